What follows belongs to an exercise in optimizing a design on an open flow for small area, a short achievable clock period and few clock cycles per item; a production flow would make more cautious choices.
In this exercise RTL edits were held to simulation tests only and were not proved equivalent to the original.
Runs are listed by start time; runs that overlapped did not see each other's results, and the first one shown may already differ from the original design.
The series may have gaps, and a smaller design here may also do less where the tests do not look.
No activity file was given, so power comes from the tool's default toggle rates.

==> design/flow/design.v <==
module tile_alu (
    input  wire        clk,
    input  wire        rst,
    input  wire        in_valid,
    output wire        in_ready,
    input  wire        in_first,      
    input  wire [7:0]  in_op,
    input  wire [1:0]  in_mod,
    input  wire [17:0] in_srca,       
    input  wire [17:0] in_srcb,       
    input  wire [39:0] in_a,          
    input  wire        in_at,
    input  wire [39:0] in_b,          
    input  wire        in_bt,
    input  wire [39:0] in_hi,         
    input  wire        in_ht,
    input  wire [39:0] in_d,          
    input  wire        in_dt,
    output reg         out_valid,
    output reg         out_wr,        
    output reg  [39:0] out_res,       
    output reg         out_t,         
    output reg         out_sat,       
    output reg         out_chk,       
    output reg         out_c,         
    output reg         out_ct         
);
    localparam [7:0] OP_NOP = 8'h01, OP_MOV = 8'h02, OP_ADD = 8'h03, OP_SUB = 8'h04,
                     OP_MIN = 8'h05, OP_MAX = 8'h06, OP_ABS = 8'h07, OP_NEG = 8'h08,
                     OP_CLAMP = 8'h09, OP_SEL = 8'h0A, OP_CMPLT = 8'h0B, OP_CMPLE = 8'h0C,
                     OP_SHL = 8'h10, OP_SHR = 8'h11, OP_LDI = 8'h18,
                     OP_MACZ = 8'h20, OP_MAC = 8'h21, OP_MSU = 8'h22, OP_ACCST = 8'h23,
                     OP_MULS32 = 8'h24, OP_INTEG = 8'h28, OP_CHK = 8'h38;
    localparam signed [39:0] MAX40 = 40'sh7F_FFFF_FFFF;
    localparam signed [39:0] MIN40 = 40'sh80_0000_0000;
    localparam signed [87:0] MAX88 = {1'b0, {87{1'b1}}};
    localparam signed [87:0] MIN88 = {1'b1, {87{1'b0}}};
    reg signed [87:0] acc;
    reg               acc_t;
    reg               c;
    reg               c_t;
    assign in_ready = 1'b1;
    wire signed [87:0] acc_cur   = in_first ? 88'sd0 : acc;
    wire               acc_t_cur = in_first ? 1'b0 : acc_t;
    wire               c_cur     = in_first ? 1'b0 : c;
    wire               c_t_cur   = in_first ? 1'b0 : c_t;
    wire signed [39:0] a_in = in_a;
    wire               uses_a  = (in_op != OP_NOP) && (in_op != OP_LDI) && (in_op != OP_ACCST);
    wire               mod_neg = uses_a && (in_mod == 2'b01);
    wire               a_is_min = (a_in == MIN40);
    wire signed [39:0] a_negsat = a_is_min ? MAX40 : -a_in;
    wire signed [39:0] a  = mod_neg ? a_negsat : a_in;
    wire               sat_mod = mod_neg && a_is_min;
    wire signed [39:0] b  = in_b;
    wire signed [39:0] hi = in_hi;
    wire signed [39:0] d  = in_d;
    wire signed [40:0] sum41  = {a[39], a} + {b[39], b};
    wire signed [40:0] diff41 = {a[39], a} - {b[39], b};
    wire               sum_ovf  = sum41[40] != sum41[39];
    wire               diff_ovf = diff41[40] != diff41[39];
    wire signed [39:0] sum_sat  = sum_ovf  ? (sum41[40]  ? MIN40 : MAX40) : sum41[39:0];
    wire signed [39:0] diff_sat = diff_ovf ? (diff41[40] ? MIN40 : MAX40) : diff41[39:0];
    wire               a2_is_min = (a == MIN40);
    wire signed [39:0] neg_sat = a2_is_min ? MAX40 : -a;
    wire signed [39:0] abs_sat = a[39] ? neg_sat : a;
    wire               a_lt_b = a < b;
    wire               a_le_b = a <= b;
    wire signed [39:0] min_ab = a_lt_b ? a : b;
    wire signed [39:0] max_ab = a_lt_b ? b : a;
    wire               bounds_bad = b > hi;
    wire signed [39:0] clamp_lo  = (a < b) ? b : a;
    wire signed [39:0] clamp_res = bounds_bad ? hi : ((clamp_lo > hi) ? hi : clamp_lo);
    wire signed [40:0] integ41  = {d[39], d} + {a[39], a};
    wire               integ_ovf = integ41[40] != integ41[39];
    wire signed [39:0] integ_x  = integ_ovf ? (integ41[40] ? MIN40 : MAX40) : integ41[39:0];
    wire signed [39:0] integ_lo = (integ_x < b) ? b : integ_x;
    wire signed [39:0] integ_v  = bounds_bad ? hi : ((integ_lo > hi) ? hi : integ_lo);
    wire               integ_c  = integ_v != integ_x;
    wire [40:0]        chk_abs  = diff41[40] ? -diff41 : diff41;   
    wire signed [41:0] chk_absx = {1'b0, chk_abs};
    wire signed [41:0] chk_tol  = {{2{d[39]}}, d};
    wire               chk_fail = in_at | in_bt | in_dt | (chk_absx > chk_tol);
    wire [5:0]         sh_n = in_srcb[5:0];
    wire signed [79:0] shl_wide = {{40{a[39]}}, a} <<< sh_n;
    wire               shl_ovf  = (shl_wide[79:39] != {41{1'b0}}) && (shl_wide[79:39] != {41{1'b1}});
    wire signed [39:0] shl_sat  = shl_ovf ? (shl_wide[79] ? MIN40 : MAX40) : shl_wide[39:0];
    wire signed [40:0] shr_ext   = {a, 1'b0};
    wire signed [40:0] shr_sh    = shr_ext >>> sh_n;
    wire [40:0]        shr_mask  = ~({41{1'b1}} << sh_n);
    wire               shr_guard = shr_sh[0];
    wire               shr_stick = |(shr_ext & shr_mask);
    wire signed [39:0] shr_q     = shr_sh[40:1];
    wire signed [39:0] shr_res   = shr_q + {39'd0, shr_guard & (shr_stick | shr_q[0])};
    wire signed [35:0] ldi_imm  = {in_srca, in_srcb};
    wire signed [47:0] ldi_wide = {{12{ldi_imm[35]}}, ldi_imm} <<< {in_mod, 2'b00};
    wire               ldi_ovf  = (ldi_wide[47:39] != {9{1'b0}}) && (ldi_wide[47:39] != {9{1'b1}});
    wire signed [39:0] ldi_sat  = ldi_ovf ? (ldi_wide[47] ? MIN40 : MAX40) : ldi_wide[39:0];
    wire signed [79:0] prod = a * b;
    wire signed [88:0] prod89 = {{9{prod[79]}}, prod};
    wire signed [88:0] acc89  = {acc_cur[87], acc_cur};
    wire signed [88:0] mac89  = acc89 + prod89;
    wire signed [88:0] msu89  = acc89 - prod89;
    wire               mac_ovf = mac89[88] != mac89[87];
    wire               msu_ovf = msu89[88] != msu89[87];
    wire signed [87:0] mac_sat = mac_ovf ? (mac89[88] ? MIN88 : MAX88) : mac89[87:0];
    wire signed [87:0] msu_sat = msu_ovf ? (msu89[88] ? MIN88 : MAX88) : msu89[87:0];
    wire signed [47:0] muls_q     = prod[79:32];
    wire               muls_guard = prod[31];
    wire               muls_stick = |prod[30:0];
    wire signed [48:0] muls_r     = {muls_q[47], muls_q} + {48'd0, muls_guard & (muls_stick | muls_q[0])};
    wire               muls_ovf   = (muls_r[48:39] != {10{1'b0}}) && (muls_r[48:39] != {10{1'b1}});
    wire signed [39:0] muls_sat   = muls_ovf ? (muls_r[48] ? MIN40 : MAX40) : muls_r[39:0];
    wire [6:0]         acs_n     = in_srcb[6:0];
    wire signed [88:0] acs_ext   = {acc_cur, 1'b0};
    wire signed [88:0] acs_sh    = acs_ext >>> acs_n;
    wire [88:0]        acs_mask  = ~({89{1'b1}} << acs_n);
    wire               acs_guard = acs_sh[0];
    wire               acs_stick = |(acs_ext & acs_mask);
    wire signed [87:0] acs_q     = acs_sh[88:1];
    wire signed [87:0] acs_r     = acs_q + {87'd0, acs_guard & (acs_stick | acs_q[0])};
    wire               acs_ovf   = (acs_r[87:39] != {49{1'b0}}) && (acs_r[87:39] != {49{1'b1}});
    wire signed [39:0] acs_sat   = acs_ovf ? (acs_r[87] ? MIN40 : MAX40) : acs_r[39:0];
    reg               n_wr;
    reg signed [39:0] n_res;
    reg               n_t;
    reg               n_sat;
    reg               n_chk;
    reg               n_c, n_ct;
    reg signed [87:0] n_acc;
    reg               n_acc_t;
    always @* begin
        n_wr    = 1'b0;
        n_res   = 40'sd0;
        n_t     = 1'b0;
        n_sat   = sat_mod;
        n_chk   = 1'b0;
        n_c     = c_cur;
        n_ct    = c_t_cur;
        n_acc   = acc_cur;
        n_acc_t = acc_t_cur;
        case (in_op)
            OP_MOV:    begin n_wr = 1'b1; n_res = a; n_t = in_at; end
            OP_ADD:    begin n_wr = 1'b1; n_res = sum_sat;  n_t = in_at | in_bt; n_sat = sat_mod | sum_ovf; end
            OP_SUB:    begin n_wr = 1'b1; n_res = diff_sat; n_t = in_at | in_bt; n_sat = sat_mod | diff_ovf; end
            OP_MIN:    begin n_wr = 1'b1; n_res = min_ab; n_t = in_at | in_bt; end
            OP_MAX:    begin n_wr = 1'b1; n_res = max_ab; n_t = in_at | in_bt; end
            OP_ABS:    begin n_wr = 1'b1; n_res = abs_sat; n_t = in_at; n_sat = sat_mod | (a[39] & a2_is_min); end
            OP_NEG:    begin n_wr = 1'b1; n_res = neg_sat; n_t = in_at; n_sat = sat_mod | a2_is_min; end
            OP_CLAMP:  begin n_wr = 1'b1; n_res = clamp_res; n_t = in_at | in_bt | in_ht; end
            OP_SEL:    begin
                           n_wr  = 1'b1;
                           n_res = c_cur ? a : b;
                           n_t   = (c_cur ? in_at : in_bt) | c_t_cur;
                       end
            OP_CMPLT:  begin n_c = a_lt_b; n_ct = in_at | in_bt; end
            OP_CMPLE:  begin n_c = a_le_b; n_ct = in_at | in_bt; end
            OP_SHL:    begin n_wr = 1'b1; n_res = shl_sat; n_t = in_at; n_sat = sat_mod | shl_ovf; end
            OP_SHR:    begin n_wr = 1'b1; n_res = shr_res; n_t = in_at; end
            OP_LDI:    begin n_wr = 1'b1; n_res = ldi_sat; n_t = 1'b0; n_sat = ldi_ovf; end
            OP_MACZ:   begin n_acc = {{8{prod[79]}}, prod}; n_acc_t = in_at | in_bt; end
            OP_MAC:    begin n_acc = mac_sat; n_acc_t = acc_t_cur | in_at | in_bt; n_sat = sat_mod | mac_ovf; end
            OP_MSU:    begin n_acc = msu_sat; n_acc_t = acc_t_cur | in_at | in_bt; n_sat = sat_mod | msu_ovf; end
            OP_ACCST:  begin n_wr = 1'b1; n_res = acs_sat; n_t = acc_t_cur; n_sat = acs_ovf; end
            OP_MULS32: begin n_wr = 1'b1; n_res = muls_sat; n_t = in_at | in_bt; n_sat = sat_mod | muls_ovf; end
            OP_INTEG:  begin
                           n_wr  = 1'b1;
                           n_res = integ_v;
                           n_t   = in_dt | in_at | in_bt | in_ht;
                           n_sat = sat_mod | integ_ovf;
                           n_c   = integ_c;
                           n_ct  = in_dt | in_at | in_bt | in_ht;
                       end
            OP_CHK:    begin n_chk = chk_fail; end
            default:   begin n_sat = sat_mod; end
        endcase
    end
    always @(posedge clk) begin
        if (rst) begin
            acc       <= 88'sd0;
            acc_t     <= 1'b0;
            c         <= 1'b0;
            c_t       <= 1'b0;
            out_valid <= 1'b0;
            out_wr    <= 1'b0;
            out_res   <= 40'd0;
            out_t     <= 1'b0;
            out_sat   <= 1'b0;
            out_chk   <= 1'b0;
            out_c     <= 1'b0;
            out_ct    <= 1'b0;
        end else begin
            out_valid <= in_valid;
            if (in_valid) begin
                acc     <= n_acc;
                acc_t   <= n_acc_t;
                c       <= n_c;
                c_t     <= n_ct;
                out_wr  <= n_wr;
                out_res <= n_res;
                out_t   <= n_t;
                out_sat <= n_sat;
                out_chk <= n_chk;
                out_c   <= n_c;
                out_ct  <= n_ct;
            end
        end
    end
endmodule
==> design/flow/run.sh <==
#!/bin/bash
# synth_recipe.tcl (not shown) runs the flow's synth.tcl, then flattens the netlist and writes it again
# the make line also repeats each setting of config.mk as NAME=value (left out here)
make -C /OpenROAD-flow-scripts/flow DESIGN_CONFIG=/design/flow/config.mk WORK_HOME=/design/flow/orfs CLKGATE_MAP_FILE= SYNTH_SCRIPT=/design/flow/synth_recipe.tcl finish
==> design/flow/config.mk <==
export PLATFORM = sky130hd
export DESIGN_NAME = tile_alu
export DESIGN_NICKNAME = tile_alu
export VERILOG_FILES = /design/flow/design.v
export SDC_FILE = /design/flow/constraint.sdc
export NUM_CORES = 4
export LEC_CHECK = 0
export CAP_MARGIN = 20
export CORE_MARGIN = 2
export CORE_UTILIZATION = 25
export PLACE_DENSITY = 0.4
export SLEW_MARGIN = 20
==> design/flow/constraint.sdc <==
create_clock -name core_clock -period 24.0 [get_ports {clk}]
set_input_delay 4.8000 -clock core_clock [delete_from_list [all_inputs] [get_ports {clk}]]
set_output_delay 4.8000 -clock core_clock [all_outputs]
set_load 0.01 [all_outputs]
==> flow_summary.toml, run 1 <==
[route]
ant_nets = 0
drtIter0Drc = 16619
wl_per_cell_um = 39.1
drc_errors = 0
wirelength_um = 828000
viasPerCell = 5.89
vias = 124757
first_pass_iters = 9

[setup_path]
critPathSlowestCell = "a211oi_1"
critPathArrivalTime_ns = 24.12
critical_path.max_stage_delay_ns = 0.99
crit_fanout = 21
cp-end-kind = "register"
critPathKind = "primary input to register"
required_ns = 24.46
critPathLaunchType = "primary input"

[logic_synthesis]
synth_edf_count = 0
synth_fp_nets = 17741
ys_warn_count = 1
postSynthCellCount = 15076
syn_avg_cell_area_um2 = 7.57
synthTopCellsByCount = "inv_1, fa_1, nand2_1"
synth_seq_area_share_pct = 2.39
synth_top_area_cell = "fa_1"
synth_cell_types = 121
yosys.area.top_type_share_pct = 29.7
synth_ff_type = "dfxtp_1"
async_flop_share_pct = 0
syn_area_mm2 = 0.114
synthTopCellsByArea = "fa_1, ha_1, inv_1"
ys_ff_latch = 136
synth_most_common_cell = "inv_1"

[cells_and_area]
fin_nets = 17771
layout-drive-gt1-share_pct = 8.57
n_fill_cell = 50300
synthToLayoutAreaGrowth_pct = 11.6
multiInputGateArea_mm2 = 0.100
stdcell_area_mm2 = 0.127
regArea_mm2 = 0.00272

[floorplan]
initial_core_util_pct = 25.1
design.die.area_mm2 = 0.462
io_pins = 262
core_mm2 = 0.455
die_h_um = 680
fp.dieW_um = 680
rows = 248

[sta]
hold_viol = 0
worstMarginPinSlew_ns = 1.37
setup_viol = 0
max_freq_mhz = 42.3
fin_crit_sh_pct = 98.6
slew_violations = 0
skew_ns = 0.0373
slew_headroom_pct = 5.99
period_needed_ns = 23.66
fin_setup_tns_ns = 0
rsz0062_at_grt = "false"

[cts]
tritoncts = "done"
clkLatencyLatePin_ns = 0.56
cts_root_buf = "clkbuf_16"
cts.sinks = 136
post_cts_buffers = 0
clkTransAtPathRegs_ns = 0.08
hold_buffers = 0
cts_resized = 0
cts_max_path_buffers = 2
cts_max_level = 4
cts_buffers = 17

[grt]
grt_util_all_layers_pct = 34.9
grt_antenna_before_repair = 93
overflow = 0
grt_busiest_layer = "met2"
met3_usage_pct = 8.09
grt_start_max_net_pins = 100
met2_usage_pct = 51.8
grt_pass1_wl_um = 1110000
use_met1_pct = 44.8
grt_pass1_vias = 121807

[place]
dp_hpwl_um = 681000
io_buffers = 260
placed_cell_area_mm2 = 0.127
gp_congestion = 1.09

[outcome]
status = "complete, no violations"

[job]
cap_violations = 0

[min_path]
min_path_type = "register to register"
## critical path: cells and delay by family
family          cells  cell delay [ns]
buf+inv            16             3.76
simple gates       13             5.37
xor+xnor            1             0.23
compound gates     16             5.07
fa+ha+maj          13             4.77
## stage by stage
step                      util, %  hold WS [ns]  instances  setup slack [ns]
after global placement       27.8         0.474      21074            0.0341
final                        28.0         0.502      21168             0.345
after floorplan                 -         0.454      15076              4.10
after CTS                    27.9         0.497      21114             0.997
after detailed placement     27.8         0.478      21082             0.492
after global routing         28.0         0.527      21127            0.0670
## layer usage
layer	vias to the layer above	wire length, um
met3	1729	75700
met4	32	70300
li1	51245	-
met5	-	217
met2	7335	346000
met1	64416	336000
## kinds of logic after synthesis
family | Yosys count | share of synthesized area (%)
AOI/OAI and AO/OA | 3791 | 21.7
xor gates and xnor gates | 592 | 4.58
adders and majority gates | 2468 | 38.2
buffers and inverters | 3069 | 10.3
DFF | 136 | 2.39
muxes | 369 | 4.26
other | 1 | 0.00329
and+or+nand+nor | 4650 | 18.6
## registers in the layout, indices dropped and copies added (netlist names)
signal / cells
out_wr: 1
out_t: 1
out_c: 1
acc_t: 1
out_chk: 1
out_res: 40
out_ct: 1
out_valid: 1
out_sat: 1
acc: 88
## final timing paths
path	start	end	slack [ns]	depth (start not counted)
min	acc_t	acc_t	0.50	2
max reg2reg	acc[87]	out_res[17]	13.94	20
max	in_a[0]	acc[80]	0.34	59
min reg2reg	acc_t	acc_t	0.50	2
## cell usage in the layout (no fill, tap or decap), types with 117 or more instances in the layout
cell type	instances
a21o_1	226
xor2_1	117
dfxtp_1	136
o22ai_1	175
nand3_1	227
a31oi_1	120
mux2i_1	204
nand2_1	1550
o21ai_0	765
nand4_1	162
buf_4	727
a21oi_1	1032
clkdlybuf4s50_1	215
nor2_1	1500
xnor2_1	452
fa_1	1694
ha_1	757
nor2b_1	161
a211oi_1	126
inv_1	2024
nor3_1	268
## layout make-up
type | count | area share, %
antenna | 49 | 0.0963
clock buffer | 17 | 0.334
clock inverter | 15 | 0.138
inverter | 2080 | 6.14
multi-input combinational | 11871 | 78.9
sequential | 136 | 2.14
tap | 6000 | 5.89
timing repair buffer | 1000 | 6.38
Testbench counts, summed over its fixed seeds: cycles 160,008, slots 160,000.
Power of run 1 is not shown: default switching activity piles up to over one toggle a cycle in this logic, so the estimate is an artifact.
--- run 2: outline of the changes from run 1 ---
design/flow/design.v: 208 -> 2975 lines; modules unchanged: 0
  tile_alu: edited, 208 -> 265 lines
  tile_alu_booth: new, 2710 lines, shown in part
==> module tile_alu as of run 2 <==
module tile_alu (
    input  wire        clk,
    input  wire        rst,
    input  wire        in_valid,
    output wire        in_ready,
    input  wire        in_first,      
    input  wire [7:0]  in_op,
    input  wire [1:0]  in_mod,
    input  wire [17:0] in_srca,       
    input  wire [17:0] in_srcb,       
    input  wire [39:0] in_a,          
    input  wire        in_at,
    input  wire [39:0] in_b,          
    input  wire        in_bt,
    input  wire [39:0] in_hi,         
    input  wire        in_ht,
    input  wire [39:0] in_d,          
    input  wire        in_dt,
    output reg         out_valid,
    output reg         out_wr,        
    output reg  [39:0] out_res,       
    output reg         out_t,         
    output reg         out_sat,       
    output reg         out_chk,       
    output reg         out_c,         
    output reg         out_ct         
);
    localparam [7:0] OP_NOP = 8'h01, OP_MOV = 8'h02, OP_ADD = 8'h03, OP_SUB = 8'h04,
                     OP_MIN = 8'h05, OP_MAX = 8'h06, OP_ABS = 8'h07, OP_NEG = 8'h08,
                     OP_CLAMP = 8'h09, OP_SEL = 8'h0A, OP_CMPLT = 8'h0B, OP_CMPLE = 8'h0C,
                     OP_SHL = 8'h10, OP_SHR = 8'h11, OP_LDI = 8'h18,
                     OP_MACZ = 8'h20, OP_MAC = 8'h21, OP_MSU = 8'h22, OP_ACCST = 8'h23,
                     OP_MULS32 = 8'h24, OP_INTEG = 8'h28, OP_CHK = 8'h38;
    localparam [39:0] MAX40 = 40'h7F_FFFF_FFFF;
    localparam [39:0] MIN40 = 40'h80_0000_0000;
    localparam [87:0] MAX88 = {1'b0, {87{1'b1}}};
    localparam [87:0] MIN88 = {1'b1, {87{1'b0}}};
    assign in_ready = 1'b1;
    wire i_nop   = in_op == OP_NOP;
    wire i_ldi   = in_op == OP_LDI;
    wire i_shl   = in_op == OP_SHL;
    wire i_shr   = in_op == OP_SHR;
    wire i_accst = in_op == OP_ACCST;
    wire        b_imm = i_ldi | i_shl | i_shr | i_accst;
    wire [39:0] b0_n  = b_imm ? {{4{in_srca[17]}}, in_srca, in_srcb} : in_b;
    reg         v0, first0;
    reg  [39:0] a0, b0, hi0, d0;
    reg         at0, bt0, ht0, dt0;
    reg  [1:0]  mod0;
    reg         mneg0;                         
    reg         o_mov, o_add, o_sub, o_min, o_max, o_abs, o_neg, o_clamp, o_sel, o_cmplt,
                o_cmple, o_shl, o_shr, o_ldi, o_macz, o_mac, o_msu, o_accst, o_muls,
                o_integ, o_chk;
    always @(posedge clk) begin
        v0 <= rst ? 1'b0 : in_valid;
        first0 <= in_first;
        a0 <= in_a;  b0 <= b0_n;  hi0 <= in_hi;  d0 <= in_d;
        at0 <= in_at; bt0 <= in_bt; ht0 <= in_ht; dt0 <= in_dt;
        mod0 <= in_mod;
        mneg0 <= (in_mod == 2'b01) & !(i_nop | i_ldi | i_accst);
        o_mov <= in_op == OP_MOV; o_add <= in_op == OP_ADD; o_sub <= in_op == OP_SUB;
        o_min <= in_op == OP_MIN; o_max <= in_op == OP_MAX; o_abs <= in_op == OP_ABS;
        o_neg <= in_op == OP_NEG; o_clamp <= in_op == OP_CLAMP; o_sel <= in_op == OP_SEL;
        o_cmplt <= in_op == OP_CMPLT; o_cmple <= in_op == OP_CMPLE;
        o_shl <= i_shl; o_shr <= i_shr; o_ldi <= i_ldi;
        o_macz <= in_op == OP_MACZ; o_mac <= in_op == OP_MAC; o_msu <= in_op == OP_MSU;
        o_accst <= i_accst; o_muls <= in_op == OP_MULS32; o_integ <= in_op == OP_INTEG;
        o_chk <= in_op == OP_CHK;
    end
    wire        a_is_min = a0 == MIN40;
    wire [39:0] a_negsat = a_is_min ? MAX40 : (~a0 + 40'd1);
    wire        mod01    = mod0 == 2'b01;
    wire        a_take_neg = o_neg ? !mod01 : (o_abs ? a0[39] : mneg0);
    wire [39:0] a_sel    = a_take_neg ? a_negsat : a0;
    wire [39:0] a1_n     = {a_sel[39:1], a_sel[0] | (o_neg & mod01 & a_is_min)};
    wire        sat1_n   = a_is_min & (mneg0 | o_abs | o_neg);
    wire [39:0] mx   = mneg0 ? ~a0 : a0;
    wire        mci  = mneg0 & !a_is_min;
    wire [88:0] ps, pc;
    tile_alu_booth mul (.a(mx), .b(b0), .neg(o_msu), .ci(mci), .ps(ps), .pc(pc));
    wire [6:0]  r1_n = o_shl ? (7'd39 - {1'b0, b0[5:0]}) :
                       o_ldi ? (7'd39 - {3'd0, mod0, 2'b00}) :
                       o_shr ? {1'b0, b0[5:0]} :
                       o_muls ? 7'd32 : b0[6:0];
    reg         v1, first1;
    reg  [88:0] ps1, pc1;
    reg  [39:0] a1, b1, hi1, d1;
    reg         at1, bt1, ht1, dt1, sat1;
    reg  [6:0]  r1;
    reg         bad1, bmin1, himax1, himin1;
    reg         p_mov, p_add, p_sub, p_min, p_max, p_absneg, p_clamp, p_sel, p_cmplt,
                p_cmple, p_shl, p_shr, p_ldi, p_accst, p_muls, p_integ, p_chk,
                p_accw, p_macz, p_accuse, p_place_hi, p_shx;
    always @(posedge clk) begin
        v1 <= rst ? 1'b0 : v0;
        first1 <= first0;
        ps1 <= ps; pc1 <= pc;
        a1 <= a1_n; b1 <= b0; hi1 <= hi0; d1 <= d0;
        at1 <= at0; bt1 <= bt0; ht1 <= ht0; dt1 <= dt0; sat1 <= sat1_n;
        r1 <= r1_n;
        bad1   <= ({~b0[39], b0[38:0]} > {~hi0[39], hi0[38:0]});
        bmin1  <= b0 == MIN40;
        himax1 <= hi0 == MAX40;
        himin1 <= hi0 == MIN40;
        p_mov <= o_mov; p_add <= o_add; p_sub <= o_sub; p_min <= o_min; p_max <= o_max;
        p_absneg <= o_abs | o_neg; p_clamp <= o_clamp; p_sel <= o_sel;
        p_cmplt <= o_cmplt; p_cmple <= o_cmple; p_shl <= o_shl; p_shr <= o_shr;
        p_ldi <= o_ldi; p_accst <= o_accst; p_muls <= o_muls; p_integ <= o_integ;
        p_chk <= o_chk;
        p_accw <= o_macz | o_mac | o_msu;
        p_macz <= o_macz;
        p_accuse <= (o_mac | o_msu) & !first0;
        p_place_hi <= o_shl | o_ldi;
        p_shx <= o_shl | o_shr | o_ldi | o_accst;
    end
    reg         c, c_t;                        
    wire        c_cur  = first1 ? 1'b0 : c;
    wire        ct_cur = first1 ? 1'b0 : c_t;
    wire        add_inv = !p_add;
    wire        add_cin = !(p_add | p_cmple);
    wire [40:0] add_b   = add_inv ? ~{b1[39], b1} : {b1[39], b1};
    wire [40:0] sum41   = {a1[39], a1} + add_b + {40'd0, add_cin};
    wire        sum_ovf = sum41[40] ^ sum41[39];
    wire [39:0] sum_sat = sum_ovf ? (sum41[40] ? MIN40 : MAX40) : sum41[39:0];
    wire        lt      = sum41[40];           
    wire [41:0] a42  = {{2{a1[39]}}, a1};
    wire [41:0] nb42 = ~{{2{b1[39]}}, b1};
    wire [41:0] d42  = {{2{d1[39]}}, d1};
    wire [41:0] nh42 = ~{{2{hi1[39]}}, hi1};
    wire [41:0] ck1s = a42 ^ nb42 ^ ~d42;                        
    wire [41:0] ck1c = (a42 & nb42) | (a42 & ~d42) | (nb42 & ~d42);
    wire [41:0] ck1  = ck1s + {ck1c[40:0], 1'b1};
    wire [41:0] ck2s = a42 ^ nb42 ^ d42;                         
    wire [41:0] ck2c = (a42 & nb42) | (a42 & d42) | (nb42 & d42);
    wire [41:0] ck2  = ck2s + {ck2c[40:0], 1'b1};
    wire        chk_fail = at1 | bt1 | dt1 | !ck1[41] | ck2[41];
    wire [40:0] integ41   = {d1[39], d1} + {a1[39], a1};
    wire        integ_ovf = integ41[40] ^ integ41[39];
    wire        integ_neg = integ41[40];
    wire [39:0] integ_x   = integ_ovf ? (integ_neg ? MIN40 : MAX40) : integ41[39:0];
    wire [41:0] j1s  = d42 ^ a42 ^ nb42;
    wire [41:0] j1c  = (d42 & a42) | (d42 & nb42) | (a42 & nb42);
    wire [41:0] j1   = j1s + {j1c[40:0], 1'b1};
    wire [41:0] j2s  = d42 ^ a42 ^ nh42;
    wire [41:0] j2c  = (d42 & a42) | (d42 & nh42) | (a42 & nh42);
    wire [41:0] j2   = j2s + {j2c[40:0], 1'b0};
    wire        j2_m1   = &(j2s ^ {j2c[40:0], 1'b0});
    wire        i_lt_b  = integ_ovf ? (integ_neg & !bmin1) : j1[41];
    wire        i_gt_hi = integ_ovf ? (!integ_neg & !himax1) : !j2[41];
    wire        i_eq_hi = integ_ovf ? (integ_neg ? himin1 : himax1) : j2_m1;
    wire        a_gt_hi = ({~a1[39], a1[38:0]} > {~hi1[39], hi1[38:0]});
    wire        y_lt_b    = p_integ ? i_lt_b : lt;
    wire        y_gt_hi   = p_integ ? i_gt_hi : a_gt_hi;
    wire [39:0] cy        = p_integ ? integ_x : a1;
    wire [39:0] clamp_res = bad1 ? hi1 : (y_lt_b ? b1 : (y_gt_hi ? hi1 : cy));
    wire        integ_c   = bad1 ? !i_eq_hi : (i_lt_b | i_gt_hi);
    wire        pick_a = p_mov | p_absneg | (p_min & lt) | (p_max & !lt) | (p_sel & c_cur);
    wire        pick_b = (p_min & !lt) | (p_max & lt) | (p_sel & !c_cur);
    wire        pick_s = p_add | p_sub;
    wire        pick_c = p_clamp | p_integ;
    wire [39:0] alu_res = ({40{pick_a}} & a1) | ({40{pick_b}} & b1) |
                          ({40{pick_s}} & sum_sat) | ({40{pick_c}} & clamp_res);
    wire        wr2_n  = p_mov | p_add | p_sub | p_min | p_max | p_absneg | p_clamp | p_sel |
                         p_shl | p_shr | p_ldi | p_accst | p_muls | p_integ;
    wire        tab    = at1 | bt1;
    wire        acct_cur;
    wire        t2_n   = p_sel ? ((c_cur ? at1 : bt1) | ct_cur) :
                         p_integ ? (tab | ht1 | dt1) :
                         p_clamp ? (tab | ht1) :
                         (p_mov | p_absneg | p_shl | p_shr) ? at1 :
                         p_accst ? acct_cur :
                         p_ldi ? 1'b0 : tab;
    wire        c_n    = (p_cmplt | p_cmple) ? lt : (p_integ ? integ_c : c_cur);
    wire        ct_n   = (p_cmplt | p_cmple) ? tab : (p_integ ? (tab | ht1 | dt1) : ct_cur);
    reg  [87:0] acc;
    reg         acc_t;
    wire [88:0] acc_row  = p_accuse ? {acc[87], acc} : 89'd0;
    wire [88:0] fa_s     = acc_row ^ ps1 ^ pc1;
    wire [88:0] fa_c     = (acc_row & ps1) | (acc_row & pc1) | (ps1 & pc1);
    wire [88:0] tot      = fa_s + {fa_c[87:0], 1'b0};
    wire        tot_ovf  = tot[88] ^ tot[87];
    wire [87:0] acc_sat  = tot_ovf ? (tot[88] ? MIN88 : MAX88) : tot[87:0];
    wire [87:0] acc_cur  = first1 ? 88'd0 : acc;
    assign      acct_cur = first1 ? 1'b0 : acc_t;
    wire        sat2_n = sat1 | ((p_add | p_sub) & sum_ovf) | (p_integ & integ_ovf) |
                         (p_accw & !p_macz & tot_ovf);
    wire [39:0] pv    = p_ldi ? b1 : a1;
    wire [87:0] sv    = p_accst ? acc_cur :
                        p_place_hi ? {{9{pv[39]}}, pv, 39'd0} : {{48{pv[39]}}, pv};
    wire [88:0] w0 = {sv, 1'b0};
    wire [88:0] w1 = r1[6] ? {{64{w0[88]}}, w0[88:64]} : w0;
    wire        k1 = r1[6] & (|w0[63:0]);
    wire [72:0] w2 = r1[5] ? {{16{w1[88]}}, w1[88:32]} : w1[72:0];
    wire        k2 = r1[5] & (|w1[31:0]);
    wire [56:0] w3 = r1[4] ? w2[72:16] : w2[56:0];
    wire        k3 = r1[4] & (|w2[15:0]);
    wire [47:0] fit_bits;
    genvar gj;
    generate
        for (gj = 0; gj < 48; gj = gj + 1) begin : g_fit
            assign fit_bits[gj] = (r1 > gj) | (sv[40 + gj] == sv[87]);
        end
    endgenerate
    wire        sfit = &fit_bits;
    reg         v2, wr2, t2, sat2, chk2, c2, ct2, rnd2;
    reg  [56:0] w2r;
    reg  [3:0]  r2;
    reg         st2, fit2, sg2;
    always @(posedge clk) begin
        if (rst) begin
            c <= 1'b0; c_t <= 1'b0;
            acc <= 88'd0; acc_t <= 1'b0;
        end else if (v1) begin
            c <= c_n; c_t <= ct_n;
            if (p_accw) begin
                acc   <= p_macz ? tot[87:0] : acc_sat;
                acc_t <= p_macz ? tab : (acct_cur | tab);
            end else if (first1) begin
                acc   <= 88'd0;
                acc_t <= 1'b0;
            end
        end
        v2 <= rst ? 1'b0 : v1;
        wr2 <= wr2_n; t2 <= t2_n; sat2 <= sat2_n; chk2 <= p_chk & chk_fail;
        c2 <= c_n; ct2 <= ct_n;
        rnd2 <= p_shx | p_muls;
        r2 <= r1[3:0];
        if (p_muls) begin
            w2r  <= tot[87:31];
            st2  <= |tot[30:0];
            fit2 <= (tot[79:72] == 8'h00) | (tot[79:72] == 8'hFF);
            sg2  <= tot[88];
        end else begin
            w2r  <= p_shx ? w3 : {17'd0, alu_res};
            st2  <= k1 | k2 | k3;
            fit2 <= sfit;
            sg2  <= sv[87];
        end
    end
    wire [48:0] w4 = r2[3] ? w2r[56:8] : w2r[48:0];
    wire        k4 = r2[3] & (|w2r[7:0]);
    wire [44:0] w5 = r2[2] ? w4[48:4] : w4[44:0];
    wire        k5 = r2[2] & (|w4[3:0]);
    wire [42:0] w6 = r2[1] ? w5[44:2] : w5[42:0];
    wire        k6 = r2[1] & (|w5[1:0]);
    wire [41:0] w7 = r2[0] ? w6[42:1] : w6[41:0];
    wire        k7 = r2[0] & w6[0];
    wire [40:0] rq   = w7[41:1];
    wire        rg   = w7[0];
    wire        rsk  = st2 | k4 | k5 | k6 | k7;
    wire        rinc = rg & (rsk | rq[0]);
    wire [40:0] rr   = rq + {40'd0, rinc};
    wire        rovf = !fit2 | (rr[40] ^ rr[39]);
    wire [39:0] rres = rovf ? (sg2 ? MIN40 : MAX40) : rr[39:0];
    always @(posedge clk) begin
        out_valid <= rst ? 1'b0 : v2;
        out_wr  <= wr2;
        out_res <= rnd2 ? rres : w2r[39:0];
        out_t   <= t2;
        out_sat <= sat2 | (rnd2 & rovf);
        out_chk <= chk2;
        out_c   <= c2;
        out_ct  <= ct2;
    end
endmodule
==> module tile_alu_booth as of run 2, first 36 of 2710 lines <==
module tile_alu_booth (
    input  wire [39:0] a,
    input  wire [39:0] b,
    input  wire        neg,
    input  wire        ci,
    output wire [88:0] ps,
    output wire [88:0] pc
);
    wire one0 = b[0] ^ 1'b0;
    wire two0 = (b[1] & ~b[0] & ~1'b0) | (~b[1] & b[0] & 1'b0);
    wire neg0 = b[1] ^ neg;
    wire pp0_0 = (one0 & a[0]) ^ neg0;
    wire pp0_1 = ((one0 & a[1]) | (two0 & a[0])) ^ neg0;
    wire pp0_2 = ((one0 & a[2]) | (two0 & a[1])) ^ neg0;
    wire pp0_3 = ((one0 & a[3]) | (two0 & a[2])) ^ neg0;
    wire pp0_4 = ((one0 & a[4]) | (two0 & a[3])) ^ neg0;
    wire pp0_5 = ((one0 & a[5]) | (two0 & a[4])) ^ neg0;
    wire pp0_6 = ((one0 & a[6]) | (two0 & a[5])) ^ neg0;
    wire pp0_7 = ((one0 & a[7]) | (two0 & a[6])) ^ neg0;
    wire pp0_8 = ((one0 & a[8]) | (two0 & a[7])) ^ neg0;
    wire pp0_9 = ((one0 & a[9]) | (two0 & a[8])) ^ neg0;
    wire pp0_10 = ((one0 & a[10]) | (two0 & a[9])) ^ neg0;
    wire pp0_11 = ((one0 & a[11]) | (two0 & a[10])) ^ neg0;
    wire pp0_12 = ((one0 & a[12]) | (two0 & a[11])) ^ neg0;
    wire pp0_13 = ((one0 & a[13]) | (two0 & a[12])) ^ neg0;
    wire pp0_14 = ((one0 & a[14]) | (two0 & a[13])) ^ neg0;
    wire pp0_15 = ((one0 & a[15]) | (two0 & a[14])) ^ neg0;
    wire pp0_16 = ((one0 & a[16]) | (two0 & a[15])) ^ neg0;
    wire pp0_17 = ((one0 & a[17]) | (two0 & a[16])) ^ neg0;
    wire pp0_18 = ((one0 & a[18]) | (two0 & a[17])) ^ neg0;
    wire pp0_19 = ((one0 & a[19]) | (two0 & a[18])) ^ neg0;
    wire pp0_20 = ((one0 & a[20]) | (two0 & a[19])) ^ neg0;
    wire pp0_21 = ((one0 & a[21]) | (two0 & a[20])) ^ neg0;
    wire pp0_22 = ((one0 & a[22]) | (two0 & a[21])) ^ neg0;
    wire pp0_23 = ((one0 & a[23]) | (two0 & a[22])) ^ neg0;
    wire pp0_24 = ((one0 & a[24]) | (two0 & a[23])) ^ neg0;
--- a/design/flow/config.mk
+++ b/design/flow/config.mk
@@ -7,6 +7,7 @@
 export LEC_CHECK = 0
+export ABC_CLOCK_PERIOD_IN_PS = 6000
 export CAP_MARGIN = 20
 export CORE_MARGIN = 2
-export CORE_UTILIZATION = 25
-export PLACE_DENSITY = 0.4
+export CORE_UTILIZATION = 40
+export PLACE_DENSITY = 0.5
 export SLEW_MARGIN = 20
==> run 2 against run 1 <==
Critical endpoint is now w2r[31]. Flip-flop and latch count grew 622. Clock skew grew 0.076 ns. Cell area shrank 22%. Clock-buffer cell count grew 98. Die area shrank 51%. Final cell count shrank 36%. Critical path type is now register to register. Hold slack lost 0.23 ns. Maximum frequency grew to 2.9 times the previous value. Setup slack gained 16 ns. Via count shrank 31%. Still clean on timing, DRC and antenna. Register-to-register slack gained 2.0 ns.
==> flow_summary.toml, run 2 <==
[logic_synthesis]
ys_ff_latch = 758
synth_most_common_cell = "inv_1"
muxShareOfSynthArea_pct = 3.27
synth_ff_type = "dfxtp_1"
synth_adder_area_share_pct = 27.9
synth-xor-area-share_pct = 11.5
synth_comb_area_leader = "adder cells"
postSynthCellCount = 10621
synth_seq_area_share_pct = 16.9
synth_edf_count = 0
async_flop_share_pct = 0
synthSimpleGateAreaFrac_pct = 10.5
ys_warn_count = 1
synthTopCellsByCount = "inv_1, fa_1, o22ai_1"
synth_fp_nets = 12278
synth_compound_area_share_pct = 20.9
synth_cell_types = 107
synth_top_area_cell = "fa_1"
syn_avg_cell_area_um2 = 8.43
yosys.area.top_type_share_pct = 20.5
syn_area_mm2 = 0.0895
synthTopCellsByArea = "fa_1, dfxtp_1, ha_1"

[sta]
max_freq_mhz = 124
hold_viol = 0
fin_setup_tns_ns = 0
slew_violations = 0
period_needed_ns = 8.04
setup_viol = 0
skew_ns = 0.113
fin_crit_sh_pct = 33.5
setup_slack_ns = 15.96
worstMarginPinSlew_ns = 1.25
slew_headroom_pct = 15.5
rsz0062_at_grt = "false"

[floorplan]
die_h_um = 477
rows = 173
fp.dieW_um = 477
io_pins = 262
core_mm2 = 0.222
design.die.area_mm2 = 0.228
initial_core_util_pct = 40.3

[cts]
clkLatencyLatePin_ns = 0.83
cts.sinks = 758
cts_buffers = 95
post_cts_buffers = 0
tritoncts = "done"
hold_buffers = 0
cts_max_level = 3
clkTransAtPathRegs_ns = 0.06
cts_max_path_buffers = 3
cts_resized = 0
cts_root_buf = "clkbuf_16"

[setup_path]
required_ns = 24.65
critPathLaunchType = "register"
crit_fanout = 18
reg2reg_slack_ns = 15.96
r2r.worst_path.cells = 21
critPathSlowestCell = "o21ai_2"
cp-end-kind = "register"
critPathKind = "register to register"
worstPathBufferInverterCount = 1
critPathArrivalTime_ns = 8.69
r2r_end = "w2r[31]"
reg2reg_from = "a1[8]"
path_cells = "ha_1 -> nor4_2 -> nand2_1 -> a21oi_1 -> o31ai_1 -> a211oi_1 -> o2111ai_1 -> a2111oi_0 -> o31ai_1 -> a21oi_1 -> nor2_1 -> xor2_1 -> ha_1 -> inv_1 -> nor2_1 -> o211ai_1 -> a31o_2 -> nand2_1 -> o21ai_2 -> a221oi_1 -> a211o_1"
critical_path.max_stage_delay_ns = 0.95
path_delay_family = "compound AO/OA/AOI/OAI gates"

[route]
drtIter0Drc = 10828
drc_errors = 0
viasPerCell = 6.33
wirelength_um = 476000
vias = 85870
wl_per_cell_um = 35.1
ant_nets = 0
first_pass_iters = 7

[pwr]
combPwrFrac_pct = 77.7
pwr_density_cell_mw_per_mm2 = 162
clkPwrFrac_pct = 9.9
cellLeakagePower_uw = 0.0429
p_sw_uw = 8790
swShare_pct = 54.6
vdd_drop_max_v = 0.000331
p_int_uw = 7310
pwr-share-seq_pct = 12.4

[cells_and_area]
mostFrequentLayoutCells = "inv_1, fa_1, o22ai_1"
fin_nets = 12158
final_common_cell = "inv_1"
synthToLayoutAreaGrowth_pct = 11.0
stdcell_area_mm2 = 0.0994
layout-drive-gt1-share_pct = 7.27
largest_reg_flops = 88
final_util_pct = 44.7
top_regs = "acc: 88 flops, pc1: 79 flops, ps1: 79 flops"
largest-register = "acc"

[min_path]
min_path_type = "register to register"
min-delay-start = "wr2"
hold_end = "out_wr"
min_path_cells = 0

[place]
gp_congestion = 1.03
post-place-ws_ns = 16.31
io_buffers = 260
placed_cell_area_mm2 = 0.0960
dp_hpwl_um = 354000

[grt]
grt_start_max_net_pins = 89
grt_util_all_layers_pct = 40.7
grt_pass1_vias = 85648
grt_antenna_before_repair = 35
grt_pass1_wl_um = 663000
overflow = 0

[outcome]
status = "complete, no violations"

[job]
cap_violations = 0
## run 2: how the worst max path moves through the flow
stage             start      end  slack, ns  depth (start not counted)
6_report          a1[8]  w2r[31]      15.96                         21
5_1_grt           a1[8]  w2r[31]      15.54                         21
4_1_cts           a1[8]  w2r[31]      16.19                         21
3_5_place_dp      a1[8]  w2r[31]      16.31                         21
3_3_place_gp      a1[8]  w2r[31]      16.57                         21
2_1_floorplan  in_op[3]    b0[0]      17.64                          7
## run 2: cells by family (layout without fill, tap and decap cells)
kind of cell	Yosys count	after routing
compound gates	2919	2919
xor+xnor	1176	1176
fa+ha+maj	1443	1443
buf+inv	2104	2057
flops	758	758
mux	208	208
other cells	1	19
simple gates	2012	2012
## run 2: final cells by class
cell class	instances	area [um^2]
Antenna cell	18	45.0
Clock buffer	115	2580
Clock inverter	55	793
Fill cell	22175	123000
Inverter	1336	5010
Multi-Input combinational cell	7759	67300
Sequential cell	758	15200
Tap cell	2975	3720
Timing Repair Buffer	551	4800
## run 2: stage by stage
step                      total power [uW]  hold slack, ns  std cells
after CTS                            15900           0.276      13548
after global routing                 17500           0.284      13550
after global placement               14000           0.312      13376
after detailed placement             14200           0.312      13378
final                                16100           0.277      13567
after floorplan                       9620           0.310      10621
## run 2: power groups by stage
stage,sequential (uW),combinational [uW],clock (uW)
global route,1990,13900,1650
global placement,2010,12000,0
detailed placement,2010,12200,0
finish,2000,12500,1590
floorplan,1830,7790,0
CTS,1980,12300,1610
## run 2: routing by layer
metal | global-route usage (%) | up-vias | wire length, um
li1 | - | 36204 | -
met1 | 50.1 | 42711 | 183000
met2 | 62.9 | 5321 | 208000
met3 | 8.72 | 1618 | 43000
met4 | 29.2 | 16 | 40800
met5 | 0.105 | - | 143
Testbench counts for the RTL of run 2, summed over its fixed seeds: cycles 160,032, slots 160,000.
==> run 3, diff against run 2 <==
==> design/flow/flow/run.sh (new file) <==
#!/bin/bash
set -uo pipefail
MARGIN=${MARGIN:-17}
bash standard.sh SETUP_SLACK_MARGIN=$MARGIN finish > standard.log 2>&1
status=$?
tail -20 standard.log
exit $status
==> design/flow/standard.sh (new file) <==
#!/bin/bash
# synth_recipe.tcl (not shown) runs the flow's synth.tcl, then flattens the netlist and writes it again
# the make line also repeats each setting of config.mk as NAME=value (left out here)
make -C /OpenROAD-flow-scripts/flow DESIGN_CONFIG=/design/flow/config.mk WORK_HOME=/design/flow/orfs CLKGATE_MAP_FILE= SYNTH_SCRIPT=/design/flow/synth_recipe.tcl "${@:-finish}"
removed: design/flow/run.sh
==> run 3 against run 2 <==
Register-to-register slack better by 1.3 ns. Clock skew down 0.0021 ns. Non-clock buffer count up 4. Largest power group unchanged.
==> flow_summary.toml, run 3 <==
[cells_and_area]
top_regs = "acc: 88 flops, pc1: 79 flops, ps1: 79 flops"
largest-register = "acc"
final-instance-count-excl-fill = 13574
largest_reg_flops = 88
layout-drive-gt1-share_pct = 7.48
regArea_mm2 = 0.0152
fin_nets = 12162
n_fill_cell = 22155
multiInputGateArea_mm2 = 0.0674
synthToLayoutAreaGrowth_pct = 11.2
mostFrequentLayoutCells = "inv_1, fa_1, o22ai_1"
final_common_cell = "inv_1"

[logic_synthesis]
ys_ff_latch = 758
postSynthCellCount = 10621
syn_avg_cell_area_um2 = 8.43
synth_adder_area_share_pct = 27.9
synth_seq_area_share_pct = 16.9
synth_compound_area_share_pct = 20.9
synth_fp_nets = 12278
synth_ff_type = "dfxtp_1"
synth_most_common_cell = "inv_1"
synth_cell_types = 107
synth-xor-area-share_pct = 11.5
ys_warn_count = 1
synth_comb_area_leader = "adder cells"
async_flop_share_pct = 0
muxShareOfSynthArea_pct = 3.27
synthTopCellsByCount = "inv_1, fa_1, o22ai_1"
syn_area_mm2 = 0.0895
synthSimpleGateAreaFrac_pct = 10.5
synth_edf_count = 0
yosys.area.top_type_share_pct = 20.5
synthTopCellsByArea = "fa_1, dfxtp_1, ha_1"
synth_top_area_cell = "fa_1"

[sta]
hold_viol = 0
rsz0062_at_grt = "false"
fin_setup_tns_ns = 0
setup_viol = 0
fin_crit_sh_pct = 28.1
slew_violations = 0
slew_headroom_pct = 11.4
skew_ns = 0.111
period_needed_ns = 6.74
max_freq_mhz = 148
whs_ns = 0.281
worstMarginPinSlew_ns = 1.31

[grt]
grt_antenna_before_repair = 36
overflow = 0
grt_pass1_wl_um = 664000
grt_start_max_net_pins = 89
grt_util_all_layers_pct = 40.7
grt_pass1_vias = 85628

[route]
first_pass_iters = 7
wl_per_cell_um = 35.0
ant_nets = 0
drtIter0Drc = 10588
vias = 85960
wirelength_um = 475000
drc_errors = 0
viasPerCell = 6.33

[setup_path]
path_cells = "inv_1 -> ha_1 -> or4_1 -> nor4_1 -> o31ai_1 -> a211oi_2 -> o2111ai_1 -> a2111oi_2 -> o31ai_1 -> a21oi_1 -> nor2_1 -> xor2_1 -> ha_1 -> buf_6 -> nor2b_1 -> mux2i_1 -> a31o_2 -> nand2_2 -> and4_1 -> a311o_1 -> or4b_1"
cp-end-kind = "register"
reg2reg_from = "d1[18]"
critPathKind = "register to register"
crit_fanout = 39
critPathLaunchType = "register"
critPathSlowestCell = "or4_1"
critPathArrivalTime_ns = 7.38
path_delay_family = "compound AO/OA/AOI/OAI gates"
worstPathBufferInverterCount = 2
crit_path_start = "d1[18]"
critical_path.max_stage_delay_ns = 0.60
required_ns = 24.64

[floorplan]
initial_core_util_pct = 40.3
rows = 173
design.die.area_mm2 = 0.228
die_h_um = 477
core_mm2 = 0.222
fp.dieW_um = 477
io_pins = 262

[place]
placed_cells_incl_taps = 13378
io_buffers = 260
dp_hpwl_um = 354000
gp_congestion = 1.03

[cts]
cts_max_level = 3
cts_root_buf = "clkbuf_16"
cts_max_path_buffers = 3
tritoncts = "done"
cts_buffers = 95
clkLatencyLatePin_ns = 0.82
cts.sinks = 758
clkTransAtPathRegs_ns = 0.06
hold_buffers = 0

[outcome]
status = "complete, no violations"

[pwr]
pwr_density_cell_mw_per_mm2 = 162
power_uw = 16200
cellLeakagePower_uw = 0.0429
vdd_drop_max_v = 0.000335

[job]
cap_violations = 0

[min_path]
min-delay-start = "wr2"
min_path_type = "register to register"
-- run 3: cell counts after synthesis --
No cell type changed its count.
-- run 3: metrics by stage --
stage	util, %	area, um^2	setup WS (ns)
finish	44.8	99600	17.26
global placement	43.2	96000	16.57
floorplan	-	89500	17.64
detailed placement	43.2	96000	16.31
CTS	44.7	99400	17.07
global route	44.8	99500	17.01
-- run 3: metal layers --
| metal | vias to the layer above | share of wire [%] | global-route usage [%] |
|---|---|---|---|
| met5 | - | 0.023 | 0.105 |
| met4 | 12 | 8.6 | 29.1 |
| met3 | 1622 | 9.2 | 8.77 |
| met2 | 5301 | 44 | 63.0 |
| met1 | 42825 | 38 | 50.2 |
| li1 | 36200 | - | - |
-- run 3: power by group --
part / leakage [uW] / internal (uW) / total [uW] / switching [uW]
Clock: 0.00160 / 905 / 1590 / 688
Sequential: 0.00632 / 1720 / 2000 / 279
Combinational: 0.0350 / 4700 / 12600 / 7860
Total: 0.0429 / 7330 / 16200 / 8820
-- run 3: what timing repair did --
action,CTS,global route
endpoints found under the hold margin,0,0
setup buffers,2,2
endpoints found under the setup margin,52,111
resized for setup,11,18
pin swaps,1,2
-- run 3: path summary, 6_finish.rpt --
check / end / slack, ns / cells after the start
worst max-delay path: w2r[36] / 17.26 / 21
worst min register to register: out_wr / 0.28 / 0
worst min-delay path: out_wr / 0.28 / 0
worst max register to register: w2r[36] / 17.26 / 21
-- run 3: final cells by class --
class / count / area share [%]
antenna: 21 / 0.0528
tap: 2975 / 3.74
timing repair buffer: 555 / 4.88
inverter: 1336 / 5.04
multi-input combinational: 7759 / 67.6
clock buffer: 115 / 2.59
clock inverter: 55 / 0.797
sequential: 758 / 15.3
-- run 3: worst register-to-register path, delay by kind of cell (launching register included) --
family	cells	cell delay, ns
mux	1	0.32
flops	1	0.41
fa+ha+maj	2	0.75
simple gates	7	2.15
buf+inv	2	0.43
xor+xnor	1	0.16
compound gates	8	2.38
-- run 3: cells by family after synthesis --
group	after synthesis
compound gates	2919
xor+xnor	1176
fa+ha+maj	1443
buf+inv	2104
flops	758
mux	208
other cells	1
simple gates	2012
==> run 4, diff against run 3 <==
--- a/design/flow/design.v
+++ b/design/flow/design.v
@@ -80,2 +80,67 @@
     tile_alu_booth mul (.a(mx), .b(b0), .neg(o_msu), .ci(mci), .ps(ps), .pc(pc));
+    reg         c, c_t;                        
+    wire        c_cur  = first0 ? 1'b0 : c;
+    wire        ct_cur = first0 ? 1'b0 : c_t;
+    wire [40:0] x41  = {mx[39], mx};
+    wire [41:0] x42  = {{2{mx[39]}}, mx};
+    wire [41:0] nb42 = ~{{2{b0[39]}}, b0};
+    wire [41:0] d42  = {{2{d0[39]}}, d0};
+    wire [41:0] nh42 = ~{{2{hi0[39]}}, hi0};
+    wire        add_cin = !(o_add | o_cmple);
+    wire [40:0] add_b   = o_add ? {b0[39], b0} : ~{b0[39], b0};
+    wire [40:0] ad_s    = x41 ^ add_b;
+    wire [40:0] ad_c    = x41 & add_b;
+    wire [40:0] sum41   = ad_s + {ad_c[39:0], mci} + {40'd0, add_cin};
+    wire        sum_ovf = sum41[40] ^ sum41[39];
+    wire [39:0] sum_sat = sum_ovf ? (sum41[40] ? MIN40 : MAX40) : sum41[39:0];
+    wire        lt      = sum41[40];           
+    wire [41:0] ck1s = x42 ^ nb42 ^ ~d42;                        
+    wire [41:0] ck1c = (x42 & nb42) | (x42 & ~d42) | (nb42 & ~d42);
+    wire [41:0] ck1  = ck1s + {ck1c[40:0], 1'b1} + {41'd0, mci};
+    wire [41:0] ck2s = x42 ^ nb42 ^ d42;                         
+    wire [41:0] ck2c = (x42 & nb42) | (x42 & d42) | (nb42 & d42);
+    wire [41:0] ck2  = ck2s + {ck2c[40:0], 1'b1} + {41'd0, mci};
+    wire        chk_fail = at0 | bt0 | dt0 | !ck1[41] | ck2[41];
+    wire [40:0] integ41   = {d0[39], d0} + x41 + {40'd0, mci};
+    wire        integ_ovf = integ41[40] ^ integ41[39];
+    wire        integ_neg = integ41[40];
+    wire [39:0] integ_x   = integ_ovf ? (integ_neg ? MIN40 : MAX40) : integ41[39:0];
+    wire [41:0] j1s  = d42 ^ x42 ^ nb42;
+    wire [41:0] j1c  = (d42 & x42) | (d42 & nb42) | (x42 & nb42);
+    wire [41:0] j1   = j1s + {j1c[40:0], 1'b1} + {41'd0, mci};
+    wire [41:0] j2s  = d42 ^ x42 ^ nh42;
+    wire [41:0] j2c  = (d42 & x42) | (d42 & nh42) | (x42 & nh42);
+    wire [41:0] j2   = j2s + {j2c[40:0], mci};
+    wire        j2_m1   = &(j2s ^ {j2c[40:0], mci});
+    wire        bmin    = b0 == MIN40;
+    wire        himax   = hi0 == MAX40;
+    wire        himin   = hi0 == MIN40;
+    wire        bad     = {~b0[39], b0[38:0]} > {~hi0[39], hi0[38:0]};
+    wire        i_lt_b  = integ_ovf ? (integ_neg & !bmin) : j1[41];
+    wire        i_gt_hi = integ_ovf ? (!integ_neg & !himax) : !j2[41];
+    wire        i_eq_hi = integ_ovf ? (integ_neg ? himin : himax) : j2_m1;
+    wire [40:0] ah      = {hi0[39], hi0} + ~x41 + {40'd0, !mci};
+    wire        a_gt_hi = ah[40];
+    wire        y_lt_b    = o_integ ? i_lt_b : lt;
+    wire        y_gt_hi   = o_integ ? i_gt_hi : a_gt_hi;
+    wire [39:0] cy        = o_integ ? integ_x : a1_n;
+    wire [39:0] clamp_res = bad ? hi0 : (y_lt_b ? b0 : (y_gt_hi ? hi0 : cy));
+    wire        integ_c   = bad ? !i_eq_hi : (i_lt_b | i_gt_hi);
+    wire        pick_a = o_mov | o_abs | o_neg | o_shl | o_shr | (o_min & lt) | (o_max & !lt) | (o_sel & c_cur);
+    wire        pick_b = o_ldi | (o_min & !lt) | (o_max & lt) | (o_sel & !c_cur);
+    wire        pick_s = o_add | o_sub;
+    wire        pick_c = o_clamp | o_integ;
+    wire [39:0] res1_n = ({40{pick_a}} & a1_n) | ({40{pick_b}} & b0) |
+                         ({40{pick_s}} & sum_sat) | ({40{pick_c}} & clamp_res);
+    wire        wr1_n  = o_mov | o_add | o_sub | o_min | o_max | o_abs | o_neg | o_clamp | o_sel |
+                         o_shl | o_shr | o_ldi | o_accst | o_muls | o_integ;
+    wire        tab    = at0 | bt0;
+    wire        t1_n   = o_sel ? ((c_cur ? at0 : bt0) | ct_cur) :
+                         o_integ ? (tab | ht0 | dt0) :
+                         o_clamp ? (tab | ht0) :
+                         (o_mov | o_abs | o_neg | o_shl | o_shr) ? at0 :
+                         o_ldi ? 1'b0 : tab;
+    wire        sat1_x = sat1_n | ((o_add | o_sub) & sum_ovf) | (o_integ & integ_ovf);
+    wire        c_n    = (o_cmplt | o_cmple) ? lt : (o_integ ? integ_c : c_cur);
+    wire        ct_n   = (o_cmplt | o_cmple) ? tab : (o_integ ? (tab | ht0 | dt0) : ct_cur);
     wire [6:0]  r1_n = o_shl ? (7'd39 - {1'b0, b0[5:0]}) :
@@ -86,10 +151,12 @@
     reg  [88:0] ps1, pc1;
-    reg  [39:0] a1, b1, hi1, d1;
-    reg         at1, bt1, ht1, dt1, sat1;
+    reg  [39:0] res1;
     reg  [6:0]  r1;
-    reg         bad1, bmin1, himax1, himin1;
-    reg         p_mov, p_add, p_sub, p_min, p_max, p_absneg, p_clamp, p_sel, p_cmplt,
-                p_cmple, p_shl, p_shr, p_ldi, p_accst, p_muls, p_integ, p_chk,
-                p_accw, p_macz, p_accuse, p_place_hi, p_shx;
+    reg         wr1, t1, sat1, chk1, c1, ct1;
+    reg         p_accst, p_muls, p_accw, p_macz, p_accuse, p_place_hi, p_shx;
     always @(posedge clk) begin
+        if (rst) begin
+            c <= 1'b0; c_t <= 1'b0;
+        end else if (v0) begin
+            c <= c_n; c_t <= ct_n;
+        end
         v1 <= rst ? 1'b0 : v0;
@@ -97,14 +164,7 @@
         ps1 <= ps; pc1 <= pc;
-        a1 <= a1_n; b1 <= b0; hi1 <= hi0; d1 <= d0;
-        at1 <= at0; bt1 <= bt0; ht1 <= ht0; dt1 <= dt0; sat1 <= sat1_n;
+        res1 <= res1_n;
         r1 <= r1_n;
-        bad1   <= ({~b0[39], b0[38:0]} > {~hi0[39], hi0[38:0]});
-        bmin1  <= b0 == MIN40;
-        himax1 <= hi0 == MAX40;
-        himin1 <= hi0 == MIN40;
-        p_mov <= o_mov; p_add <= o_add; p_sub <= o_sub; p_min <= o_min; p_max <= o_max;
-        p_absneg <= o_abs | o_neg; p_clamp <= o_clamp; p_sel <= o_sel;
-        p_cmplt <= o_cmplt; p_cmple <= o_cmple; p_shl <= o_shl; p_shr <= o_shr;
-        p_ldi <= o_ldi; p_accst <= o_accst; p_muls <= o_muls; p_integ <= o_integ;
-        p_chk <= o_chk;
+        wr1 <= wr1_n; t1 <= t1_n; sat1 <= sat1_x; chk1 <= o_chk & chk_fail;
+        c1 <= c_n; ct1 <= ct_n;
+        p_accst <= o_accst; p_muls <= o_muls;
         p_accw <= o_macz | o_mac | o_msu;
@@ -115,61 +175,2 @@
     end
-    reg         c, c_t;                        
-    wire        c_cur  = first1 ? 1'b0 : c;
-    wire        ct_cur = first1 ? 1'b0 : c_t;
-    wire        add_inv = !p_add;
-    wire        add_cin = !(p_add | p_cmple);
-    wire [40:0] add_b   = add_inv ? ~{b1[39], b1} : {b1[39], b1};
-    wire [40:0] sum41   = {a1[39], a1} + add_b + {40'd0, add_cin};
-    wire        sum_ovf = sum41[40] ^ sum41[39];
-    wire [39:0] sum_sat = sum_ovf ? (sum41[40] ? MIN40 : MAX40) : sum41[39:0];
-    wire        lt      = sum41[40];           
-    wire [41:0] a42  = {{2{a1[39]}}, a1};
-    wire [41:0] nb42 = ~{{2{b1[39]}}, b1};
-    wire [41:0] d42  = {{2{d1[39]}}, d1};
-    wire [41:0] nh42 = ~{{2{hi1[39]}}, hi1};
-    wire [41:0] ck1s = a42 ^ nb42 ^ ~d42;                        
-    wire [41:0] ck1c = (a42 & nb42) | (a42 & ~d42) | (nb42 & ~d42);
-    wire [41:0] ck1  = ck1s + {ck1c[40:0], 1'b1};
-    wire [41:0] ck2s = a42 ^ nb42 ^ d42;                         
-    wire [41:0] ck2c = (a42 & nb42) | (a42 & d42) | (nb42 & d42);
-    wire [41:0] ck2  = ck2s + {ck2c[40:0], 1'b1};
-    wire        chk_fail = at1 | bt1 | dt1 | !ck1[41] | ck2[41];
-    wire [40:0] integ41   = {d1[39], d1} + {a1[39], a1};
-    wire        integ_ovf = integ41[40] ^ integ41[39];
-    wire        integ_neg = integ41[40];
-    wire [39:0] integ_x   = integ_ovf ? (integ_neg ? MIN40 : MAX40) : integ41[39:0];
-    wire [41:0] j1s  = d42 ^ a42 ^ nb42;
-    wire [41:0] j1c  = (d42 & a42) | (d42 & nb42) | (a42 & nb42);
-    wire [41:0] j1   = j1s + {j1c[40:0], 1'b1};
-    wire [41:0] j2s  = d42 ^ a42 ^ nh42;
-    wire [41:0] j2c  = (d42 & a42) | (d42 & nh42) | (a42 & nh42);
-    wire [41:0] j2   = j2s + {j2c[40:0], 1'b0};
-    wire        j2_m1   = &(j2s ^ {j2c[40:0], 1'b0});
-    wire        i_lt_b  = integ_ovf ? (integ_neg & !bmin1) : j1[41];
-    wire        i_gt_hi = integ_ovf ? (!integ_neg & !himax1) : !j2[41];
-    wire        i_eq_hi = integ_ovf ? (integ_neg ? himin1 : himax1) : j2_m1;
-    wire        a_gt_hi = ({~a1[39], a1[38:0]} > {~hi1[39], hi1[38:0]});
-    wire        y_lt_b    = p_integ ? i_lt_b : lt;
-    wire        y_gt_hi   = p_integ ? i_gt_hi : a_gt_hi;
-    wire [39:0] cy        = p_integ ? integ_x : a1;
-    wire [39:0] clamp_res = bad1 ? hi1 : (y_lt_b ? b1 : (y_gt_hi ? hi1 : cy));
-    wire        integ_c   = bad1 ? !i_eq_hi : (i_lt_b | i_gt_hi);
-    wire        pick_a = p_mov | p_absneg | (p_min & lt) | (p_max & !lt) | (p_sel & c_cur);
-    wire        pick_b = (p_min & !lt) | (p_max & lt) | (p_sel & !c_cur);
-    wire        pick_s = p_add | p_sub;
-    wire        pick_c = p_clamp | p_integ;
-    wire [39:0] alu_res = ({40{pick_a}} & a1) | ({40{pick_b}} & b1) |
-                          ({40{pick_s}} & sum_sat) | ({40{pick_c}} & clamp_res);
-    wire        wr2_n  = p_mov | p_add | p_sub | p_min | p_max | p_absneg | p_clamp | p_sel |
-                         p_shl | p_shr | p_ldi | p_accst | p_muls | p_integ;
-    wire        tab    = at1 | bt1;
-    wire        acct_cur;
-    wire        t2_n   = p_sel ? ((c_cur ? at1 : bt1) | ct_cur) :
-                         p_integ ? (tab | ht1 | dt1) :
-                         p_clamp ? (tab | ht1) :
-                         (p_mov | p_absneg | p_shl | p_shr) ? at1 :
-                         p_accst ? acct_cur :
-                         p_ldi ? 1'b0 : tab;
-    wire        c_n    = (p_cmplt | p_cmple) ? lt : (p_integ ? integ_c : c_cur);
-    wire        ct_n   = (p_cmplt | p_cmple) ? tab : (p_integ ? (tab | ht1 | dt1) : ct_cur);
     reg  [87:0] acc;
@@ -183,8 +184,6 @@
     wire [87:0] acc_cur  = first1 ? 88'd0 : acc;
-    assign      acct_cur = first1 ? 1'b0 : acc_t;
-    wire        sat2_n = sat1 | ((p_add | p_sub) & sum_ovf) | (p_integ & integ_ovf) |
-                         (p_accw & !p_macz & tot_ovf);
-    wire [39:0] pv    = p_ldi ? b1 : a1;
+    wire        acct_cur = first1 ? 1'b0 : acc_t;
+    wire        sat2_n = sat1 | (p_accw & !p_macz & tot_ovf);
     wire [87:0] sv    = p_accst ? acc_cur :
-                        p_place_hi ? {{9{pv[39]}}, pv, 39'd0} : {{48{pv[39]}}, pv};
+                        p_place_hi ? {{9{res1[39]}}, res1, 39'd0} : {{48{res1[39]}}, res1};
     wire [88:0] w0 = {sv, 1'b0};
@@ -210,9 +209,7 @@
         if (rst) begin
-            c <= 1'b0; c_t <= 1'b0;
             acc <= 88'd0; acc_t <= 1'b0;
         end else if (v1) begin
-            c <= c_n; c_t <= ct_n;
             if (p_accw) begin
                 acc   <= p_macz ? tot[87:0] : acc_sat;
-                acc_t <= p_macz ? tab : (acct_cur | tab);
+                acc_t <= p_macz ? t1 : (acct_cur | t1);
             end else if (first1) begin
@@ -223,4 +220,4 @@
         v2 <= rst ? 1'b0 : v1;
-        wr2 <= wr2_n; t2 <= t2_n; sat2 <= sat2_n; chk2 <= p_chk & chk_fail;
-        c2 <= c_n; ct2 <= ct_n;
+        wr2 <= wr1; t2 <= p_accst ? acct_cur : t1; sat2 <= sat2_n; chk2 <= chk1;
+        c2 <= c1; ct2 <= ct1;
         rnd2 <= p_shx | p_muls;
@@ -233,3 +230,3 @@
         end else begin
-            w2r  <= p_shx ? w3 : {17'd0, alu_res};
+            w2r  <= p_shx ? w3 : {17'd0, res1};
             st2  <= k1 | k2 | k3;
==> design/flow/flow/run.sh (replaced) <==
#!/bin/bash
set -uo pipefail
MARGIN=${MARGIN:-17.5}
bash standard.sh SETUP_SLACK_MARGIN=$MARGIN finish > standard.log 2>&1
status=$?
tail -20 standard.log
exit $status
--- a/design/flow/config.mk
+++ b/design/flow/config.mk
@@ -10,4 +10,4 @@
 export CORE_MARGIN = 2
-export CORE_UTILIZATION = 40
-export PLACE_DENSITY = 0.5
+export CORE_UTILIZATION = 50
+export PLACE_DENSITY = 0.55
 export SLEW_MARGIN = 20
==> run 4 against run 3 <==
Final cell count is 8.8% lower. Non-clock buffer count is 64 higher. Synthesized cell count is 4.1% lower. Hold slack better by 0.049 ns. Clock skew is 0.067 ns lower. Register-to-register slack better by 0.19 ns. Maximum frequency is 2.9% higher. Wire length is 9.4% lower. Global-route usage is 7.7 points higher. Die area is 24% lower. First-iteration DRC count is 26% higher. Flip-flop and latch count is 138 lower.
==> flow_summary.toml, run 4 <==
[grt]
grt_start_max_net_pins = 89
grt_pass1_wl_um = 607000
grt_util_all_layers_pct = 48.4
grt_antenna_before_repair = 32
overflow = 0
grt_pass1_vias = 82855

[cts]
clkTransAtPathRegs_ns = 0.06
tritoncts = "done"
clkLatencyLatePin_ns = 0.75
cts.sinks = 620
cts_buffers = 75
hold_buffers = 0
cts_max_path_buffers = 3
cts_max_level = 3
cts_root_buf = "clkbuf_16"

[place]
io_buffers = 260
gp_congestion = 1.08
dp_hpwl_um = 305000

[logic_synthesis]
synth_most_common_cell = "inv_1"
async_flop_share_pct = 0
synth_top_area_cell = "fa_1"
synth_fp_nets = 11919
synth_cell_types = 108
synthTopCellsByArea = "fa_1, dfxtp_1, ha_1"
synthTopCellsByCount = "inv_1, fa_1, o22ai_1"
syn_area_mm2 = 0.0853
ys_ff_latch = 620
synth_ff_type = "dfxtp_1"
postSynthCellCount = 10186
synth_seq_area_share_pct = 14.5
ys_warn_count = 1
syn_avg_cell_area_um2 = 8.38
synth_edf_count = 0
yosys.area.top_type_share_pct = 21.6

[sta]
hold_viol = 0
fin_crit_sh_pct = 27.3
max_freq_mhz = 153
worstMarginPinSlew_ns = 1.23
skew_ns = 0.0438
period_needed_ns = 6.55
slew_headroom_pct = 17.5
setup_viol = 0
slew_violations = 0
rsz0062_at_grt = "true"
fin_setup_tns_ns = 0

[route]
drc_errors = 0
drtIter0Drc = 13303
first_pass_iters = 10
ant_nets = 0
wirelength_um = 431000
wl_per_cell_um = 34.8
viasPerCell = 6.91
vias = 85558

[setup_path]
critPathLaunchType = "register"
crit_fanout = 43
required_ns = 24.55
critPathArrivalTime_ns = 7.11
critPathKind = "register to register"
cp-end-kind = "register"

[job]
cap_violations = 0

[cells_and_area]
final_common_cell = "inv_1"
fin_nets = 11819
synthToLayoutAreaGrowth_pct = 10.4
largest-register = "acc"
largest_reg_flops = 88
layout-drive-gt1-share_pct = 8.06
mostFrequentLayoutCells = "inv_1, fa_1, o22ai_1"
top_regs = "acc: 88 flops, pc1: 79 flops, ps1: 79 flops"
n_fill_cell = 15685

[floorplan]
design.die.area_mm2 = 0.174
io_pins = 262
fp.dieW_um = 417
die_h_um = 417
rows = 151
initial_core_util_pct = 50.3
core_mm2 = 0.169

[outcome]
status = "complete, no violations"

[min_path]
min_path_type = "register to register"
[run 4: changes by cell type in the layout (fill, tap and decap cells not counted), moves of 33 or more]
cell and change:
a21oi_1 +98, nor2_1 +46, inv_1 -303, a22oi_1 -42, dfxtp_1 -135, nand2_1 -58
a22o_1 -38, and2_1 +46, ha_1 +74, a21o_1 -74, xnor2_2 -36, buf_4 +33
[run 4: final timing paths]
check	from	to	slack, ns	depth (start not counted)
worst max-delay path	mneg0	ps1[27]	17.45	16
worst min-delay path	chk1	chk2	0.33	0
worst max register to register	mneg0	ps1[27]	17.45	16
worst min register to register	chk1	chk2	0.33	0
[run 4: layout make-up]
cell class	instances	area, um^2	area share [%]
clock buffers	93	2090	2.22
flip-flops and latches	620	12400	13.2
diodes	16	40.0	0.0425
clock inverters	44	463	0.492
well taps	2218	2780	2.95
inverters	1038	3920	4.16
multi-input cells	7732	66900	71.0
repair buffers	619	5580	5.92
[run 4: logic make-up after synthesis]
kind of cell             Yosys count  share of synthesized area [%]
AND/OR/NAND/NOR                 2045                           11.3
buffers and inverters           1840                           8.26
AO/OA/AOI/OAI                   2829                           20.8
flip-flops                       620                           14.5
other                              1                        0.00440
multiplexers                     178                           2.88
adder cells (fa/ha/maj)         1522                           30.4
XOR/XNOR                        1151                           11.8
[run 4: what timing repair did]
action | in CTS | in global routing
resized for setup | 38 | 81
setup buffers | 7 | 39
cloned | 2 | 8
pin swaps | 3 | 18
setup endpoints to repair | 158 | 158
[run 4: layer usage]
layer | up-vias | track usage [%] | part of all wire, %
met5 | - | 0.278 | 0.055
met4 | 28 | 32.9 | 8.8
met3 | 1916 | 19.1 | 15
met2 | 7263 | 67.6 | 40
met1 | 41476 | 61.0 | 37
li1 | 34875 | - | -
[run 4: per-stage QoR]
step	setup slack, ns	std cells	hold slack, ns	utilization [%]	area [um^2]
2_1_floorplan	17.64	10186	0.310	-	85300
3_5_place_dp	16.30	12167	0.315	53.4	90400
3_3_place_gp	16.34	12165	0.312	53.4	90400
4_1_cts	17.50	12313	0.330	55.0	93300
6_report	17.45	12380	0.330	55.6	94200
5_1_grt	17.49	12364	0.339	55.6	94100
[run 4: critical path: stages, from the launching register on]
cell and delay [ns]:
dfxtp_2 0.33, buf_8 0.35, xor2_1 0.15, buf_4 0.27
inv_1 0.64, buf_6 0.52, o22ai_1 0.18, xnor2_1 0.20
fa_1 0.57, inv_1 0.05, fa_1 0.51, inv_1 0.07
fa_1 0.57, fa_1 0.49, fa_1 0.55, inv_1 0.05
fa_1 0.80
Testbench counts for the RTL of run 4, summed over its fixed seeds: cycles 160,032, slots 160,000.
Power of run 4 is not shown: the default activity estimate is doubtful for this run.
## Run 5: large edit since run 4, in outline
design/flow/design.v: 2972 -> 2983 lines; modules unchanged: 0
  tile_alu: edited, 262 -> 262 lines
  csa: new, 11 lines
  tile_alu_booth: edited, 2710 -> 2710 lines, shown in part
==> module tile_alu, changes in run 5 <==
@@ -96,7 +96,7 @@
     wire        lt      = sum41[40];           
-    wire [41:0] ck1s = x42 ^ nb42 ^ ~d42;                        
-    wire [41:0] ck1c = (x42 & nb42) | (x42 & ~d42) | (nb42 & ~d42);
+    wire [41:0] ck1s, ck1c;
+    csa #(42) u_ck1 (.x(x42), .y(nb42), .z(~d42), .s(ck1s), .c(ck1c));
     wire [41:0] ck1  = ck1s + {ck1c[40:0], 1'b1} + {41'd0, mci};
-    wire [41:0] ck2s = x42 ^ nb42 ^ d42;                         
-    wire [41:0] ck2c = (x42 & nb42) | (x42 & d42) | (nb42 & d42);
+    wire [41:0] ck2s, ck2c;
+    csa #(42) u_ck2 (.x(x42), .y(nb42), .z(d42), .s(ck2s), .c(ck2c));
     wire [41:0] ck2  = ck2s + {ck2c[40:0], 1'b1} + {41'd0, mci};
@@ -107,7 +107,7 @@
     wire [39:0] integ_x   = integ_ovf ? (integ_neg ? MIN40 : MAX40) : integ41[39:0];
-    wire [41:0] j1s  = d42 ^ x42 ^ nb42;
-    wire [41:0] j1c  = (d42 & x42) | (d42 & nb42) | (x42 & nb42);
+    wire [41:0] j1s, j1c;
+    csa #(42) u_j1 (.x(d42), .y(x42), .z(nb42), .s(j1s), .c(j1c));
     wire [41:0] j1   = j1s + {j1c[40:0], 1'b1} + {41'd0, mci};
-    wire [41:0] j2s  = d42 ^ x42 ^ nh42;
-    wire [41:0] j2c  = (d42 & x42) | (d42 & nh42) | (x42 & nh42);
+    wire [41:0] j2s, j2c;
+    csa #(42) u_j2 (.x(d42), .y(x42), .z(nh42), .s(j2s), .c(j2c));
     wire [41:0] j2   = j2s + {j2c[40:0], mci};
@@ -178,4 +178,4 @@
     wire [88:0] acc_row  = p_accuse ? {acc[87], acc} : 89'd0;
-    wire [88:0] fa_s     = acc_row ^ ps1 ^ pc1;
-    wire [88:0] fa_c     = (acc_row & ps1) | (acc_row & pc1) | (ps1 & pc1);
+    wire [88:0] fa_s, fa_c;
+    csa #(89) u_fa_ (.x(acc_row), .y(ps1), .z(pc1), .s(fa_s), .c(fa_c));
     wire [88:0] tot      = fa_s + {fa_c[87:0], 1'b0};
==> module csa as of run 5 <==
module csa #(parameter W = 1) (
    input  wire [W-1:0] x, y, z,
    output wire [W-1:0] s, c
);
    genvar i;
    generate
        for (i = 0; i < W; i = i + 1) begin : g_fa
            assign {c[i], s[i]} = {1'b0, x[i]} + {1'b0, y[i]} + {1'b0, z[i]};
        end
    endgenerate
endmodule
==> module tile_alu_booth, changes in run 5, first 36 of 3067 lines <==
@@ -933,32 +933,32 @@
     wire c4 = pp0_35 & pp1_33;
-    wire s5 = pp0_36 ^ pp1_34 ^ pp2_32;
-    wire c6 = (pp0_36 & pp1_34) | (pp0_36 & pp2_32) | (pp1_34 & pp2_32);
+    wire s5, c6;
+    assign {c6, s5} = {1'b0, pp0_36} + {1'b0, pp1_34} + {1'b0, pp2_32};
     wire s7 = pp3_30 ^ pp4_28;
     wire c8 = pp3_30 & pp4_28;
-    wire s9 = pp0_37 ^ pp1_35 ^ pp2_33;
-    wire c10 = (pp0_37 & pp1_35) | (pp0_37 & pp2_33) | (pp1_35 & pp2_33);
+    wire s9, c10;
+    assign {c10, s9} = {1'b0, pp0_37} + {1'b0, pp1_35} + {1'b0, pp2_33};
     wire s11 = pp3_31 ^ pp4_29;
     wire c12 = pp3_31 & pp4_29;
-    wire s13 = pp0_38 ^ pp1_36 ^ pp2_34;
-    wire c14 = (pp0_38 & pp1_36) | (pp0_38 & pp2_34) | (pp1_36 & pp2_34);
-    wire s15 = pp3_32 ^ pp4_30 ^ pp5_28;
-    wire c16 = (pp3_32 & pp4_30) | (pp3_32 & pp5_28) | (pp4_30 & pp5_28);
+    wire s13, c14;
+    assign {c14, s13} = {1'b0, pp0_38} + {1'b0, pp1_36} + {1'b0, pp2_34};
+    wire s15, c16;
+    assign {c16, s15} = {1'b0, pp3_32} + {1'b0, pp4_30} + {1'b0, pp5_28};
     wire s17 = pp6_26 ^ pp7_24;
     wire c18 = pp6_26 & pp7_24;
-    wire s19 = pp0_39 ^ pp1_37 ^ pp2_35;
-    wire c20 = (pp0_39 & pp1_37) | (pp0_39 & pp2_35) | (pp1_37 & pp2_35);
-    wire s21 = pp3_33 ^ pp4_31 ^ pp5_29;
-    wire c22 = (pp3_33 & pp4_31) | (pp3_33 & pp5_29) | (pp4_31 & pp5_29);
-    wire s23 = pp6_27 ^ pp7_25 ^ pp8_23;
-    wire c24 = (pp6_27 & pp7_25) | (pp6_27 & pp8_23) | (pp7_25 & pp8_23);
-    wire s25 = ~pp0_40 ^ pp1_38 ^ pp2_36;
-    wire c26 = (~pp0_40 & pp1_38) | (~pp0_40 & pp2_36) | (pp1_38 & pp2_36);
-    wire s27 = pp3_34 ^ pp4_32 ^ pp5_30;
-    wire c28 = (pp3_34 & pp4_32) | (pp3_34 & pp5_30) | (pp4_32 & pp5_30);
-    wire s29 = pp1_39 ^ pp2_37 ^ pp3_35;
-    wire c30 = (pp1_39 & pp2_37) | (pp1_39 & pp3_35) | (pp2_37 & pp3_35);
==> design/flow/flow/run.sh (replaced) <==
#!/bin/bash
set -uo pipefail
MARGIN=${MARGIN:-17.8}
bash standard.sh SETUP_SLACK_MARGIN=$MARGIN finish > standard.log 2>&1
status=$?
tail -20 standard.log
exit $status
--- a/design/flow/config.mk
+++ b/design/flow/config.mk
@@ -10,4 +10,4 @@
 export CORE_MARGIN = 2
-export CORE_UTILIZATION = 50
-export PLACE_DENSITY = 0.55
+export CORE_UTILIZATION = 40
+export PLACE_DENSITY = 0.5
 export SLEW_MARGIN = 20
==> run 5 against run 4 <==
Largest cell class unchanged. Register-to-register slack better by 0.29 ns. Clock skew is 0.025 ns higher. Maximum frequency is 4.6% higher. Sequential share of layout area is 0.068 points higher. Cell area is 0.43% lower.
==> flow_summary.toml, run 5 <==
[setup_path]
reg2reg_slack_ns = 17.73
critPathKind = "register to register"
required_ns = 24.66
worstPathBufferInverterCount = 3
critPathArrivalTime_ns = 6.92
r2r_end = "ps1[49]"
critPathSlowestCell = "buf_4"
crit_path_start = "o_msu"
r2r.worst_path.cells = 11
critPathLaunchType = "register"
cp-end-kind = "register"
path_cells = "buf_12 -> xnor2_4 -> buf_4 -> xor2_1 -> fa_1 -> fa_1 -> fa_1 -> fa_1 -> inv_1 -> fa_1 -> fa_1"
critical_path.max_stage_delay_ns = 0.85
crit_fanout = 39
path_delay_family = "adder cells"
reg2reg_from = "o_msu"
cp_common_cell = "fa_1"

[route]
wirelength_um = 459000
wl_per_cell_um = 36.2
first_pass_iters = 10
ant_nets = 0
drtIter0Drc = 11827
viasPerCell = 6.57
drc_errors = 0
vias = 83179

[job]
cap_violations = 0

[sta]
setup_slack_ns = 17.73
rsz0062_at_grt = "true"
whs_ns = 0.325
setup_viol = 0
skew_ns = 0.0684
slew_violations = 0
slew_headroom_pct = 17.2
fin_crit_sh_pct = 26.1
worstMarginPinSlew_ns = 1.24
hold_viol = 0
period_needed_ns = 6.27
max_freq_mhz = 160
fin_setup_tns_ns = 0

[grt]
grt_antenna_before_repair = 45
overflow = 0
grt_util_all_layers_pct = 42.1
grt_pass1_wl_um = 631000
grt_pass1_vias = 81521
grt_start_max_net_pins = 73

[logic_synthesis]
ys_warn_count = 1
async_flop_share_pct = 0
syn_avg_cell_area_um2 = 8.46
yosys.area.top_type_share_pct = 22.1
synth_edf_count = 0
postSynthCellCount = 9861
synth_fp_nets = 11515
syn_area_mm2 = 0.0834
synthTopCellsByCount = "fa_1, inv_1, o22ai_1"
synth_ff_type = "dfxtp_1"
synth_cell_types = 97
synth_seq_area_share_pct = 14.9
synth_top_area_cell = "fa_1"
synthTopCellsByArea = "fa_1, dfxtp_1, ha_1"
synth_most_common_cell = "fa_1"
ys_ff_latch = 620

[min_path]
min-delay-start = "wr2"
hold_end = "out_wr"
min_path_cells = 0
min_path_type = "register to register"

[cells_and_area]
stdcell_area_mm2 = 0.0938
mostFrequentLayoutCells = "fa_1, inv_1, o22ai_1"
fin_nets = 11447
largest-register = "acc"
top_regs = "acc: 88 flops, pc1: 79 flops, ps1: 79 flops"
layout-drive-gt1-share_pct = 8.70
final_common_cell = "fa_1"
n_fill_cell = 20384
largest_reg_flops = 88
multiInputGateArea_mm2 = 0.0657
synthToLayoutAreaGrowth_pct = 12.5
regArea_mm2 = 0.0124

[cts]
cts.sinks = 620
tritoncts = "done"
clkTransAtPathRegs_ns = 0.06
clkLatencyLatePin_ns = 0.75
hold_buffers = 0
cts_root_buf = "clkbuf_16"
cts_max_path_buffers = 3
cts_max_level = 3
cts_buffers = 81

[floorplan]
rows = 167
initial_core_util_pct = 40.3
design.die.area_mm2 = 0.212
io_pins = 262
core_mm2 = 0.207
fp.dieW_um = 461
die_h_um = 461

[place]
placed_cell_area_mm2 = 0.0893
dp_hpwl_um = 326000
gp_congestion = 1.03
io_buffers = 260
post-place-ws_ns = 16.62

[outcome]
status = "complete, no violations"
run 5: cell types whose count changed after synthesis, sizes merged, moves of 43 or more:
cell,delta
a21o,+99
a21oi,-55
ha,-79
inv,-110
nand2,-91
nand3,+71
nor2,-54
nor2b,-50
o211ai,+43
o21ai,-59
xnor2,-48
run 5: worst register-to-register path: cells and delay by family (launching register included):
kind	cells	cell delay, ns
buf+inv	3	1.24
fa+ha+maj	6	3.53
xor+xnor	2	0.97
flops	1	0.45
run 5: worst max-delay path by stage:
stage | endpoint | cells after the start | slack (ns)
floorplan | res1[35] | 23 | 17.81
global placement | res1[5] | 18 | 16.73
detailed placement | res1[5] | 18 | 16.62
CTS | res1[5] | 19 | 17.80
global route | res1[2] | 24 | 17.77
finish | ps1[49] | 11 | 17.73
run 5: kinds of logic (layout without fill, tap and decap cells):
family / after synthesis / after routing / share of synthesized area, %
AOI/OAI and AO/OA: 2841 / 2844 / 21.7
xor gates and xnor gates: 1136 / 1136 / 11.9
adders and majority gates: 1446 / 1446 / 30.0
buffers and inverters: 1723 / 1713 / 7.87
DFF: 620 / 620 / 14.9
muxes: 144 / 145 / 2.52
other: 1 / 16 / 0.00450
and+or+nand+nor: 1950 / 1952 / 11.1
run 5: per-stage QoR:
step | utilization, % | instances
after floorplan | - | 9861
after global placement | 43.1 | 12413
after detailed placement | 43.1 | 12413
after CTS | 44.8 | 12584
after global routing | 45.3 | 12649
final | 45.3 | 12660
run 5: cell type report:
class,count,share of cell area (%)
tap,2788,3.72
timing repair buffer,640,6.21
inverter,926,3.76
clock inverter,40,0.536
sequential,620,13.3
clock buffer,107,2.44
antenna,15,0.0400
multi-input combinational,7524,70.0
run 5: per-layer routing:
layer  share of wire (%)  vias to the layer above  GRT usage (%)
li1                    -                    34298              -
met1                  38                    41018           52.9
met2                  41                     6176           61.4
met3                  12                     1649           13.4
met4                 8.2                       38           27.9
met5                0.16                        -           1.49
run 5: repair_timing:
action	4_1_cts	5_1_grt
pin swaps	10	26
setup endpoints to repair	273	180
gates resized for setup	144	134
cloned	4	4
setup buffers	20	55
Testbench counts for the RTL of run 5, summed over its fixed seeds: cycles 160,032, slots 160,000.
Power of run 5 is not shown: the default activity estimate is doubtful for this run.
==> run 6, diff against run 5 <==
==> design/flow/flow/run.sh (replaced) <==
#!/bin/bash
set -uo pipefail
MARGIN=${MARGIN:-18}
bash standard.sh SETUP_SLACK_MARGIN=$MARGIN \
  "BUFFER_PORTS_ARGS=-buffer_cell sky130_fd_sc_hd__buf_2" finish > standard.log 2>&1
status=$?
tail -20 standard.log
exit $status
==> run 6 against run 5 <==
Highest routed layer unchanged. First-iteration DRC count is 6.3% lower. Critical path depth rose by 3. Synthesized cell count unchanged. Clock skew shrank 0.022 ns. Clock-buffer cell count rose by 1.
==> flow_summary.toml, run 6 <==
[route]
wl_per_cell_um = 36.4
drtIter0Drc = 11078
first_pass_iters = 6
wirelength_um = 461000
drc_errors = 0
vias = 82670
ant_nets = 0
viasPerCell = 6.52

[setup_path]
reg2reg_from = "b0[1]"
path_cells = "buf_6 -> nor2_1 -> a21oi_4 -> clkbuf_8 -> o22ai_1 -> xnor2_1 -> fa_1 -> fa_1 -> fa_1 -> fa_1 -> fa_1 -> inv_1 -> fa_1 -> fa_1"
crit_fanout = 40
critPathSlowestCell = "fa_1"
critical_path.max_stage_delay_ns = 0.60
r2r.worst_path.cells = 14
crit_path_start = "b0[1]"
cp_common_cell = "fa_1"
critPathArrivalTime_ns = 6.65
cp-end-kind = "register"
critPathKind = "register to register"
reg2reg_slack_ns = 17.95
critPathLaunchType = "register"
required_ns = 24.59

[cells_and_area]
largest_reg_flops = 88
top_regs = "acc: 88 flops, pc1: 79 flops, ps1: 79 flops"
stdcell_area_mm2 = 0.0934
fin_nets = 11460
mostFrequentLayoutCells = "fa_1, inv_1, o22ai_1"
final_util_pct = 45.1
final_common_cell = "fa_1"
n_fill_cell = 20514
layout-drive-gt1-share_pct = 12.0
synthToLayoutAreaGrowth_pct = 12.0
largest-register = "acc"

[place]
dp_hpwl_um = 329000
io_buffers = 260
gp_congestion = 1.03
placed_cell_area_mm2 = 0.0880

[floorplan]
fp.dieW_um = 461
die_h_um = 461
design.die.area_mm2 = 0.212
initial_core_util_pct = 40.3
rows = 167
core_mm2 = 0.207
io_pins = 262

[logic_synthesis]
syn_avg_cell_area_um2 = 8.46
ys_warn_count = 1
async_flop_share_pct = 0
yosys.area.top_type_share_pct = 22.1
synth_fp_nets = 11515
synth_top_area_cell = "fa_1"
synth_most_common_cell = "fa_1"
syn_area_mm2 = 0.0834
ys_ff_latch = 620
synth_ff_type = "dfxtp_1"
postSynthCellCount = 9861
synthTopCellsByCount = "fa_1, inv_1, o22ai_1"
synth_seq_area_share_pct = 14.9
synthTopCellsByArea = "fa_1, dfxtp_1, ha_1"
synth_edf_count = 0
synth_cell_types = 97

[pwr]
swShare_pct = 54.8
pwr_density_cell_mw_per_mm2 = 162
p_int_uw = 6840
vdd_drop_max_v = 0.000269
p_sw_uw = 8280
power_uw = 15100
cellLeakagePower_uw = 0.0395
pwr-share-seq_pct = 11.3
clkPwrFrac_pct = 8.9
combPwrFrac_pct = 79.8

[cts]
clkTransAtPathRegs_ns = 0.06
cts_max_path_buffers = 3
cts_buffers = 80
cts_max_level = 3
tritoncts = "done"
hold_buffers = 0
cts_root_buf = "clkbuf_16"
clkLatencyLatePin_ns = 0.75
cts.sinks = 620

[sta]
hold_viol = 0
setup_viol = 0
rsz0062_at_grt = "true"
slew_headroom_pct = 23.0
worstMarginPinSlew_ns = 1.15
skew_ns = 0.0462
max_freq_mhz = 165
fin_setup_tns_ns = 0
period_needed_ns = 6.05
slew_violations = 0
fin_crit_sh_pct = 25.2

[grt]
overflow = 0
use_met1_pct = 52.8
grt_pass1_wl_um = 633000
grt_antenna_before_repair = 47
grt_start_max_net_pins = 89
grt_busiest_layer = "met2"
grt_util_all_layers_pct = 42.3
met2_usage_pct = 61.5
met3_usage_pct = 14.3
grt_pass1_vias = 81281

[job]
cap_violations = 0

[min_path]
min_path_type = "register to register"
min_path_cells = 0
min-delay-start = "wr2"

[outcome]
status = "complete, no violations"
==> run 6: cell counts after synthesis <==
Identical to the previous run, type by type.
==> run 6: area by class of cell <==
| class | count | area (um^2) | area share, % |
|---|---|---|---|
| diodes | 22 | 55.1 | 0.0590 |
| clock buffers | 108 | 2310 | 2.47 |
| repair buffers | 655 | 5140 | 5.51 |
| well taps | 2788 | 3490 | 3.74 |
| multi-input cells | 7523 | 65800 | 70.4 |
| inverters | 926 | 3520 | 3.77 |
| flip-flops and latches | 620 | 12500 | 13.4 |
| clock inverters | 42 | 582 | 0.623 |
==> run 6: logic make-up after synthesis <==
| kind of cell | Yosys count | synth area share, % |
|---|---|---|
| multiplexers | 144 | 2.52 |
| buffers and inverters | 1723 | 7.87 |
| adder cells (fa/ha/maj) | 1446 | 30.0 |
| flip-flops | 620 | 14.9 |
| AO/OA/AOI/OAI | 2841 | 21.7 |
| XOR/XNOR | 1136 | 11.9 |
| other | 1 | 0.00450 |
| AND/OR/NAND/NOR | 1950 | 11.1 |
==> run 6: metal layers <==
layer | up-vias | wire length (um)
met5 | - | 599
met4 | 32 | 37900
met3 | 1595 | 54300
met2 | 5836 | 192000
met1 | 40886 | 177000
li1 | 34321 | -
==> run 6: critical path, delay by kind of cell, from the launching register on <==
| family | cells | cell delay, ns |
|---|---|---|
| buf+inv | 3 | 0.90 |
| fa+ha+maj | 7 | 3.73 |
| xor+xnor | 1 | 0.23 |
| simple gates | 1 | 0.24 |
| compound gates | 2 | 0.38 |
| flops | 1 | 0.32 |
==> run 6: power by group through the flow <==
| stage | Clock [uW] | Sequential (uW) | Combinational [uW] |
|---|---|---|---|
| after floorplan | 0 | 1560 | 7270 |
| after global placement | 0 | 1710 | 11400 |
| after detailed placement | 0 | 1710 | 11600 |
| after CTS | 1370 | 1690 | 11800 |
| after global routing | 1400 | 1710 | 13200 |
| final | 1350 | 1710 | 12100 |
==> run 6: final timing paths <==
| check | endpoint |
|---|---|
| setup / recovery | ps1[37] |
| hold reg to reg | out_wr |
| hold / removal | out_wr |
| setup reg to reg | ps1[37] |
==> run 6: through the flow <==
step                      cells  hold slack (ns)  setup WS (ns)
after global placement    12399            0.314          16.74
after CTS                 12581            0.328          17.91
after detailed placement  12400            0.312          16.73
after global routing      12664            0.331          17.93
after floorplan            9861            0.310          17.91
final                     12684            0.327          17.95
==> run 6: timing repair <==
action                                  CTS  global route
gates cloned                              5             4
endpoints found under the setup margin  265           268
pin swaps                                15            48
gates resized for setup                 165           191
setup buffers                            26            77
==> run 7, diff against run 6 <==
--- a/design/flow/design.v
+++ b/design/flow/design.v
@@ -56,3 +56,3 @@
         first0 <= in_first;
-        a0 <= in_a;  b0 <= b0_n;  hi0 <= in_hi;  d0 <= in_d;
+        a0 <= in_a;  b0 <= b0_n;  hi0 <= in_hi;  d0 <= (in_op == OP_CLAMP) ? 40'd0 : in_d;
         at0 <= in_at; bt0 <= in_bt; ht0 <= in_ht; dt0 <= in_dt;
@@ -121,8 +121,3 @@
     wire        i_eq_hi = integ_ovf ? (integ_neg ? himin : himax) : j2_m1;
-    wire [40:0] ah      = {hi0[39], hi0} + ~x41 + {40'd0, !mci};
-    wire        a_gt_hi = ah[40];
-    wire        y_lt_b    = o_integ ? i_lt_b : lt;
-    wire        y_gt_hi   = o_integ ? i_gt_hi : a_gt_hi;
-    wire [39:0] cy        = o_integ ? integ_x : a1_n;
-    wire [39:0] clamp_res = bad ? hi0 : (y_lt_b ? b0 : (y_gt_hi ? hi0 : cy));
+    wire [39:0] clamp_res = bad ? hi0 : (i_lt_b ? b0 : (i_gt_hi ? hi0 : integ_x));
     wire        integ_c   = bad ? !i_eq_hi : (i_lt_b | i_gt_hi);
==> run 7 against run 6 <==
Still clean. Die area decreased by 1.4%. Non-clock buffer count decreased by 3. Critical path depth increased by 7. Wire length decreased by 2.7%. Register-to-register slack got worse by 0.096 ns. Maximum frequency decreased by 1.6%. Clock-buffer cell count decreased by 7. Critical path type unchanged. Critical endpoint is now res1[24]. Highest routed layer unchanged.
==> flow_summary.toml, run 7 <==
[outcome]
status = "complete, no violations"

[cts]
cts.sinks = 620
cts_buffers = 79
tritoncts = "done"
cts_root_buf = "clkbuf_16"
clkLatencyLatePin_ns = 0.74
clkTransAtPathRegs_ns = 0.06
cts_max_path_buffers = 3
hold_buffers = 0
cts_max_level = 3

[floorplan]
design.die.area_mm2 = 0.209
fp.dieW_um = 457
core_mm2 = 0.204
rows = 166
die_h_um = 457
initial_core_util_pct = 40.2
io_pins = 262

[grt]
grt_pass1_vias = 79317
grt_antenna_before_repair = 42
grt_start_max_net_pins = 81
overflow = 0
grt_pass1_wl_um = 619000
grt_util_all_layers_pct = 41.6

[route]
first_pass_iters = 8
ant_nets = 0
drtIter0Drc = 10479
wirelength_um = 449000
wl_met1_um = 171000
wl_per_cell_um = 36.1
route.met3.wl_um = 52400
routed.top_layer = "met5"
wl_met2_um = 191000
vias = 80771
drc_errors = 0
viasPerCell = 6.50

[place]
dp_hpwl_um = 320000
gp_congestion = 1.01
placed_cell_area_mm2 = 0.0868
io_buffers = 260

[logic_synthesis]
synth_edf_count = 0
yosys.area.top_type_share_pct = 22.4
ys_ff_latch = 620
synthTopCellsByCount = "fa_1, inv_1, o22ai_1"
synthTopCellsByArea = "fa_1, dfxtp_1, ha_1"
async_flop_share_pct = 0
synth_seq_area_share_pct = 15.1
synth_top_area_cell = "fa_1"
synth_fp_nets = 11238
ys_warn_count = 1
syn_avg_cell_area_um2 = 8.54
syn_area_mm2 = 0.0822
synth_cell_types = 106
postSynthCellCount = 9623
synth_ff_type = "dfxtp_1"
synth_most_common_cell = "fa_1"

[sta]
slew_headroom_pct = 17.8
setup_viol = 0
worstMarginPinSlew_ns = 1.22
whs_ns = 0.306
hold_viol = 0
skew_ns = 0.0612
slew_violations = 0
period_needed_ns = 6.15
rsz0062_at_grt = "true"
fin_setup_tns_ns = 0
fin_crit_sh_pct = 25.6
max_freq_mhz = 163

[setup_path]
crit_fanout = 6
r2r.worst_path.cells = 21
path_delay_family = "simple AND/OR/NAND/NOR gates"
worstPathBufferInverterCount = 3
critical_path.max_stage_delay_ns = 0.54
critPathArrivalTime_ns = 6.71
critPathSlowestCell = "or4_4"
cp-end-kind = "register"
critPathKind = "register to register"
required_ns = 24.56
path_cells = "or4_4 -> or2_4 -> or4_4 -> o21ai_4 -> buf_12 -> inv_6 -> fa_2 -> fa_2 -> a21oi_4 -> o211ai_1 -> o211ai_1 -> o21ai_2 -> o41a_1 -> o21ai_4 -> a31oi_4 -> xor2_4 -> mux2i_4 -> nor2b_4 -> buf_12 -> a311oi_2 -> or4b_1"
critPathLaunchType = "register"
r2r_end = "res1[24]"
reg2reg_from = "a0[11]"
reg2reg_slack_ns = 17.85

[cells_and_area]
regArea_mm2 = 0.0125
layout-drive-gt1-share_pct = 12.9
n_fill_cell = 20357
top_regs = "acc: 88 flops, pc1: 79 flops, ps1: 79 flops"
final_common_cell = "fa_1"
multiInputGateArea_mm2 = 0.0649
stdcell_area_mm2 = 0.0922
mostFrequentLayoutCells = "fa_1, inv_1, o22ai_1"
largest-register = "acc"
fin_nets = 11233
largest_reg_flops = 88
synthToLayoutAreaGrowth_pct = 12.2

[job]
cap_violations = 0

[min_path]
min-delay-start = "ct1"
hold_end = "ct2"
min_path_cells = 0
min_path_type = "register to register"
==> run 7: kinds of logic (layout without fill, tap and decap cells) <==
group	Yosys count	after routing	synth area share (%)
adder cells (fa/ha/maj)	1403	1403	29.7
other	1	55	0.00456
multiplexers	182	182	3.09
AO/OA/AOI/OAI	2810	2814	21.4
AND/OR/NAND/NOR	1818	1819	10.8
XOR/XNOR	1144	1144	12.2
buffers and inverters	1645	1700	7.66
flip-flops	620	620	15.1
==> run 7: repair_timing <==
item | 4_1_cts | 5_1_grt
gates resized for setup | 142 | 184
gates cloned | 6 | 5
pin swaps | 27 | 25
setup buffers | 49 | 58
setup endpoints to repair | 265 | 196
==> run 7: worst max path at each step <==
stage               startpoint       end  slack (ns)  depth (start not counted)
floorplan             in_op[5]    b0[10]       17.71                          7
global placement         a0[0]  res1[24]       16.53                         22
detailed placement       a0[0]  res1[24]       16.31                         23
CTS                     out_wr    out_wr       17.94                          1
global route            a0[11]  res1[24]       17.81                         21
finish                  a0[11]  res1[24]       17.85                         21
==> run 7: final cells by class <==
type	count	share of cell area, %
sequential	620	13.6
inverter	902	3.70
multi-input combinational	7363	70.4
timing repair buffer	652	5.40
clock inverter	45	0.795
antenna	54	0.147
clock buffer	101	2.37
tap	2688	3.65
==> run 7: metrics by stage <==
stage / setup slack [ns] / util [%] / std cells
2_1_floorplan: 17.71 / - / 9623
3_3_place_gp: 16.53 / 42.5 / 12106
3_5_place_dp: 16.31 / 42.5 / 12106
4_1_cts: 17.94 / 44.5 / 12307
5_1_grt: 17.81 / 45.1 / 12397
6_report: 17.85 / 45.1 / 12425
==> run 7: worst register-to-register path: stages, from the launching register on <==
cell      delay (ns)
dfxtp_4         0.34
or4_4           0.54
or2_4           0.28
or4_4           0.52
o21ai_4         0.16
buf_12          0.15
inv_6           0.04
fa_2            0.38
fa_2            0.41
a21oi_4         0.19
o211ai_1        0.13
o211ai_1        0.21
o21ai_2         0.15
o41a_1          0.40
o21ai_4         0.21
a31oi_4         0.16
xor2_4          0.38
mux2i_4         0.38
nor2b_4         0.25
buf_12          0.17
a311oi_2        0.06
or4b_1          0.53
==> run 7: routing by layer <==
layer | vias up | track usage (%)
met4 | 40 | 25.6
li1 | 33568 | -
met2 | 5528 | 61.9
met1 | 40171 | 51.8
met3 | 1464 | 13.7
met5 | - | 1.01
Testbench counts for the RTL of run 7, summed over its fixed seeds: cycles 160,032, slots 160,000.
Power of run 7 is not shown: the default activity estimate is doubtful for this run.

==> re-timing with driven ports <==
In the flow no input, the clock included, has a driving cell. The finished layouts below were timed again as built, in two steps. Step 1 (the two cells are an assumption about what drives the block):
set clk [get_ports {clk}]
set_driving_cell -lib_cell sky130_fd_sc_hd__clkbuf_16 $clk
set_driving_cell -lib_cell sky130_fd_sc_hd__buf_2 [delete_from_list [all_inputs] $clk]
Step 2 moves the port delays by t, midway between the first and last clock arrival at a register: inputs arrive t later, outputs are due t later. That takes back most of the time a late clock gives input paths. Three values: ideal, step 1, step 2; two values: the first two.
run | t, ns | setup slack, ns | hold WS [ns]
run 1 | 0.613 | 0.345 / 0.383 / -0.230 | 0.502 / 0.502 / 0.502
run 2 | 0.871 | 15.962 / 15.962 / 15.962 | 0.277 / 0.277 / 0.277
run 3 | 0.881 | 17.258 / 17.258 / 16.804 | 0.281 / 0.281 / 0.281
run 4 | 0.814 | 17.446 / 17.446 / 16.819 | 0.330 / 0.330 / 0.330
run 5 | 0.822 | 17.733 / 17.733 / 17.075 | 0.325 / 0.325 / 0.325
run 6 | 0.823 | 17.948 / 17.944 / 17.370 | 0.327 / 0.327 / 0.327
run 7 | 0.803 | 17.852 / 17.852 / 17.327 | 0.306 / 0.306 / 0.306
With both steps, setup timing fails in run 1, where it was met with ideal ports. For run 5, which loses most, drivers alone change the setup slack by 0.000 ns; drivers and shift together by -0.658 ns.
